This is an optimization exercise on Yosys and OpenROAD, whose aim is small area, a short achievable clock period and few clock cycles per item, not a production implementation.
Where RTL was checked, it was by simulation tests only, not by an equivalence proof against the original.
Order is by start time. A run may have started before the one above it ended, and the first run may already hold edits.
The series may have gaps, and a smaller design here may also do less where the tests do not look.
The RTL of run 2 was laid out without a check of its function.

===== flow/config.mk =====
export PLATFORM = sky130hd
export DESIGN_NAME = chk_channel
export DESIGN_NICKNAME = chk_channel
export VERILOG_FILES = /design/flow/design.v
export SDC_FILE = /design/flow/constraint.sdc
export NUM_CORES = 4
export LEC_CHECK = 0
export CAP_MARGIN = 20
export CORE_MARGIN = 2
export CORE_UTILIZATION = 40
export PLACE_DENSITY = 0.6
export SLEW_MARGIN = 20

===== flow/constraint.sdc =====
create_clock -name core_clock -period 20.0 [get_ports {clk}]
set_input_delay 4.0000 -clock core_clock [delete_from_list [all_inputs] [get_ports {clk}]]
set_output_delay 4.0000 -clock core_clock [all_outputs]
set_load 0.01 [all_outputs]

===== flow/design.v =====
module chk_channel (
    input  wire        clk,
    input  wire        rst,
    input  wire        req_valid,
    output wire        req_ready,
    input  wire        req_write,
    input  wire [9:0]  req_addr,      
    input  wire [31:0] req_wdata,
    input  wire [3:0]  req_src,       
    output reg         resp_valid,
    output reg  [1:0]  resp_status,
    output reg  [31:0] resp_rdata
);
    localparam [1:0] ST_OK    = 2'd0;
    localparam [1:0] ST_RANGE = 2'd1;
    localparam [1:0] ST_BUSY  = 2'd2;
    localparam [1:0] CS_NONE     = 2'd0;
    localparam [1:0] CS_OPEN     = 2'd1;
    localparam [1:0] CS_COMPLETE = 2'd2;
    localparam [1:0] CS_INVALID  = 2'd3;
    localparam [9:0] A_POLY    = 10'h040;
    localparam [9:0] A_CFG     = 10'h041;
    localparam [9:0] A_INIT    = 10'h042;
    localparam [9:0] A_LEN     = 10'h043;
    localparam [9:0] A_CONTEXT = 10'h044;
    localparam [9:0] A_START   = 10'h045;
    localparam [9:0] A_FEED_B  = 10'h048;
    localparam [9:0] A_FEED_H  = 10'h049;
    localparam [9:0] A_FEED_W  = 10'h04A;
    localparam [9:0] A_RESULT  = 10'h04C;
    localparam [9:0] A_STATUS  = 10'h04D;
    localparam [9:0] A_HALF    = 10'h07C;
    localparam [9:0] A_INTRAW  = 10'h07D;
    localparam [9:0] A_INVAL   = 10'h07E;
    localparam [9:0] A_DRAIN   = 10'h07F;
    localparam [31:0] RST_POLY = 32'h1EDC_6F41;
    localparam [31:0] RST_MU   = 32'h1F91_CAF6;    
    localparam integer MU_STEPS = 8;
    localparam integer MU_CYC   = 32 / MU_STEPS;
    reg [31:0] poly;
    reg [5:0]  width;
    reg        refin, refout, finv;
    reg [31:0] init;
    reg [15:0] len;
    reg [31:0] context_w;
    reg        drain;
    reg [31:0] poly_al;       
    reg [31:0] init_al;       
    reg [31:0] mu;            
    reg        mu_ok;
    reg        mu_run;
    reg [31:0] mu_x;
    reg [1:0]  mu_cnt;
    reg [1:0]  cstate;
    reg        read_f;
    reg        reject_f;
    reg [3:0]  starter;
    reg [15:0] count;
    reg [31:0] crc;           
    reg [5:0]  run_width;     
    reg        run_refout, run_finv;
    reg [39:0] cnt_comp;
    reg [47:0] cnt_bytes;
    reg [39:0] cnt_rej;
    reg [39:0] cnt_aband;
    reg [39:0] cnt_inval;
    reg [4:0]  half;
    reg [3:0]  int_raw;
    reg [31:0] snap_lo [0:4];
    reg [4:0]  snap_v;
    reg        rdy;
    reg        r_v;
    reg        r_w;
    reg [9:0]  r_a;
    reg [31:0] r_d;
    reg [3:0]  r_s;
    reg        r_crc;         
    assign req_ready = rdy;
    wire accept = req_valid && rdy;
    function [31:0] width_mask;
        input [5:0] w;
        begin
            width_mask = (w >= 6'd32) ? 32'hFFFF_FFFF : ((32'd1 << w) - 32'd1);
        end
    endfunction
    function [31:0] rev32;
        input [31:0] v;
        integer i;
        begin
            for (i = 0; i < 32; i = i + 1) rev32[i] = v[31-i];
        end
    endfunction
    function [31:0] rev_bytes;
        input [31:0] v;
        integer i;
        begin
            for (i = 0; i < 32; i = i + 1) rev_bytes[i] = v[(i & ~7) + 7 - (i & 7)];
        end
    endfunction
    function [31:0] crc_word;
        input [31:0] v;
        input [31:0] m;
        input [31:0] p;
        reg   [31:0] q;
        integer i, j;
        begin
            q = v;
            for (j = 0; j < 31; j = j + 1)
                for (i = j + 1; i < 32; i = i + 1)
                    q[j] = q[j] ^ (v[i] & m[32+j-i]);
            crc_word = 32'd0;
            for (j = 0; j < 32; j = j + 1)
                for (i = 0; i <= j; i = i + 1)
                    crc_word[j] = crc_word[j] ^ (q[i] & p[j-i]);
        end
    endfunction
    wire        stall     = r_v && r_crc && !mu_ok;
    wire        exec      = r_v && !stall;
    wire        is_open   = (cstate == CS_OPEN);
    wire        f_b       = (r_a == A_FEED_B);
    wire        f_h       = (r_a == A_FEED_H);
    wire        f_w       = (r_a == A_FEED_W);
    wire [2:0]  feed_n    = f_b ? 3'd1 : f_h ? 3'd2 : 3'd4;
    wire [16:0] count_sum = {1'b0, count} + {14'd0, feed_n};
    wire        feed_rej  = !is_open || (len != 16'd0 && count_sum > {1'b0, len});
    wire [15:0] count_new = count_sum[16] ? 16'hFFFF : count_sum[15:0];
    wire        w_start   = exec && r_w && r_a == A_START && r_d[0] && !drain;
    wire        w_feed    = exec && r_w && (f_b || f_h || f_w) && !drain && !feed_rej;
    wire [31:0] wmask     = width_mask(width);
    wire        fold      = r_d[1];
    wire [31:0] din_al    = (r_a == A_START) ? context_w :
                            f_b ? {r_d[7:0], 24'd0} :
                            f_h ? {r_d[15:0], 16'd0} : r_d;
    wire [31:0] din       = refin ? rev_bytes(din_al) : din_al;
    wire [31:0] cbase     = (r_a == A_START) ? init_al : crc;
    wire [31:0] cu        = cbase ^ ((r_a == A_START && !fold) ? 32'd0 : din);
    wire        k0        = (r_a == A_START) && !fold;
    wire        k8        = (r_a != A_START) && f_b;
    wire        k16       = (r_a != A_START) && f_h;
    wire [31:0] cv        = k0  ? 32'd0 :
                            k8  ? {24'd0, cu[31:24]} :
                            k16 ? {16'd0, cu[31:16]} : cu;
    wire [31:0] cpass     = k0  ? cu :
                            k8  ? {cu[23:0], 8'd0} :
                            k16 ? {cu[15:0], 16'd0} : 32'd0;
    wire [31:0] crc_next  = crc_word(cv, mu, poly_al) ^ cpass;
    wire [5:0]  run_shift  = 6'd32 - run_width;
    wire [31:0] raw_result = run_refout ? rev32(crc) : (crc >> run_shift);
    wire [31:0] result     = run_finv ? (raw_result ^ width_mask(run_width)) : raw_result;
    wire [31:0] status_word = {count, 8'd0, starter, reject_f, read_f, cstate};
    wire        al_cfg   = (r_a == A_CFG);
    wire [5:0]  al_w     = al_cfg ? r_d[5:0] : width;
    wire [5:0]  al_sh    = 6'd32 - al_w;
    wire [31:0] al_poly  = (al_cfg ? poly : r_d) << al_sh;
    wire [31:0] al_init  = (al_cfg ? init : r_d) << al_sh;
    wire        is_cnt    = (r_a >= 10'h080) && (r_a <= 10'h089);
    wire [2:0]  cnt_idx   = r_a[3:1];
    wire        cnt_hi    = !r_a[0];
    reg  [47:0] cnt_live;
    always @(*) begin
        case (cnt_idx)
            3'd0:    cnt_live = {8'd0, cnt_comp};
            3'd1:    cnt_live = cnt_bytes;
            3'd2:    cnt_live = {8'd0, cnt_rej};
            3'd3:    cnt_live = {8'd0, cnt_aband};
            default: cnt_live = {8'd0, cnt_inval};
        endcase
    end
    wire [31:0] cnt_rd = cnt_hi ? {16'd0, cnt_live[47:32]} :
                         (snap_v[cnt_idx] ? snap_lo[cnt_idx] : cnt_live[31:0]);
    wire        mu_restart = exec && r_w && (r_a == A_POLY || r_a == A_CFG);
    wire        mu_done    = mu_run && mu_cnt == MU_CYC - 1;
    wire        mu_ok_next = mu_restart ? 1'b0 : (mu_ok || mu_done);
    reg  [31:0] mu_xs;
    reg  [MU_STEPS-1:0] mu_q;
    integer s;
    always @(*) begin
        mu_xs = (mu_cnt == 2'd0) ? poly_al : mu_x;
        for (s = MU_STEPS - 1; s >= 0; s = s - 1) begin
            mu_q[s] = mu_xs[31];
            mu_xs   = {mu_xs[30:0], 1'b0} ^ (mu_xs[31] ? poly_al : 32'd0);
        end
    end
    wire in_crc    = req_write && (req_addr == A_START || req_addr == A_FEED_B ||
                                   req_addr == A_FEED_H || req_addr == A_FEED_W);
    wire rv_next   = accept || (r_v && !exec);
    wire rcrc_next = accept ? in_crc : r_crc;
    integer k;
    always @(posedge clk) begin
        if (rst) begin
            rdy   <= 1'b1;
            r_v   <= 1'b0;
            r_crc <= 1'b0;
        end else begin
            rdy   <= !(rv_next && rcrc_next && !mu_ok_next);
            r_v   <= rv_next;
            r_crc <= rcrc_next;
        end
        if (accept) begin
            r_w <= req_write;
            r_a <= req_addr;
            r_d <= req_wdata;
            r_s <= req_src;
        end
    end
    always @(posedge clk) begin
        if (rst) begin
            mu     <= RST_MU;
            mu_ok  <= 1'b1;
            mu_run <= 1'b0;
            mu_cnt <= 2'd0;
        end else if (mu_restart) begin
            mu_ok  <= 1'b0;
            mu_run <= 1'b1;
            mu_cnt <= 2'd0;
        end else if (mu_run) begin
            mu     <= {mu[31-MU_STEPS:0], mu_q};
            mu_cnt <= mu_cnt + 2'd1;
            if (mu_done) begin
                mu_run <= 1'b0;
                mu_ok  <= 1'b1;
            end
        end
        if (mu_run)
            mu_x <= mu_xs;
    end
    always @(posedge clk) begin
        if (rst) begin
            poly        <= RST_POLY;
            width       <= 6'd32;
            refin       <= 1'b1;
            refout      <= 1'b1;
            finv        <= 1'b1;
            init        <= 32'hFFFF_FFFF;
            poly_al     <= RST_POLY;
            init_al     <= 32'hFFFF_FFFF;
            len         <= 16'd0;
            context_w   <= 32'd0;
            drain       <= 1'b0;
            cstate      <= CS_NONE;
            read_f      <= 1'b0;
            reject_f    <= 1'b0;
            starter     <= 4'd0;
            count       <= 16'd0;
            crc         <= 32'd0;
            run_width   <= 6'd32;
            run_refout  <= 1'b0;
            run_finv    <= 1'b0;
            cnt_comp    <= 40'd0;
            cnt_bytes   <= 48'd0;
            cnt_rej     <= 40'd0;
            cnt_aband   <= 40'd0;
            cnt_inval   <= 40'd0;
            half        <= 5'd0;
            int_raw     <= 4'd0;
            snap_v      <= 5'd0;
            for (k = 0; k < 5; k = k + 1) snap_lo[k] <= 32'd0;
            resp_valid  <= 1'b0;
            resp_status <= ST_OK;
            resp_rdata  <= 32'd0;
        end else begin
            resp_valid <= exec;
            if (w_start || w_feed)
                crc <= crc_next;
            if (exec) begin
                resp_status <= ST_OK;
                resp_rdata  <= 32'd0;
                if (r_w) begin
                    case (r_a)
                        A_POLY: begin
                            if (is_open || (r_d & ~wmask) != 32'd0 || !r_d[0])
                                resp_status <= ST_RANGE;
                            else begin
                                poly    <= r_d;
                                poly_al <= al_poly;
                            end
                        end
                        A_CFG: begin
                            if (is_open || r_d[5:0] < 6'd8 || r_d[5:0] > 6'd32)
                                resp_status <= ST_RANGE;
                            else begin
                                width   <= r_d[5:0];
                                refin   <= r_d[8];
                                refout  <= r_d[9];
                                finv    <= r_d[10];
                                poly_al <= al_poly;
                                init_al <= al_init;
                            end
                        end
                        A_INIT: begin
                            if (is_open || (r_d & ~wmask) != 32'd0)
                                resp_status <= ST_RANGE;
                            else begin
                                init    <= r_d;
                                init_al <= al_init;
                            end
                        end
                        A_LEN: begin
                            if (is_open)
                                resp_status <= ST_RANGE;
                            else
                                len <= r_d[15:0];
                        end
                        A_CONTEXT: context_w <= r_d;
                        A_START: begin
                            if (r_d[0]) begin
                                if (drain) begin
                                    resp_status <= ST_BUSY;
                                end else begin
                                    if (is_open) begin
                                        cnt_aband <= cnt_aband + 40'd1;
                                        if (!cnt_aband[39] && cnt_aband[38:0] == {39{1'b1}}) begin
                                            half[3]    <= 1'b1;
                                            int_raw[3] <= 1'b1;
                                        end
                                    end
                                    cnt_comp <= cnt_comp + 40'd1;
                                    if (!cnt_comp[39] && cnt_comp[38:0] == {39{1'b1}}) begin
                                        half[0]    <= 1'b1;
                                        int_raw[3] <= 1'b1;
                                    end
                                    cstate     <= CS_OPEN;
                                    count      <= 16'd0;
                                    read_f     <= 1'b0;
                                    reject_f   <= 1'b0;
                                    starter    <= r_s;
                                    run_width  <= width;
                                    run_refout <= refout;
                                    run_finv   <= finv;
                                end
                            end
                        end
                        A_FEED_B, A_FEED_H, A_FEED_W: begin
                            if (drain) begin
                                resp_status <= ST_BUSY;
                            end else if (feed_rej) begin
                                resp_status <= ST_RANGE;
                                reject_f    <= 1'b1;
                                int_raw[1]  <= 1'b1;
                                cnt_rej     <= cnt_rej + 40'd1;
                                if (!cnt_rej[39] && cnt_rej[38:0] == {39{1'b1}}) begin
                                    half[2]    <= 1'b1;
                                    int_raw[3] <= 1'b1;
                                end
                            end else begin
                                count     <= count_new;
                                cnt_bytes <= cnt_bytes + {45'd0, feed_n};
                                if (!cnt_bytes[47] && (cnt_bytes + {45'd0, feed_n}) >> 47 != 48'd0) begin
                                    half[1]    <= 1'b1;
                                    int_raw[3] <= 1'b1;
                                end
                                if (len != 16'd0 && count_new == len) begin
                                    cstate <= CS_COMPLETE;
                                    if (!starter[3]) int_raw[0] <= 1'b1;
                                end
                            end
                        end
                        A_HALF:   half    <= half & ~r_d[4:0];
                        A_INTRAW: int_raw <= int_raw & ~r_d[3:0];
                        A_INVAL: begin
                            if (r_d[0] && is_open) begin
                                cstate     <= CS_INVALID;
                                int_raw[2] <= 1'b1;
                                cnt_inval  <= cnt_inval + 40'd1;
                                if (!cnt_inval[39] && cnt_inval[38:0] == {39{1'b1}}) begin
                                    half[4]    <= 1'b1;
                                    int_raw[3] <= 1'b1;
                                end
                            end
                        end
                        A_DRAIN: drain <= r_d[0];
                        default: ;
                    endcase
                end else begin
                    case (r_a)
                        A_POLY:    resp_rdata <= poly;
                        A_CFG:     resp_rdata <= {21'd0, finv, refout, refin, 2'd0, width};
                        A_INIT:    resp_rdata <= init;
                        A_LEN:     resp_rdata <= {16'd0, len};
                        A_CONTEXT: resp_rdata <= context_w;
                        A_RESULT: begin
                            if (cstate == CS_COMPLETE) begin
                                resp_rdata <= result;
                                read_f     <= 1'b1;
                            end else if (is_open) begin
                                resp_rdata <= result;
                                if (len == 16'd0) begin
                                    cstate <= CS_COMPLETE;
                                    read_f <= 1'b1;
                                    if (!starter[3]) int_raw[0] <= 1'b1;
                                end
                            end
                        end
                        A_STATUS:  resp_rdata <= status_word;
                        A_HALF:    resp_rdata <= {27'd0, half};
                        A_INTRAW:  resp_rdata <= {28'd0, int_raw};
                        A_DRAIN:   resp_rdata <= {31'd0, drain};
                        default: begin
                            if (is_cnt) begin
                                resp_rdata <= cnt_rd;
                                if (cnt_hi) begin
                                    snap_lo[cnt_idx] <= cnt_live[31:0];
                                    snap_v[cnt_idx]  <= 1'b1;
                                end
                            end
                        end
                    endcase
                end
            end
        end
    end
endmodule

===== flow/run.sh =====
#!/bin/bash
# synth_recipe.tcl (not shown) runs the flow's synth.tcl, then flattens the netlist and writes it again
# the make line also repeats each setting of config.mk as NAME=value (left out here)
make -C /OpenROAD-flow-scripts/flow DESIGN_CONFIG=/design/flow/config.mk WORK_HOME=/design/flow/orfs CLKGATE_MAP_FILE= SYNTH_SCRIPT=/design/flow/synth_recipe.tcl finish

==> flow_summary.ini, run 1 <==
[die]
initial_core_util_pct = 40.37
die_area_um2 = 172500
boundaryPins = 86
die_x_um = 415.3
num_rows = 150
core_area_um2 = 167600
die_h_um = 415.3

[clock_tree]
clockRootBuffer = clkbuf_16
cts_buffer_depth = 3
clock_sinks = 884
cts_inserted_buffers = 102
clk_latency_ps = 790
cts_tree = built
holdBufCountCts = 0
path_clk_slew_ps = 60
cts_setup_buffers = 0
ctsResizeCount = 0
htree_levels = 3

[synthesis]
ys_seq_area_share_pct = 31.11
synth.distinct_cells = 119
ys.flop_type = dfxtp_1
syn_area_um2 = 67660
syn-mean-instance-area_um2 = 8.075
yosysWarnings = 1
synth-seq-cells = 884
synth_edf_count = 335
async_flop_share_pct = 0
syn_inst = 8379

[detailed_routing]
wl_per_cell_um = 26.37
top_layer = met5
met3_wirelength_um = 32160
ant_nets = 0
vias_per_cell = 6.078
drt-initial-drc-count = 8988
dr.pass1.iters = 9
via_count = 63890
drc = 0
drt-met1-wl_um = 113600
routed_wl_um = 277200
wl_met2_um = 116100

[min_path]
worstHoldPathCells = 2
hold_path_class = flip-flop to flip-flop
holdPathEnd = int_raw[1]$_SDFFE_PP0P_
min_from = int_raw[1]$_SDFFE_PP0P_

[critical_path]
path_buf_inv = 2
critical_path_depth = 25
critical_path_class = flip-flop to flip-flop
crit_arrival_ps = 9180
start_kind = flip-flop
ff2ff_setup_slack_ps = 11500
cp.required_ps = 20680
reg2reg_from = r_a[7]$_DFFE_PP_
cpPeakStageDelay_ps = 760
slowest_stage = inv_1
crit_family = simple AND/OR/NAND/NOR gates
path_max_fanout = 22
timing.rr.end = cnt_bytes[36]$_SDFFE_PP0P_
worst_setup_path_end_kind = flip-flop
worst_path_most_repeated_cell = a21oi_1
rr_worst_depth = 25
crit_path_start = r_a[7]$_DFFE_PP_

[status]
status = timing/DRC/antenna clean

[timing]
hold_viol = 0
rsz0062_at_grt = false
period_share_pct = 42.51
max-slew-margin-rel_pct = 8.529
period_needed_ps = 8501
tightest_slew_ps = 1372
drv_slew = 0
skew_ps = 86.24
finalSetupTns_ps = 0
max_clock_freq_ghz = 0.1176
setup_viol = 0

[grt]
grt_overflow = 0
grt_use_total_pct = 31.01
antenna_found_initial = 12
grt_pass1_vias = 58730
grt_max_degree = 183
grt_pass1_wl_um = 404400

[layout]
fill_cells = 16540
drive_above_1_share_pct = 7.362
area_delta_synth_final_pct = 9.903
final_nets = 8310

[flow_run]
max_cap_viol_count = 0

[placed_design]
hpwlAfterDp_um = 194900
globalplace.congestion = 1.031
port_buffers = 85
[how the worst max path moves through the flow]
| stage | endpoint |
|---|---|
| final | cnt_bytes[36]$_SDFFE_PP0P_ |
| after global routing | cnt_bytes[44]$_SDFFE_PP0P_ |
| after CTS | cnt_bytes[36]$_SDFFE_PP0P_ |
| after detailed placement | cnt_bytes[43]$_SDFFE_PP0P_ |
| after global placement | cnt_bytes[36]$_SDFFE_PP0P_ |
| after floorplan | cnt_bytes[36]$_SDFFE_PP0P_ |
[through the flow]
step | hold slack (ps) | area, um^2 | util (%) | setup slack (ps) | std cells
after floorplan | 431.0 | 68020 | - | 13060 | 8474
after CTS | 459.8 | 74320 | 44.34 | 11660 | 10500
final | 464.0 | 74360 | 44.37 | 11500 | 10510
after global routing | 479.2 | 74340 | 44.36 | 10800 | 10500
after global placement | 446.5 | 70710 | 42.19 | 11830 | 10310
after detailed placement | 449.1 | 70720 | 42.20 | 11720 | 10310
[cell families after synthesis]
logic type / count (synthesis) / share of synthesized area (%)
AOI/OAI and AO/OA: 1385 / 13.71
xor gates and xnor gates: 1390 / 19.88
adders and majority gates: 47 / 0.8913
buffers and inverters: 779 / 4.729
DFF: 884 / 31.11
muxes: 428 / 7.859
other: 1 / 0.005542
and+or+nand+nor: 3465 / 21.81
[synthesized netlist by cell type, drive strengths merged (217+ instances only)]
cell    instances  share of area, %
mux2i         321               4.8
nand3         226               1.7
nor3          217               1.7
o21ai         237               1.8
a21oi         407               3.0
clkbuf        476               2.6
nand2        1744               9.7
xor2          321               4.2
nor2          902               5.0
dfxtp         549                16
edfxtp        335                15
xnor2         983                13
[registers in the layout, summed over array words and instances (netlist names), 40 cells and up, named ones only]
signal / flops
cnt_inval: 40
cnt_rej: 40
cnt_bytes: 48
snap_lo: 256
cnt_aband: 40
cnt_comp: 40
[area by class of cell]
cell class / count / area (um^2) / share of cell area (%)
Clock buffer: 138 / 2849 / 3.831
Inverter: 123 / 464.2 / 0.6243
Timing Repair Buffer: 291 / 2410 / 3.241
Multi-Input combinational cell: 6811 / 44050 / 59.24
Clock inverter: 52 / 747.0 / 1.005
Sequential cell: 884 / 21060 / 28.32
Tap cell: 2204 / 2758 / 3.708
Antenna cell: 8 / 20.02 / 0.02692
[cell usage in the layout, fill, tap and decap left out, types with 64 or more instances in the layout]
cell	instances
xor2_1	312
buf_4	201
nor3_1	203
a31oi_1	80
a211oi_1	92
xnor3_1	79
inv_1	115
mux2i_1	318
xnor2_1	969
edfxtp_1	335
nor2_1	893
clkbuf_16	103
a22oi_1	139
mux4_2	77
dfxtp_1	544
nand2_1	1737
and3_1	103
o21ai_0	192
clkdlybuf4s50_1	84
a221oi_1	64
a21oi_1	402
conb_1	96
nand3_1	224
[tightest hold or removal path: cells and delay by family (launching register included)]
kind            cells  cell delay [ps]
flops               1              310
compound gates      1               60
simple gates        1               50
[per-layer routing]
layer,vias up,track usage (%)
met1,30880,42.84
met5,-,0
li1,28400,-
met3,732,7.577
met2,3866,44.96
met4,6,15.13
Testbench counts, summed over its fixed seeds: cycles 13,484, bytes 39,606.
Power of run 1 is not shown: the default activity estimate is doubtful for this run.
==> run 2: changes to the inputs <==
==> flow/design.v (replaced) <==
module chk_channel (
    input  wire        clk,
    input  wire        rst,
    input  wire        req_valid,
    output wire        req_ready,
    input  wire        req_write,
    input  wire [9:0]  req_addr,      
    input  wire [31:0] req_wdata,
    input  wire [3:0]  req_src,       
    output reg         resp_valid,
    output reg  [1:0]  resp_status,
    output reg  [31:0] resp_rdata
);
    localparam [1:0] ST_OK    = 2'd0;
    localparam [1:0] ST_RANGE = 2'd1;
    localparam [1:0] ST_BUSY  = 2'd2;
    localparam [1:0] CS_NONE     = 2'd0;
    localparam [1:0] CS_OPEN     = 2'd1;
    localparam [1:0] CS_COMPLETE = 2'd2;
    localparam [1:0] CS_INVALID  = 2'd3;
    localparam [9:0] A_POLY    = 10'h040;
    localparam [9:0] A_CFG     = 10'h041;
    localparam [9:0] A_INIT    = 10'h042;
    localparam [9:0] A_LEN     = 10'h043;
    localparam [9:0] A_CONTEXT = 10'h044;
    localparam [9:0] A_START   = 10'h045;
    localparam [9:0] A_FEED_B  = 10'h048;
    localparam [9:0] A_FEED_H  = 10'h049;
    localparam [9:0] A_FEED_W  = 10'h04A;
    localparam [9:0] A_RESULT  = 10'h04C;
    localparam [9:0] A_STATUS  = 10'h04D;
    localparam [9:0] A_HALF    = 10'h07C;
    localparam [9:0] A_INTRAW  = 10'h07D;
    localparam [9:0] A_INVAL   = 10'h07E;
    localparam [9:0] A_DRAIN   = 10'h07F;
    localparam [31:0] RST_POLY = 32'h1EDC_6F41;
    localparam [31:0] RST_MU   = 32'h1F91_CAF6;    
    localparam integer MU_STEPS = 8;
    localparam integer MU_CYC   = 32 / MU_STEPS;
    reg [31:0] poly;
    reg [5:0]  width;
    reg        refin, refout, finv;
    reg [31:0] init;
    reg [15:0] len;
    reg [31:0] context_w;
    reg        drain;
    reg [31:0] poly_al;       
    reg [31:0] init_al;       
    reg [31:0] mu;            
    reg        mu_ok;
    reg        mu_run;
    reg [31:0] mu_x;
    reg [1:0]  mu_cnt;
    reg [1:0]  cstate;
    reg        read_f;
    reg        reject_f;
    reg [3:0]  starter;
    reg [15:0] count;
    reg [31:0] crc;           
    reg [5:0]  run_width;     
    reg        run_refout, run_finv;
    reg [39:0] cnt_comp;
    reg [47:0] cnt_bytes;
    reg [39:0] cnt_rej;
    reg [39:0] cnt_aband;
    reg [39:0] cnt_inval;
    reg [4:0]  half;
    reg [3:0]  int_raw;
    reg [31:0] snap_lo [0:4];
    reg [4:0]  snap_v;
    reg        rdy;
    reg        rst_q;         
    reg        r_v;
    reg [31:0] r_d;
    reg [3:0]  r_s;
    reg        r_crc;         
    reg        w_poly, w_cfg, w_init, w_len, w_ctx, w_start, w_feed;
    reg        w_half, w_intraw, w_inval, w_drain;
    reg        f_b, f_h;      
    reg        q_poly, q_cfg, q_init, q_len, q_ctx, q_result, q_status;
    reg        q_half, q_intraw, q_drain, q_cnt;
    reg [2:0]  cnt_idx;
    reg        cnt_hi;
    assign req_ready = rdy;
    wire accept = req_valid && rdy;
    function [31:0] width_mask;
        input [5:0] w;
        begin
            width_mask = (w >= 6'd32) ? 32'hFFFF_FFFF : ((32'd1 << w) - 32'd1);
        end
    endfunction
    function [31:0] rev32;
        input [31:0] v;
        integer i;
        begin
            for (i = 0; i < 32; i = i + 1) rev32[i] = v[31-i];
        end
    endfunction
    function [31:0] rev_bytes;
        input [31:0] v;
        integer i;
        begin
            for (i = 0; i < 32; i = i + 1) rev_bytes[i] = v[(i & ~7) + 7 - (i & 7)];
        end
    endfunction
    function [31:0] crc_word;
        input [31:0] v;
        input [31:0] m;
        input [31:0] p;
        reg   [31:0] q;
        integer i, j;
        begin
            q = v;
            for (j = 0; j < 31; j = j + 1)
                for (i = j + 1; i < 32; i = i + 1)
                    q[j] = q[j] ^ (v[i] & m[32+j-i]);
            crc_word = 32'd0;
            for (j = 0; j < 32; j = j + 1)
                for (i = 0; i <= j; i = i + 1)
                    crc_word[j] = crc_word[j] ^ (q[i] & p[j-i]);
        end
    endfunction
    wire        a_feed    = (req_addr[9:2] == 8'h12) && (req_addr[1:0] != 2'd3);
    wire        a_cnt     = (req_addr >= 10'h080) && (req_addr <= 10'h089);
    wire        in_crc    = req_write && (req_addr == A_START || a_feed);
    wire        stall     = r_v && r_crc && !mu_ok;
    wire        exec      = r_v && !stall;
    wire        is_open   = (cstate == CS_OPEN);
    wire [2:0]  feed_n    = {!f_b && !f_h, f_h, f_b};
    wire [16:0] count_sum = {1'b0, count} + {14'd0, feed_n};
    wire        feed_rej  = !is_open || (len != 16'd0 && count_sum > {1'b0, len});
    wire [15:0] count_new = count_sum[16] ? 16'hFFFF : count_sum[15:0];
    wire        do_start  = exec && w_start && r_d[0] && !drain;
    wire        do_feed   = exec && w_feed && !drain && !feed_rej;
    wire        do_rej    = exec && w_feed && !drain && feed_rej;
    wire        do_inval  = exec && w_inval && r_d[0] && is_open;
    wire [31:0] wmask     = width_mask(width);
    wire        poly_bad  = is_open || (r_d & ~wmask) != 32'd0 || !r_d[0];
    wire        cfg_bad   = is_open || r_d[5:0] < 6'd8 || r_d[5:0] > 6'd32;
    wire        init_bad  = is_open || (r_d & ~wmask) != 32'd0;
    wire        fold      = r_d[1];
    wire [31:0] din_al    = w_start ? context_w :
                            f_b ? {r_d[7:0], 24'd0} :
                            f_h ? {r_d[15:0], 16'd0} : r_d;
    wire [31:0] din       = refin ? rev_bytes(din_al) : din_al;
    wire [31:0] cbase     = w_start ? init_al : crc;
    wire [31:0] cu        = cbase ^ ((w_start && !fold) ? 32'd0 : din);
    wire        k0        = w_start && !fold;
    wire        k8        = !w_start && f_b;
    wire        k16       = !w_start && f_h;
    wire [31:0] cv        = k0  ? 32'd0 :
                            k8  ? {24'd0, cu[31:24]} :
                            k16 ? {16'd0, cu[31:16]} : cu;
    wire [31:0] cpass     = k0  ? cu :
                            k8  ? {cu[23:0], 8'd0} :
                            k16 ? {cu[15:0], 16'd0} : 32'd0;
    wire [31:0] crc_next  = crc_word(cv, mu, poly_al) ^ cpass;
    wire [5:0]  run_shift  = 6'd32 - run_width;
    wire [31:0] raw_result = run_refout ? rev32(crc) : (crc >> run_shift);
    wire [31:0] result     = run_finv ? (raw_result ^ width_mask(run_width)) : raw_result;
    wire [31:0] status_word = {count, 8'd0, starter, reject_f, read_f, cstate};
    wire [5:0]  al_w     = w_cfg ? r_d[5:0] : width;
    wire [5:0]  al_sh    = 6'd32 - al_w;
    wire [31:0] al_poly  = (w_cfg ? poly : r_d) << al_sh;
    wire [31:0] al_init  = (w_cfg ? init : r_d) << al_sh;
    reg  [47:0] cnt_live;
    always @(*) begin
        case (cnt_idx)
            3'd0:    cnt_live = {8'd0, cnt_comp};
            3'd1:    cnt_live = cnt_bytes;
            3'd2:    cnt_live = {8'd0, cnt_rej};
            3'd3:    cnt_live = {8'd0, cnt_aband};
            default: cnt_live = {8'd0, cnt_inval};
        endcase
    end
    wire [31:0] cnt_rd = cnt_hi ? {16'd0, cnt_live[47:32]} :
                         (snap_v[cnt_idx] ? snap_lo[cnt_idx] : cnt_live[31:0]);
    wire [31:0] rdata = ({32{q_poly}}   & poly) |
                        ({32{q_cfg}}    & {21'd0, finv, refout, refin, 2'd0, width}) |
                        ({32{q_init}}   & init) |
                        ({32{q_len}}    & {16'd0, len}) |
                        ({32{q_ctx}}    & context_w) |
                        ({32{q_result && (cstate == CS_COMPLETE || is_open)}} & result) |
                        ({32{q_status}} & status_word) |
                        ({32{q_half}}   & {27'd0, half}) |
                        ({32{q_intraw}} & {28'd0, int_raw}) |
                        ({32{q_drain}}  & {31'd0, drain}) |
                        ({32{q_cnt}}    & cnt_rd);
    wire [1:0]  status = (((w_start && r_d[0]) || w_feed) && drain) ? ST_BUSY :
                         ((w_poly && poly_bad) || (w_cfg && cfg_bad) ||
                          (w_init && init_bad) || (w_len && is_open) ||
                          (w_feed && feed_rej)) ? ST_RANGE : ST_OK;
    wire        mu_restart = exec && (w_poly || w_cfg);
    wire        mu_done    = mu_run && mu_cnt == MU_CYC - 1;
    wire        mu_ok_next = mu_restart ? 1'b0 : (mu_ok || mu_done);
    reg  [31:0] mu_xs;
    reg  [MU_STEPS-1:0] mu_q;
    integer s;
    always @(*) begin
        mu_xs = (mu_cnt == 2'd0) ? poly_al : mu_x;
        for (s = MU_STEPS - 1; s >= 0; s = s - 1) begin
            mu_q[s] = mu_xs[31];
            mu_xs   = {mu_xs[30:0], 1'b0} ^ (mu_xs[31] ? poly_al : 32'd0);
        end
    end
    wire rv_next   = accept || (r_v && !exec);
    wire rcrc_next = accept ? in_crc : r_crc;
    always @(posedge clk) begin
        rst_q <= rst;
        if (rst) begin
            rdy   <= 1'b1;
            r_v   <= 1'b0;
            r_crc <= 1'b0;
        end else begin
            rdy   <= !(rv_next && rcrc_next && !mu_ok_next);
            r_v   <= rv_next;
            r_crc <= rcrc_next;
        end
        if (rdy) begin
            r_d      <= req_wdata;
            r_s      <= req_src;
            w_poly   <= req_write && req_addr == A_POLY;
            w_cfg    <= req_write && req_addr == A_CFG;
            w_init   <= req_write && req_addr == A_INIT;
            w_len    <= req_write && req_addr == A_LEN;
            w_ctx    <= req_write && req_addr == A_CONTEXT;
            w_start  <= req_write && req_addr == A_START;
            w_feed   <= req_write && a_feed;
            w_half   <= req_write && req_addr == A_HALF;
            w_intraw <= req_write && req_addr == A_INTRAW;
            w_inval  <= req_write && req_addr == A_INVAL;
            w_drain  <= req_write && req_addr == A_DRAIN;
            f_b      <= req_addr[1:0] == 2'd0;
            f_h      <= req_addr[1:0] == 2'd1;
            q_poly   <= !req_write && req_addr == A_POLY;
            q_cfg    <= !req_write && req_addr == A_CFG;
            q_init   <= !req_write && req_addr == A_INIT;
            q_len    <= !req_write && req_addr == A_LEN;
            q_ctx    <= !req_write && req_addr == A_CONTEXT;
            q_result <= !req_write && req_addr == A_RESULT;
            q_status <= !req_write && req_addr == A_STATUS;
            q_half   <= !req_write && req_addr == A_HALF;
            q_intraw <= !req_write && req_addr == A_INTRAW;
            q_drain  <= !req_write && req_addr == A_DRAIN;
            q_cnt    <= !req_write && a_cnt;
            cnt_idx  <= req_addr[3:1];
            cnt_hi   <= !req_addr[0];
        end
    end
    always @(posedge clk) begin
        if (rst_q)
            mu <= RST_MU;
        if (rst) begin
            mu_ok  <= 1'b1;
            mu_run <= 1'b0;
            mu_cnt <= 2'd0;
        end else if (mu_restart) begin
            mu_ok  <= 1'b0;
            mu_run <= 1'b1;
            mu_cnt <= 2'd0;
        end else if (mu_run) begin
            if (!rst_q) mu <= {mu[31-MU_STEPS:0], mu_q};
            mu_cnt <= mu_cnt + 2'd1;
            if (mu_done) begin
                mu_run <= 1'b0;
                mu_ok  <= 1'b1;
            end
        end
        if (mu_run)
            mu_x <= mu_xs;
    end
    always @(posedge clk) begin
        if (rst)
            resp_valid <= 1'b0;
        else
            resp_valid <= exec;
        if (exec) begin
            resp_status <= status;
            resp_rdata  <= rdata;
        end
        if (do_start || do_feed)
            crc <= crc_next;
        if (do_start) begin
            run_width  <= width;
            run_refout <= refout;
            run_finv   <= finv;
        end
        if (exec && q_cnt && cnt_hi)
            snap_lo[cnt_idx] <= cnt_live[31:0];
        if (rst_q) begin
            poly        <= RST_POLY;
            width       <= 6'd32;
            refin       <= 1'b1;
            refout      <= 1'b1;
            finv        <= 1'b1;
            init        <= 32'hFFFF_FFFF;
            poly_al     <= RST_POLY;
            init_al     <= 32'hFFFF_FFFF;
            len         <= 16'd0;
            context_w   <= 32'd0;
            drain       <= 1'b0;
            cstate      <= CS_NONE;
            read_f      <= 1'b0;
            reject_f    <= 1'b0;
            starter     <= 4'd0;
            count       <= 16'd0;
            cnt_comp    <= 40'd0;
            cnt_bytes   <= 48'd0;
            cnt_rej     <= 40'd0;
            cnt_aband   <= 40'd0;
            cnt_inval   <= 40'd0;
            half        <= 5'd0;
            int_raw     <= 4'd0;
            snap_v      <= 5'd0;
        end else begin
            if (exec && w_poly && !poly_bad) begin
                poly    <= r_d;
                poly_al <= al_poly;
            end
            if (exec && w_cfg && !cfg_bad) begin
                width   <= r_d[5:0];
                refin   <= r_d[8];
                refout  <= r_d[9];
                finv    <= r_d[10];
                poly_al <= al_poly;
                init_al <= al_init;
            end
            if (exec && w_init && !init_bad) begin
                init    <= r_d;
                init_al <= al_init;
            end
            if (exec && w_len && !is_open)
                len <= r_d[15:0];
            if (exec && w_ctx)
                context_w <= r_d;
            if (exec && w_drain)
                drain <= r_d[0];
            if (do_start) begin
                cstate     <= CS_OPEN;
                count      <= 16'd0;
                read_f     <= 1'b0;
                reject_f   <= 1'b0;
                starter    <= r_s;
            end
            if (do_feed) begin
                count <= count_new;
                if (len != 16'd0 && count_new == len)
                    cstate <= CS_COMPLETE;
            end
            if (do_rej)
                reject_f <= 1'b1;
            if (do_inval)
                cstate <= CS_INVALID;
            if (exec && q_result) begin
                if (cstate == CS_COMPLETE)
                    read_f <= 1'b1;
                else if (is_open && len == 16'd0) begin
                    cstate <= CS_COMPLETE;
                    read_f <= 1'b1;
                end
            end
            if (do_start) begin
                cnt_comp <= cnt_comp + 40'd1;
                if (is_open) cnt_aband <= cnt_aband + 40'd1;
            end
            if (do_feed)
                cnt_bytes <= cnt_bytes + {45'd0, feed_n};
            if (do_rej)
                cnt_rej <= cnt_rej + 40'd1;
            if (do_inval)
                cnt_inval <= cnt_inval + 40'd1;
            half    <= (exec && w_half)   ? (half & ~r_d[4:0])    : half;
            int_raw <= (exec && w_intraw) ? (int_raw & ~r_d[3:0]) : int_raw;
            if (do_start && !cnt_comp[39] && cnt_comp[38:0] == {39{1'b1}}) begin
                half[0]    <= 1'b1;
                int_raw[3] <= 1'b1;
            end
            if (do_start && is_open && !cnt_aband[39] && cnt_aband[38:0] == {39{1'b1}}) begin
                half[3]    <= 1'b1;
                int_raw[3] <= 1'b1;
            end
            if (do_feed && !cnt_bytes[47] && (cnt_bytes + {45'd0, feed_n}) >> 47 != 48'd0) begin
                half[1]    <= 1'b1;
                int_raw[3] <= 1'b1;
            end
            if (do_rej) begin
                int_raw[1] <= 1'b1;
                if (!cnt_rej[39] && cnt_rej[38:0] == {39{1'b1}}) begin
                    half[2]    <= 1'b1;
                    int_raw[3] <= 1'b1;
                end
            end
            if (do_inval) begin
                int_raw[2] <= 1'b1;
                if (!cnt_inval[39] && cnt_inval[38:0] == {39{1'b1}}) begin
                    half[4]    <= 1'b1;
                    int_raw[3] <= 1'b1;
                end
            end
            if (((do_feed && len != 16'd0 && count_new == len) ||
                 (exec && q_result && is_open && len == 16'd0)) && !starter[3])
                int_raw[0] <= 1'b1;
            if (exec && q_cnt && cnt_hi)
                snap_v[cnt_idx] <= 1'b1;
        end
    end
endmodule
==> run 2 against run 1 <==
Compared with the run above: wire length fell by 7.4%; clock skew fell by 8.8 ps; core utilization fell by 0.69 points; register-to-register slack improved by 1200 ps; non-clock buffer count fell by 20; final cell count fell by 9.7%; largest cell class unchanged; highest routed layer unchanged.
==> flow_summary.ini, run 2 <==
[clock_tree]
clk_latency_ps = 760
htree_levels = 3
cts_setup_buffers = 0
cts_tree = built
path_clk_slew_ps = 60
cts_buffer_depth = 3
cts_inserted_buffers = 93
holdBufCountCts = 0
ctsResizeCount = 0
clockRootBuffer = clkbuf_16
clock_sinks = 806

[critical_path]
crit_family = XOR/XNOR gates
critical_path_class = flip-flop to flip-flop
cp_cell_sequence = buf_4 -> buf_4 -> nor2_2 -> a221oi_1 -> or4_1 -> nand3_1 -> xnor3_1 -> xnor3_1 -> xnor3_1 -> nor2_2 -> xor2_2 -> a222oi_1 -> xnor2_1 -> xnor2_1 -> xnor3_1 -> xnor3_1
path_buf_inv = 2
path_max_fanout = 71
cpPeakStageDelay_ps = 920
worst_path_most_repeated_cell = xnor3_1
cp.required_ps = 20440
slowest_stage = xor2_2
crit_arrival_ps = 7790
worst_setup_path_end_kind = flip-flop
start_kind = flip-flop

[layout]
reg_top3 = snap_lo: 160 flops, cnt_bytes: 48 flops
mostFrequentLayoutCells = nand2_1, xnor2_1, nand3_1
multi_input_area_um2 = 42140
fill_cells = 15850
max_flop_register = snap_lo
ff_latch_area_um2 = 19450
stdcell_area_um2 = 70050
area_delta_synth_final_pct = 8.500
layout_commonest_cell = nand2_1
final_nets = 7349
drive_above_1_share_pct = 8.034
largest_register_ffs = 160

[flow_run]
max_cap_viol_count = 0

[detailed_routing]
drc = 0
ant_nets = 0
vias_per_cell = 6.065
routed_wl_um = 256800
dr.pass1.iters = 10
wl_per_cell_um = 27.04
via_count = 57580
drt-initial-drc-count = 7644

[synthesis]
synth_common_cells = nand2_1, xnor2_1, nand3_1
synth_area_leader_cell = edfxtp_1
synth-seq-cells = 806
yosysWarnings = 1
synth_most_common_cell = nand2_1
async_flop_share_pct = 0
ys_seq_area_share_pct = 30.11
ys.flop_type = dfxtp_1
syn_inst = 7545
synth.distinct_cells = 100
synth.area.top_cells = edfxtp_1, dfxtp_1, xnor2_1
synth_edf_count = 330
yosysTopAreaCellShare_pct = 15.35
syn_area_um2 = 64560
syn-mean-instance-area_um2 = 8.557

[grt]
grt_pass1_wl_um = 374800
grt_max_degree = 190
grt_pass1_vias = 54530
grt_overflow = 0
grt_use_total_pct = 30.52
antenna_found_initial = 6

[placed_design]
port_buffers = 85
placed_cell_area_um2 = 66910
hpwlAfterDp_um = 176500
globalplace.congestion = 1.040

[timing]
rsz0062_at_grt = false
period_share_pct = 36.74
drv_slew = 0
period_needed_ps = 7348
finalSetupTns_ps = 0
max_clock_freq_ghz = 0.1361
skew_ps = 77.41
setup_viol = 0
max-slew-margin-rel_pct = 10.53
hold_viol = 0
tightest_slew_ps = 1342

[die]
die_area_um2 = 164600
core_area_um2 = 160400
die_x_um = 405.8
boundaryPins = 86
initial_core_util_pct = 40.25
die_h_um = 405.8
num_rows = 147

[min_path]
hold_path_class = flip-flop to flip-flop

[status]
status = timing/DRC/antenna clean
[run 2: worst paths after layout]
check,slack (ps),endpoint,startpoint,cells past startpoint
worst min-delay path,450,poly_al[30]$_SDFFE_PP0P_,poly_al[30]$_SDFFE_PP0P_,2
worst max-delay path,12650,crc[15]$_DFFE_PP_,w_start$_DFFE_PP_,16
worst min register to register,450,poly_al[30]$_SDFFE_PP0P_,poly_al[30]$_SDFFE_PP0P_,2
worst max register to register,12650,crc[15]$_DFFE_PP_,w_start$_DFFE_PP_,16
[run 2: stage by stage]
| stage | std cells | setup slack, ps | hold slack [ps] | utilization [%] |
|---|---|---|---|---|
| 6_report | 9495 | 12650 | 454.1 | 43.68 |
| 5_1_grt | 9493 | 12510 | 479.2 | 43.67 |
| 4_1_cts | 9489 | 12860 | 457.3 | 43.66 |
| 3_5_place_dp | 9314 | 12930 | 450.1 | 41.72 |
| 3_3_place_gp | 9314 | 13110 | 438.8 | 41.71 |
| 2_1_floorplan | 7545 | 14170 | 406.4 | - |
[run 2: final cells by class]
class / count / area share [%]
Multi-Input combinational cell: 5982 / 60.16
Clock buffer: 133 / 3.724
Tap cell: 2160 / 3.858
Clock inverter: 42 / 0.7163
Sequential cell: 806 / 27.77
Antenna cell: 4 / 0.01429
Inverter: 97 / 0.5198
Timing Repair Buffer: 271 / 3.237
[run 2: logic make-up (layout without fill, tap and decap cells)]
group                      count (synthesis)  in the layout  share of synthesized area (%)
xor gates and xnor gates                1280           1280                          21.34
other                                      0              4                              0
buffers and inverters                    757            543                          4.998
adders and majority gates                 48             48                         0.9535
and+or+nand+nor                         3002           3002                          20.79
muxes                                    427            427                          9.103
AOI/OAI and AO/OA                       1225           1225                          12.70
DFF                                      806            806                          30.11
[run 2: tightest hold or removal path: cells and delay by family, from the launching register on]
kind	cells	cell delay, ps
AND/OR/NAND/NOR	1	50
AO/OA/AOI/OAI	1	50
flip-flops	1	310
[run 2: per-layer routing]
layer / up-vias / share of wire (%) / global-route usage [%]
li1: 25710 / - / -
met1: 27960 / 39 / 38.82
met2: 3188 / 44 / 47.63
met3: 719 / 9.3 / 5.447
met4: 2 / 7.8 / 19.82
met5: - / 0.0031 / 0
Power of run 2 is not shown: the default activity estimate is doubtful for this run.
==> run 3: changes to the inputs <==
--- a/flow/design.v
+++ b/flow/design.v
@@ -37,3 +37,3 @@
     localparam [31:0] RST_MU   = 32'h1F91_CAF6;    
-    localparam integer MU_STEPS = 8;
+    localparam integer MU_STEPS = 4;
     localparam integer MU_CYC   = 32 / MU_STEPS;
@@ -41,2 +41,3 @@
     reg [5:0]  width;
+    reg [5:0]  wsh;           
     reg        refin, refout, finv;
@@ -52,3 +53,3 @@
     reg [31:0] mu_x;
-    reg [1:0]  mu_cnt;
+    reg [2:0]  mu_cnt;
     reg [1:0]  cstate;
@@ -58,2 +59,4 @@
     reg [15:0] count;
+    reg [15:0] rem;           
+    reg        len_nz;        
     reg [31:0] crc;           
@@ -71,2 +74,3 @@
     reg        rdy;
+    reg        hold;          
     reg        rst_q;         
@@ -79,2 +83,9 @@
     reg        f_b, f_h;      
+    reg        k0, k8, k16;   
+    reg        k_fold;        
+    reg        k32;           
+    reg        d_feed;        
+    reg [5:0]  r_nb;          
+    reg [5:0]  r_sh;          
+    reg        c_start;       
     reg        q_poly, q_cfg, q_init, q_len, q_ctx, q_result, q_status;
@@ -105,2 +116,20 @@
     endfunction
+    function [39:0] inc40;
+        input [39:0] v;
+        reg   [4:0]  g;
+        reg          c, t;
+        integer b, i, j;
+        begin
+            for (b = 0; b < 5; b = b + 1) g[b] = &v[8*b +: 8];
+            for (b = 0; b < 5; b = b + 1) begin
+                c = 1'b1;
+                for (j = 0; j < b; j = j + 1) c = c & g[j];
+                for (i = 0; i < 8; i = i + 1) begin
+                    t = c;
+                    for (j = 0; j < i; j = j + 1) t = t & v[8*b + j];
+                    inc40[8*b + i] = v[8*b + i] ^ t;
+                end
+            end
+        end
+    endfunction
     function [31:0] crc_word;
@@ -125,2 +154,12 @@
     wire        in_crc    = req_write && (req_addr == A_START || a_feed);
+    wire [31:0] in_feed_al = (req_addr[1:0] == 2'd0) ? {req_wdata[7:0], 24'd0} :
+                             (req_addr[1:0] == 2'd1) ? {req_wdata[15:0], 16'd0} : req_wdata;
+    wire [31:0] in_feed_d  = refin ? rev_bytes(in_feed_al) : in_feed_al;
+    reg  [5:0]  in_nb;
+    integer n;
+    always @(*) begin
+        in_nb = 6'd0;
+        for (n = 0; n < 32; n = n + 1)
+            if (req_wdata[n]) in_nb = n + 1;
+    end
     wire        stall     = r_v && r_crc && !mu_ok;
@@ -130,4 +169,15 @@
     wire [16:0] count_sum = {1'b0, count} + {14'd0, feed_n};
-    wire        feed_rej  = !is_open || (len != 16'd0 && count_sum > {1'b0, len});
+    wire        rem_lt    = f_b ? (rem == 16'd0) :
+                            f_h ? (rem[15:1] == 15'd0) : (rem[15:2] == 14'd0);
+    wire        rem_eq    = f_b ? (rem == 16'd1) :
+                            f_h ? (rem == 16'd2) : (rem == 16'd4);
+    wire        feed_rej  = !is_open || (len_nz && rem_lt);
+    wire        feed_done = len_nz && rem_eq;
     wire [15:0] count_new = count_sum[16] ? 16'hFFFF : count_sum[15:0];
+    wire [3:0]  bytes_lo  = {1'b0, cnt_bytes[2:0]} + {1'b0, feed_n};
+    wire [44:0] bytes_inc;
+    wire        bytes_cy  = bytes_lo[3] && (&cnt_bytes[46:3]);    
+    assign bytes_inc[39:0]  = inc40(cnt_bytes[42:3]);
+    assign bytes_inc[44:40] = cnt_bytes[47:43] + {4'd0, &cnt_bytes[42:3]};
+    wire [47:0] bytes_new = {bytes_lo[3] ? bytes_inc : cnt_bytes[47:3], bytes_lo[2:0]};
     wire        do_start  = exec && w_start && r_d[0] && !drain;
@@ -136,22 +186,15 @@
     wire        do_inval  = exec && w_inval && r_d[0] && is_open;
-    wire [31:0] wmask     = width_mask(width);
-    wire        poly_bad  = is_open || (r_d & ~wmask) != 32'd0 || !r_d[0];
+    wire        poly_bad  = is_open || r_nb > width || !r_d[0];
     wire        cfg_bad   = is_open || r_d[5:0] < 6'd8 || r_d[5:0] > 6'd32;
-    wire        init_bad  = is_open || (r_d & ~wmask) != 32'd0;
-    wire        fold      = r_d[1];
-    wire [31:0] din_al    = w_start ? context_w :
-                            f_b ? {r_d[7:0], 24'd0} :
-                            f_h ? {r_d[15:0], 16'd0} : r_d;
-    wire [31:0] din       = refin ? rev_bytes(din_al) : din_al;
-    wire [31:0] cbase     = w_start ? init_al : crc;
-    wire [31:0] cu        = cbase ^ ((w_start && !fold) ? 32'd0 : din);
-    wire        k0        = w_start && !fold;
-    wire        k8        = !w_start && f_b;
-    wire        k16       = !w_start && f_h;
-    wire [31:0] cv        = k0  ? 32'd0 :
-                            k8  ? {24'd0, cu[31:24]} :
-                            k16 ? {16'd0, cu[31:16]} : cu;
-    wire [31:0] cpass     = k0  ? cu :
-                            k8  ? {cu[23:0], 8'd0} :
-                            k16 ? {cu[15:0], 16'd0} : 32'd0;
+    wire        init_bad  = is_open || r_nb > width;
+    wire [31:0] ctx_r     = refin ? rev_bytes(context_w) : context_w;
+    wire [31:0] din       = ({32{d_feed}} & r_d) | ({32{k_fold}} & ctx_r);
+    wire [31:0] cbase     = c_start ? init_al : crc;
+    wire [31:0] cu        = cbase ^ din;
+    wire [31:0] cv        = ({32{k32}} & cu) |
+                            ({32{k16}} & {16'd0, cu[31:16]}) |
+                            ({32{k8}}  & {24'd0, cu[31:24]});
+    wire [31:0] cpass     = ({32{k0}}  & cu) |
+                            ({32{k16}} & {cu[15:0], 16'd0}) |
+                            ({32{k8}}  & {cu[23:0], 8'd0});
     wire [31:0] crc_next  = crc_word(cv, mu, poly_al) ^ cpass;
@@ -161,4 +204,3 @@
     wire [31:0] status_word = {count, 8'd0, starter, reject_f, read_f, cstate};
-    wire [5:0]  al_w     = w_cfg ? r_d[5:0] : width;
-    wire [5:0]  al_sh    = 6'd32 - al_w;
+    wire [5:0]  al_sh    = w_cfg ? r_sh : wsh;
     wire [31:0] al_poly  = (w_cfg ? poly : r_d) << al_sh;
@@ -199,3 +241,3 @@
     always @(*) begin
-        mu_xs = (mu_cnt == 2'd0) ? poly_al : mu_x;
+        mu_xs = (mu_cnt == 3'd0) ? poly_al : mu_x;
         for (s = MU_STEPS - 1; s >= 0; s = s - 1) begin
@@ -211,2 +253,3 @@
             rdy   <= 1'b1;
+            hold  <= 1'b0;
             r_v   <= 1'b0;
@@ -215,2 +258,3 @@
             rdy   <= !(rv_next && rcrc_next && !mu_ok_next);
+            hold  <= rv_next && rcrc_next && !mu_ok_next;
             r_v   <= rv_next;
@@ -218,4 +262,8 @@
         end
-        if (rdy) begin
-            r_d      <= req_wdata;
+        if (!hold) begin
+            r_d      <= a_feed ? in_feed_d : req_wdata;
+            r_nb     <= in_nb;
+            r_sh     <= 6'd32 - req_wdata[5:0];
+            d_feed   <= a_feed;
+            k32      <= req_addr == A_FEED_W || (req_addr == A_START && req_wdata[1]);
             r_s      <= req_src;
@@ -234,2 +282,7 @@
             f_h      <= req_addr[1:0] == 2'd1;
+            k0       <= req_addr == A_START && !req_wdata[1];
+            c_start  <= req_addr == A_START;
+            k_fold   <= req_addr == A_START && req_wdata[1];
+            k8       <= req_addr == A_FEED_B;
+            k16      <= req_addr == A_FEED_H;
             q_poly   <= !req_write && req_addr == A_POLY;
@@ -255,3 +308,3 @@
             mu_run <= 1'b0;
-            mu_cnt <= 2'd0;
+            mu_cnt <= 3'd0;
         end else if (mu_restart) begin
@@ -259,6 +312,6 @@
             mu_run <= 1'b1;
-            mu_cnt <= 2'd0;
+            mu_cnt <= 3'd0;
         end else if (mu_run) begin
             if (!rst_q) mu <= {mu[31-MU_STEPS:0], mu_q};
-            mu_cnt <= mu_cnt + 2'd1;
+            mu_cnt <= mu_cnt + 3'd1;
             if (mu_done) begin
@@ -292,2 +345,3 @@
             width       <= 6'd32;
+            wsh         <= 6'd0;
             refin       <= 1'b1;
@@ -299,2 +353,3 @@
             len         <= 16'd0;
+            len_nz      <= 1'b0;
             context_w   <= 32'd0;
@@ -321,2 +376,3 @@
                 width   <= r_d[5:0];
+                wsh     <= r_sh;
                 refin   <= r_d[8];
@@ -331,4 +387,6 @@
             end
-            if (exec && w_len && !is_open)
-                len <= r_d[15:0];
+            if (exec && w_len && !is_open) begin
+                len    <= r_d[15:0];
+                len_nz <= r_d[15:0] != 16'd0;
+            end
             if (exec && w_ctx)
@@ -340,2 +398,3 @@
                 count      <= 16'd0;
+                rem        <= len;
                 read_f     <= 1'b0;
@@ -346,3 +405,4 @@
                 count <= count_new;
-                if (len != 16'd0 && count_new == len)
+                rem   <= rem - {13'd0, feed_n};
+                if (feed_done)
                     cstate <= CS_COMPLETE;
@@ -362,11 +422,11 @@
             if (do_start) begin
-                cnt_comp <= cnt_comp + 40'd1;
-                if (is_open) cnt_aband <= cnt_aband + 40'd1;
+                cnt_comp <= inc40(cnt_comp);
+                if (is_open) cnt_aband <= inc40(cnt_aband);
             end
             if (do_feed)
-                cnt_bytes <= cnt_bytes + {45'd0, feed_n};
+                cnt_bytes <= bytes_new;
             if (do_rej)
-                cnt_rej <= cnt_rej + 40'd1;
+                cnt_rej <= inc40(cnt_rej);
             if (do_inval)
-                cnt_inval <= cnt_inval + 40'd1;
+                cnt_inval <= inc40(cnt_inval);
             half    <= (exec && w_half)   ? (half & ~r_d[4:0])    : half;
@@ -381,3 +441,3 @@
             end
-            if (do_feed && !cnt_bytes[47] && (cnt_bytes + {45'd0, feed_n}) >> 47 != 48'd0) begin
+            if (do_feed && !cnt_bytes[47] && bytes_cy) begin
                 half[1]    <= 1'b1;
@@ -399,3 +459,3 @@
             end
-            if (((do_feed && len != 16'd0 && count_new == len) ||
+            if (((do_feed && feed_done) ||
                  (exec && q_result && is_open && len == 16'd0)) && !starter[3])
--- a/flow/config.mk
+++ b/flow/config.mk
@@ -7,3 +7,3 @@
 export LEC_CHECK = 0
-export CAP_MARGIN = 20
+export CAP_MARGIN = 30
 export CORE_MARGIN = 2
@@ -11,2 +11,2 @@
 export PLACE_DENSITY = 0.6
-export SLEW_MARGIN = 20
+export SLEW_MARGIN = 60
==> run 3 against run 2 <==
Compared with the run above: still clean on timing, DRC and antenna; clock-buffer cell count is 21 lower; synthesized cell count increased by 0.97%; via count decreased by 1.7%; fmax is 19% higher; global-route usage is 2.4 points lower; core utilization increased by 0.88 points; design area rose by 0.50%; clock skew fell by 12 ps; wire length is 8.5% lower; die area shrank 1.7%; worst hold slack gained 0.99 ps; sequential share of layout area is 1.6 points higher; critical path type is now primary input to flip-flop; highest routed layer is now met4.
==> flow_summary.ini, run 3 <==
[status]
status = timing/DRC/antenna clean

[min_path]
hold_path_class = flip-flop to flip-flop
min_from = poly_al[3]$_SDFFE_PP0P_

[layout]
max_flop_register = snap_lo
layout_commonest_cell = nand2_1
mostFrequentLayoutCells = nand2_1, xnor2_1, a21oi_1
largest_register_ffs = 160
fill_cells = 15300
final_nets = 7682
post-route-util_pct = 44.55
diodes = 0
reg_top3 = snap_lo: 160 flops, cnt_bytes: 48 flops
area_delta_synth_final_pct = 10.97
drive_above_1_share_pct = 8.662

[timing]
max_clock_freq_ghz = 0.1614
finalSetupTns_ps = 0
hold_viol = 0
setup_viol = 0
max-slew-margin-rel_pct = 56.70
skew_ps = 65.25
period_share_pct = 30.98
drv_slew = 0
tightest_slew_ps = 649.5
period_needed_ps = 6196
rsz0062_at_grt = false

[clock_tree]
cts_setup_buffers = 0
cts_tree = built
holdBufCountCts = 0
clk_latency_ps = 730
path_clk_slew_ps = 60
ctsResizeCount = 0
cts_buffer_depth = 3
clockRootBuffer = clkbuf_16
clock_sinks = 850
htree_levels = 3
cts_inserted_buffers = 96

[synthesis]
syn_area_um2 = 63440
synth_most_common_cell = nand2_1
synth.area.top_cells = edfxtp_1, dfxtp_1, xnor2_1
synth_common_cells = nand2_1, xnor2_1, a21oi_1
synth-seq-cells = 850
async_flop_share_pct = 0
synth.distinct_cells = 83
yosysWarnings = 1
synth_edf_count = 365
synth_area_leader_cell = edfxtp_1
ys_seq_area_share_pct = 32.58
syn_inst = 7618
ys.flop_type = dfxtp_1
syn-mean-instance-area_um2 = 8.328
yosysTopAreaCellShare_pct = 17.28

[flow_run]
max_cap_viol_count = 0

[die]
num_rows = 146
initial_core_util_pct = 40.15
boundaryPins = 86
die_x_um = 402.3
die_area_um2 = 161800
core_area_um2 = 158000
die_h_um = 402.3

[grt]
antenna_found_initial = 9
grt_max_degree = 102
grt_pass1_wl_um = 347400
grt_use_total_pct = 28.10
grt_overflow = 0
grt_pass1_vias = 52350

[detailed_routing]
via_count = 56630
dr.pass1.iters = 8
ant_nets = 0
wl_per_cell_um = 24.54
routed_wl_um = 235000
drc = 0
drt-initial-drc-count = 7999
vias_per_cell = 5.914

[placed_design]
hpwlAfterDp_um = 164700
globalplace.congestion = 0.9551
port_buffers = 85

[critical_path]
cp.required_ps = 20510
critical_path_class = primary input to flip-flop
slowest_stage = clkdlybuf4s50_1
crit_arrival_ps = 6710
path_max_fanout = 7
crit_path_start = req_wdata[1]
reg2reg_from = refin$_SDFFE_PP1P_
start_kind = primary input
cp_cell_sequence = clkdlybuf4s50_1 -> inv_1 -> ha_1 -> o21bai_1 -> a21oi_1 -> o21bai_1 -> a21oi_1 -> o21bai_1 -> a21oi_1 -> o21bai_1 -> a21oi_1 -> o21bai_1 -> a21oi_1 -> o21bai_1 -> a21oi_1 -> o21bai_1 -> a221oi_1
worst_setup_path_end_kind = flip-flop
worst_path_most_repeated_cell = o21bai_1
cpPeakStageDelay_ps = 550
## run 3: cell types whose count changed in the layout (fill, tap and decap cells not counted), sizes merged, moves of 55 or more
cell   change
a21oi    +162
or3       -57
nand2    +429
xor2      -91
mux4      -78
xnor2     +94
xnor3     -97
and3      -55
ha       +162
nand3    -430
## run 3: per-layer routing
metal / wire length (um) / vias to the layer above / global-route usage (%) / share of wire, %
li1: - / 25800 / - / -
met1: 99810 / 27310 / 39.99 / 42
met2: 102800 / 3030 / 42.63 / 44
met3: 24060 / 497 / 5.000 / 10
met4: 8389 / 0 / 9.755 / 3.6
met5: 0 / - / 0.02974 / 0
## run 3: worst max-delay path: cells and delay by family
family,cells,cell delay [ps]
buf+inv,2,820
fa+ha+maj,1,190
compound gates,14,1700
## run 3: cell families (layout without fill, tap and decap cells)
group / Yosys count / after routing / synth area share [%]
AO/OA/AOI/OAI: 1416 / 1416 / 14.41
buffers and inverters: 685 / 571 / 4.404
flip-flops: 850 / 850 / 32.58
adder cells (fa/ha/maj): 211 / 211 / 4.197
AND/OR/NAND/NOR: 2907 / 2907 / 19.29
multiplexers: 365 / 365 / 6.839
XOR/XNOR: 1184 / 1184 / 18.28
## run 3: cell type report
type,count,area [um^2],area share (%)
inverters,68,256.5,0.3643
well taps,2072,2592,3.682
clock buffers,112,2537,3.604
multi-input cells,6083,40650,57.73
clock inverters,69,775.7,1.102
repair buffers,322,2902,4.121
flip-flops and latches,850,20690,29.39
## run 3: worst paths after layout
check             slack [ps]                       to  cells past startpoint
setup reg to reg       14090        crc[28]$_DFFE_PN_                     15
hold reg to reg          460  poly_al[3]$_SDFFE_PP0P_                      2
setup / recovery       13800    r_nb[0]$_SDFFCE_PP0N_                     17
hold / removal           460  poly_al[3]$_SDFFE_PP0P_                      2
## run 3: stage by stage
step	area, um^2	std cells	hold WS, ps	worst slack (ps)
after floorplan	63440	7618	430.6	14090
after global placement	65890	9340	444.4	12810
after detailed placement	66700	9382	446.5	13140
after CTS	70010	9563	454.7	13880
after global routing	70400	9576	484.9	13520
final	70400	9576	455.1	13800
Testbench counts for the RTL of run 3, summed over its fixed seeds: cycles 13,692, bytes 39,606.
Power of run 3 is not shown: the default activity estimate is doubtful for this run.
==> run 4: changes to the inputs <==
--- a/flow/design.v
+++ b/flow/design.v
@@ -42,2 +42,3 @@
     reg [5:0]  wsh;           
+    reg [31:8] whi;           
     reg        refin, refout, finv;
@@ -87,4 +88,2 @@
     reg        d_feed;        
-    reg [5:0]  r_nb;          
-    reg [5:0]  r_sh;          
     reg        c_start;       
@@ -157,9 +156,2 @@
     wire [31:0] in_feed_d  = refin ? rev_bytes(in_feed_al) : in_feed_al;
-    reg  [5:0]  in_nb;
-    integer n;
-    always @(*) begin
-        in_nb = 6'd0;
-        for (n = 0; n < 32; n = n + 1)
-            if (req_wdata[n]) in_nb = n + 1;
-    end
     wire        stall     = r_v && r_crc && !mu_ok;
@@ -186,5 +178,6 @@
     wire        do_inval  = exec && w_inval && r_d[0] && is_open;
-    wire        poly_bad  = is_open || r_nb > width || !r_d[0];
+    wire        over_w    = (r_d[31:8] & whi) != 24'd0;
+    wire        poly_bad  = is_open || over_w || !r_d[0];
     wire        cfg_bad   = is_open || r_d[5:0] < 6'd8 || r_d[5:0] > 6'd32;
-    wire        init_bad  = is_open || r_nb > width;
+    wire        init_bad  = is_open || over_w;
     wire [31:0] ctx_r     = refin ? rev_bytes(context_w) : context_w;
@@ -204,3 +197,5 @@
     wire [31:0] status_word = {count, 8'd0, starter, reject_f, read_f, cstate};
-    wire [5:0]  al_sh    = w_cfg ? r_sh : wsh;
+    wire [5:0]  cfg_sh   = 6'd32 - r_d[5:0];
+    wire [31:0] cfg_whi  = ~width_mask(r_d[5:0]);
+    wire [5:0]  al_sh    = w_cfg ? cfg_sh : wsh;
     wire [31:0] al_poly  = (w_cfg ? poly : r_d) << al_sh;
@@ -263,5 +258,3 @@
         if (!hold) begin
-            r_d      <= a_feed ? in_feed_d : req_wdata;
-            r_nb     <= in_nb;
-            r_sh     <= 6'd32 - req_wdata[5:0];
+            r_d      <= (req_addr[3] && !req_addr[2]) ? in_feed_d : req_wdata;
             d_feed   <= a_feed;
@@ -329,6 +322,4 @@
             resp_valid <= exec;
-        if (exec) begin
-            resp_status <= status;
-            resp_rdata  <= rdata;
-        end
+        resp_status <= status;
+        resp_rdata  <= rdata;
         if (do_start || do_feed)
@@ -346,2 +337,3 @@
             wsh         <= 6'd0;
+            whi         <= 24'd0;
             refin       <= 1'b1;
@@ -376,3 +368,4 @@
                 width   <= r_d[5:0];
-                wsh     <= r_sh;
+                wsh     <= cfg_sh;
+                whi     <= cfg_whi[31:8];
                 refin   <= r_d[8];
==> flow/flow/run.sh (new file) <==
#!/bin/bash
# Layout flow: the standard flow (standard.sh: standard synthesis, floorplan, placement,
# CTS, routing, finish), unchanged except that ORFS's repair_timing is asked for more setup
# slack than the clock period needs, so that it sizes and buffers the critical paths.
# The SDC, clock period and all other settings are the standard flow's.
set -euo pipefail
export SETUP_SLACK_MARGIN=14.5
bash standard.sh > standard.log 2>&1
==> flow/standard.sh (new file) <==
#!/bin/bash
# synth_recipe.tcl (not shown) runs the flow's synth.tcl, then flattens the netlist and writes it again
# the make line also repeats each setting of config.mk as NAME=value (left out here)
make -C /OpenROAD-flow-scripts/flow DESIGN_CONFIG=/design/flow/config.mk WORK_HOME=/design/flow/orfs CLKGATE_MAP_FILE= SYNTH_SCRIPT=/design/flow/synth_recipe.tcl "${@:-finish}"
removed: flow/run.sh
==> run 4 against run 3 <==
Compared with the run above: fmax rose by 13%; clock-buffer cell count rose by 26; via count rose by 0.96%; flip-flop and latch count rose by 11.
==> flow_summary.ini, run 4 <==
[min_path]
worstHoldPathCells = 2
hold_path_class = flip-flop to flip-flop

[clock_tree]
cts_buffer_depth = 3
cts_inserted_buffers = 97
path_clk_slew_ps = 70
clock_sinks = 861
holdBufCountCts = 0
clockRootBuffer = clkbuf_16
cts_tree = built
clk_latency_ps = 740
htree_levels = 3

[timing]
max-slew-margin-rel_pct = 54.20
skew_ps = 38.73
tightest_slew_ps = 686.9
period_share_pct = 27.33
drv_slew = 0
setup_viol = 0
finalSetupTns_ps = 0
max_clock_freq_ghz = 0.1830
hold_ws_ps = 454.7
rsz0062_at_grt = false
period_needed_ps = 5466
worst_slack_ps = 14530
hold_viol = 0

[critical_path]
crit_arrival_ps = 5940
slowest_stage = or2_2
worst_path_most_repeated_cell = xnor3_1
cp_cell_sequence = buf_12 -> mux2_2 -> o211a_1 -> or2_2 -> a222oi_1 -> buf_4 -> nor2b_1 -> xnor3_1 -> xnor3_1 -> xnor3_1 -> buf_6 -> nand2_1 -> xnor2_1 -> xnor3_1 -> xnor3_1
path_buf_inv = 3
cpPeakStageDelay_ps = 590
critical_path_class = flip-flop to flip-flop
rr_worst_depth = 15
worst_setup_path_end_kind = flip-flop
crit_family = XOR/XNOR gates
critical_path_depth = 15
cp.required_ps = 20470
path_max_fanout = 31
start_kind = flip-flop

[layout]
mostFrequentLayoutCells = nand2_1, xnor2_1, dfxtp_1
area_delta_synth_final_pct = 11.85
drive_above_1_share_pct = 10.78
reg_top3 = snap_lo: 160 flops, cnt_bytes: 48 flops
stdcell_count = 9460
max_flop_register = snap_lo
ff_latch_area_um2 = 20470
largest_register_ffs = 160
fill_cells = 15230
layout_commonest_cell = nand2_1
multi_input_area_um2 = 41650
final_nets = 7558

[synthesis]
synth_common_cells = nand2_1, xnor2_1, dfxtp_1
yosysTopAreaCellShare_pct = 17.02
synth.area.top_cells = dfxtp_1, edfxtp_1, nand2_1
synth_most_common_cell = nand2_1
synth_area_leader_cell = dfxtp_1
syn_inst = 7490
yosysWarnings = 1
async_flop_share_pct = 0
synth-seq-cells = 861
ys_seq_area_share_pct = 32.04
ys.flop_type = dfxtp_1
syn-mean-instance-area_um2 = 8.513
synth.distinct_cells = 81
synth_edf_count = 319
syn_area_um2 = 63760

[detailed_routing]
via_count = 57180
ant_nets = 0
dr.pass1.iters = 8
wl_per_cell_um = 26.21
routed_wl_um = 247900
drc = 0
vias_per_cell = 6.044
drt-initial-drc-count = 7509

[die]
initial_core_util_pct = 40.26
core_area_um2 = 158400
boundaryPins = 86
die_area_um2 = 162600
num_rows = 146
die_x_um = 403.3
die_h_um = 403.3

[placed_design]
port_buffers = 85
globalplace.congestion = 1.004
placed_cells = 9255
post-place-ws_ps = 13310
hpwlAfterDp_um = 172500

[grt]
grt_overflow = 0
grt_pass1_wl_um = 360300
antenna_found_initial = 8
grt_pass1_vias = 53070
grt_max_degree = 86
grt_use_total_pct = 29.45

[status]
status = timing/DRC/antenna clean

[flow_run]
max_cap_viol_count = 0
==> run 4: cell types whose count changed in the layout (fill, tap and decap cells not counted), moves of 43 or more <==
| cell | before | now |
|---|---|---|
| nor3_1 | 95 | 48 |
| o21ai_0 | 236 | 283 |
| mux4_2 | 47 | 107 |
| xnor3_1 | 69 | 154 |
| xnor2_1 | 825 | 674 |
| a211o_1 | 84 | 36 |
| dfxtp_1 | 471 | 514 |
| edfxtp_1 | 365 | 319 |
==> run 4: final timing paths <==
check	to	startpoint	slack [ps]
worst max-delay path	crc[21]$_DFFE_PN_	refin$_SDFFE_PP1P_	14530
worst min-delay path	mu[0]$_DFF_P_	mu[0]$_DFF_P_	450
worst max register to register	crc[21]$_DFFE_PN_	refin$_SDFFE_PP1P_	14530
worst min register to register	mu[0]$_DFF_P_	mu[0]$_DFF_P_	450
==> run 4: metrics by stage <==
step                util (%)  area, um^2
finish                 45.03       71320
global route           45.03       71310
CTS                    44.69       70770
detailed placement     42.52       67350
global placement       41.92       66390
floorplan                  -       63780
==> run 4: tightest hold or removal path: cells and delay by family, from the launching register on <==
family | cells | cell delay, ps
AOI/OAI and AO/OA | 1 | 50
DFF | 1 | 310
and+or+nand+nor | 1 | 50
==> run 4: cells by family (layout without fill, tap and decap cells) <==
logic type | Yosys count | after routing | share of synthesized area (%)
flops | 861 | 861 | 32.04
compound gates | 1415 | 1415 | 14.11
fa+ha+maj | 209 | 209 | 4.136
simple gates | 2839 | 2839 | 18.55
other cells | 0 | 4 | 0
mux | 399 | 399 | 8.497
buf+inv | 685 | 579 | 4.186
xor+xnor | 1082 | 1082 | 18.48
==> run 4: layout make-up <==
class | instances | area share [%]
Multi-Input combinational cell | 5944 | 58.40
Timing Repair Buffer | 343 | 4.317
Clock buffer | 138 | 3.937
Tap cell | 2072 | 3.635
Clock inverter | 46 | 0.7140
Antenna cell | 4 | 0.01403
Inverter | 52 | 0.2807
Sequential cell | 861 | 28.70
==> run 4: timing repair <==
item,CTS,global route
setup endpoints to repair,82,22
pin swaps,1,1
setup buffers,4,4
hold endpoints to repair,0,0
gates cloned,1,1
resized for setup,75,38
==> run 4: routing by layer <==
layer,GRT usage [%],part of all wire [%],routed length [um]
met2,43.72,43,106000
met3,6.041,11,26580
met1,41.25,42,103400
met4,12.93,4.8,11880
met5,0,0.014,34
Testbench counts for the RTL of run 4, summed over its fixed seeds: cycles 13,692, bytes 39,606.
Power of run 4 is not shown: the default activity estimate is doubtful for this run.
==> run 5: changes to the inputs <==
--- a/flow/design.v
+++ b/flow/design.v
@@ -41,4 +41,2 @@
     reg [5:0]  width;
-    reg [5:0]  wsh;           
-    reg [31:8] whi;           
     reg        refin, refout, finv;
@@ -152,3 +150,3 @@
     wire        a_cnt     = (req_addr >= 10'h080) && (req_addr <= 10'h089);
-    wire        in_crc    = req_write && (req_addr == A_START || a_feed);
+    wire        in_crc    = req_write && ((req_addr == A_START && req_wdata[1]) || a_feed);
     wire [31:0] in_feed_al = (req_addr[1:0] == 2'd0) ? {req_wdata[7:0], 24'd0} :
@@ -178,3 +176,9 @@
     wire        do_inval  = exec && w_inval && r_d[0] && is_open;
-    wire        over_w    = (r_d[31:8] & whi) != 24'd0;
+    reg         over_w;
+    integer     b;
+    always @(*) begin
+        over_w = 1'b0;
+        for (b = 8; b < 32; b = b + 1)
+            if (r_d[b] && width <= b) over_w = 1'b1;
+    end
     wire        poly_bad  = is_open || over_w || !r_d[0];
@@ -197,7 +201,7 @@
     wire [31:0] status_word = {count, 8'd0, starter, reject_f, read_f, cstate};
-    wire [5:0]  cfg_sh   = 6'd32 - r_d[5:0];
-    wire [31:0] cfg_whi  = ~width_mask(r_d[5:0]);
-    wire [5:0]  al_sh    = w_cfg ? cfg_sh : wsh;
-    wire [31:0] al_poly  = (w_cfg ? poly : r_d) << al_sh;
-    wire [31:0] al_init  = (w_cfg ? init : r_d) << al_sh;
+    wire [5:0]  al_w     = w_cfg ? r_d[5:0] : width;
+    wire [63:0] al_poly_w = {(w_cfg ? poly : r_d), 32'd0} >> al_w;
+    wire [63:0] al_init_w = {(w_cfg ? init : r_d), 32'd0} >> al_w;
+    wire [31:0] al_poly  = al_poly_w[31:0];
+    wire [31:0] al_init  = al_init_w[31:0];
     reg  [47:0] cnt_live;
@@ -336,4 +340,2 @@
             width       <= 6'd32;
-            wsh         <= 6'd0;
-            whi         <= 24'd0;
             refin       <= 1'b1;
@@ -368,4 +370,2 @@
                 width   <= r_d[5:0];
-                wsh     <= cfg_sh;
-                whi     <= cfg_whi[31:8];
                 refin   <= r_d[8];
--- a/flow/config.mk
+++ b/flow/config.mk
@@ -9,4 +9,4 @@
 export CORE_MARGIN = 2
-export CORE_UTILIZATION = 40
-export PLACE_DENSITY = 0.6
+export CORE_UTILIZATION = 60
+export PLACE_DENSITY = 0.75
 export SLEW_MARGIN = 60
==> run 5 against run 4 <==
Compared with the run above: wire length fell by 0.71%; sequential share of layout area fell by 0.27 points; still clean; synthesized cell count shrank 0.93%; global-route usage rose by 15 points; clock skew down 7.1 ps; fmax fell by 2.7%.
==> flow_summary.ini, run 5 <==
[detailed_routing]
drc = 0
wl_per_cell_um = 28.26
dr.pass1.iters = 9
vias_per_cell = 6.701
via_count = 58380
routed_wl_um = 246200
ant_nets = 0
drt-initial-drc-count = 9281

[critical_path]
reg2reg_from = c_start$_DFFE_PN_
ff2ff_setup_slack_ps = 14380
crit_arrival_ps = 6070
rr_worst_depth = 13
crit_path_start = c_start$_DFFE_PN_
critPathCapture = crc[28]$_DFFE_PN_
cp.required_ps = 20460
path_max_fanout = 32
critical_path_class = flip-flop to flip-flop
worst_setup_path_end_kind = flip-flop
start_kind = flip-flop
timing.rr.end = crc[28]$_DFFE_PN_

[grt]
grt_max_degree = 82
grt_use_total_pct = 44.43
grt_overflow = 0
antenna_found_initial = 9
grt_pass1_vias = 54080
grt_pass1_wl_um = 358700

[clock_tree]
holdBufCountCts = 0
clk_latency_ps = 720
cts_tree = built
clockRootBuffer = clkbuf_16
clock_sinks = 832
htree_levels = 3
cts_buffer_depth = 3
path_clk_slew_ps = 60
cts_inserted_buffers = 90

[die]
initial_core_util_pct = 60.28
die_x_um = 328.5
boundaryPins = 86
die_area_um2 = 107900
core_area_um2 = 104800
num_rows = 119
die_h_um = 328.5

[synthesis]
ys.flop_type = dfxtp_1
async_flop_share_pct = 0
synth.area.top_cells = dfxtp_1, edfxtp_1, nand2_1
synth.distinct_cells = 80
syn-mean-instance-area_um2 = 8.516
syn_inst = 7420
synth_edf_count = 319
synth_most_common_cell = nand2_1
synth-seq-cells = 832
synth_common_cells = nand2_1, xnor2_1, nor2_1
yosysTopAreaCellShare_pct = 16.25
yosysWarnings = 1
syn_area_um2 = 63190
synth_area_leader_cell = dfxtp_1
ys_seq_area_share_pct = 31.41

[timing]
period_needed_ps = 5617
max-slew-margin-rel_pct = 55.27
max_clock_freq_ghz = 0.1780
hold_viol = 0
skew_ps = 31.63
drv_slew = 0
rsz0062_at_grt = true
tightest_slew_ps = 664.0
period_share_pct = 28.09
finalSetupTns_ps = 0
setup_viol = 0

[layout]
reg_top3 = snap_lo: 160 flops, cnt_bytes: 48 flops
largest_register_ffs = 160
drive_above_1_share_pct = 10.66
final_nets = 7495
mostFrequentLayoutCells = nand2_1, xnor2_1, nor2_1
layout_commonest_cell = nand2_1
area_delta_synth_final_pct = 10.67
max_flop_register = snap_lo

[min_path]
hold_path_class = flip-flop to flip-flop

[placed_design]
globalplace.congestion = 1.058
port_buffers = 85
hpwlAfterDp_um = 170600

[flow_run]
max_cap_viol_count = 0

[status]
status = timing/DRC/antenna clean
[run 5: cells by family (layout without fill, tap and decap cells)]
group | count (synthesis) | count (layout) | synth area share [%]
xor+xnor | 1101 | 1101 | 18.30
compound gates | 1418 | 1418 | 14.40
buf+inv | 673 | 571 | 4.210
flops | 832 | 832 | 31.41
fa+ha+maj | 203 | 203 | 4.055
simple gates | 2704 | 2704 | 17.67
other cells | 0 | 3 | 0
mux | 489 | 489 | 9.956
[run 5: per-layer routing]
layer  part of all wire [%]  vias to the layer above  track usage, %
met5                 0.0093                        -               0
met4                    7.5                        4           27.45
met3                     12                      972           10.09
met2                     42                     4326           65.30
met1                     38                    27640           59.45
li1                       -                    25430               -
[run 5: worst min-delay path by stage]
stage | cells past startpoint | from | slack, ps | endpoint
after detailed placement | 2 | int_raw[2]$_SDFFE_PP0P_ | 450 | int_raw[2]$_SDFFE_PP0P_
after CTS | 2 | int_raw[2]$_SDFFE_PP0P_ | 450 | int_raw[2]$_SDFFE_PP0P_
after global routing | 2 | int_raw[2]$_SDFFE_PP0P_ | 480 | int_raw[2]$_SDFFE_PP0P_
final | 2 | int_raw[2]$_SDFFE_PP0P_ | 460 | int_raw[2]$_SDFFE_PP0P_
after global placement | 2 | int_raw[2]$_SDFFE_PP0P_ | 440 | int_raw[2]$_SDFFE_PP0P_
after floorplan | 0 | width[1]$_SDFFE_PP0P_ | 410 | run_width[1]$_DFFE_PP_
[run 5: stage by stage]
stage	hold slack, ps	instance area (um^2)	setup WS, ps	util, %	instances
6_report	456.3	69930	14380	66.72	8712
5_1_grt	479.0	69920	14450	66.71	8709
4_1_cts	454.3	69270	14430	66.09	8689
3_5_place_dp	446.9	66140	13340	63.10	8514
3_3_place_gp	442.4	65020	13270	62.03	8473
2_1_floorplan	406.4	63190	14570	-	7420
[run 5: cell type report]
| type | instances | area, um^2 |
|---|---|---|
| Clock buffer | 135 | 2648 |
| Tap cell | 1391 | 1740 |
| Inverter | 60 | 235.2 |
| Timing Repair Buffer | 343 | 3157 |
| Clock inverter | 33 | 344.1 |
| Fill cell | 8524 | 34890 |
| Sequential cell | 832 | 19880 |
| Multi-Input combinational cell | 5915 | 41920 |
| Antenna cell | 3 | 7.507 |
[run 5: what timing repair did]
| action | 4_1_cts | 5_1_grt |
|---|---|---|
| pin swaps | 1 | 4 |
| setup buffers | 7 | 6 |
| setup endpoints to repair | 73 | 30 |
| gates cloned | 0 | 1 |
| gates resized for setup | 69 | 35 |
[run 5: critical path: stages, from the launching register on]
cell	delay, ps
edfxtp_1	380
buf_12	280
mux2i_2	480
o211a_1	480
or2_2	490
xnor3_1	590
nand2_1	140
xnor3_1	620
nand2_1	170
xor2_1	440
xnor2_1	150
xnor2_1	360
xnor3_1	390
xnor3_1	360
Testbench counts for the RTL of run 5, summed over its fixed seeds: cycles 13,660, bytes 39,606.
Power of run 5 is not shown: the default activity estimate is doubtful for this run.
==> run 6: changes to the inputs <==
--- a/flow/design.v
+++ b/flow/design.v
@@ -85,3 +85,2 @@
     reg        k32;           
-    reg        d_feed;        
     reg        c_start;       
@@ -172,3 +171,3 @@
     wire [47:0] bytes_new = {bytes_lo[3] ? bytes_inc : cnt_bytes[47:3], bytes_lo[2:0]};
-    wire        do_start  = exec && w_start && r_d[0] && !drain;
+    wire        do_start  = exec && w_start && !drain;
     wire        do_feed   = exec && w_feed && !drain && !feed_rej;
@@ -186,4 +185,6 @@
     wire        init_bad  = is_open || over_w;
-    wire [31:0] ctx_r     = refin ? rev_bytes(context_w) : context_w;
-    wire [31:0] din       = ({32{d_feed}} & r_d) | ({32{k_fold}} & ctx_r);
+    wire        in_fold_rf = (exec && w_cfg && !cfg_bad) ? r_d[8] : refin;
+    wire [31:0] in_fold_c  = (exec && w_ctx) ? r_d : context_w;
+    wire [31:0] in_fold_d  = in_fold_rf ? rev_bytes(in_fold_c) : in_fold_c;
+    wire [31:0] din       = r_d;
     wire [31:0] cbase     = c_start ? init_al : crc;
@@ -229,3 +230,3 @@
                         ({32{q_cnt}}    & cnt_rd);
-    wire [1:0]  status = (((w_start && r_d[0]) || w_feed) && drain) ? ST_BUSY :
+    wire [1:0]  status = ((w_start || w_feed) && drain) ? ST_BUSY :
                          ((w_poly && poly_bad) || (w_cfg && cfg_bad) ||
@@ -262,4 +263,5 @@
         if (!hold) begin
-            r_d      <= (req_addr[3] && !req_addr[2]) ? in_feed_d : req_wdata;
-            d_feed   <= a_feed;
+            r_d      <= (req_addr[3] && !req_addr[2]) ? in_feed_d :
+                        (!req_addr[3] && req_addr[2] && req_addr[0]) ?
+                            (req_wdata[1] ? in_fold_d : 32'd0) : req_wdata;
             k32      <= req_addr == A_FEED_W || (req_addr == A_START && req_wdata[1]);
@@ -271,3 +273,3 @@
             w_ctx    <= req_write && req_addr == A_CONTEXT;
-            w_start  <= req_write && req_addr == A_START;
+            w_start  <= req_write && req_addr == A_START && req_wdata[0];
             w_feed   <= req_write && a_feed;
--- a/flow/config.mk
+++ b/flow/config.mk
@@ -7,3 +7,3 @@
 export LEC_CHECK = 0
-export CAP_MARGIN = 30
+export CAP_MARGIN = 20
 export CORE_MARGIN = 2
@@ -11,2 +11,2 @@
 export PLACE_DENSITY = 0.75
-export SLEW_MARGIN = 60
+export SLEW_MARGIN = 30
==> run 6 against run 5 <==
Compared with the run above: non-clock buffer count decreased by 63; final cell count shrank 1.5%; critical path type unchanged; synthesized area grew 0.14%; largest cell class unchanged; fmax is 3.5% higher; design area fell by 1.9%; register-to-register slack better by 190 ps; critical endpoint is now crc[25]$_DFFE_PN_; first-iteration DRC count shrank 13%; clock-buffer cell count fell by 13; synthesized cell count decreased by 0.66%; clock skew grew 20 ps.
==> flow_summary.ini, run 6 <==
[status]
status = timing/DRC/antenna clean

[layout]
drive_above_1_share_pct = 8.163
stdcell_area_um2 = 68630
diodes = 0
layout_commonest_cell = nand2_1
reg_top3 = snap_lo: 160 flops, cnt_bytes: 48 flops
max_flop_register = snap_lo
mostFrequentLayoutCells = nand2_1, xnor2_1, nor2_1
post-route-util_pct = 65.39
fill_cells = 8561
area_delta_synth_final_pct = 8.467
final_nets = 7367
largest_register_ffs = 160

[critical_path]
ff2ff_setup_slack_ps = 14570
crit_family = XOR/XNOR gates
reg2reg_from = r_d[24]$_DFFE_PN_
crit_path_start = r_d[24]$_DFFE_PN_
worst_setup_path_end_kind = flip-flop
cpPeakStageDelay_ps = 850
critical_path_depth = 13
path_max_fanout = 24
slowest_stage = edfxtp_1
worst_path_most_repeated_cell = xnor3_1
timing.rr.end = crc[25]$_DFFE_PN_
path_buf_inv = 2
cp_cell_sequence = inv_1 -> xnor2_2 -> buf_4 -> a211oi_1 -> o21ai_0 -> xnor3_1 -> xnor3_2 -> nand2_1 -> xor2_1 -> xnor3_1 -> xnor3_1 -> xnor3_1 -> xnor3_1
rr_worst_depth = 13
critical_path_class = flip-flop to flip-flop
crit_arrival_ps = 5850
start_kind = flip-flop
cp.required_ps = 20430
critPathCapture = crc[25]$_DFFE_PN_

[flow_run]
max_cap_viol_count = 0

[clock_tree]
clk_latency_ps = 710
cts_buffer_depth = 3
holdBufCountCts = 0
path_clk_slew_ps = 60
cts_inserted_buffers = 89
clockRootBuffer = clkbuf_16
htree_levels = 3
clock_sinks = 830
cts_tree = built

[detailed_routing]
wl_per_cell_um = 26.64
drt-initial-drc-count = 8076
dr.pass1.iters = 9
via_count = 56650
drc = 0
ant_nets = 0
routed_wl_um = 228600
vias_per_cell = 6.601

[die]
num_rows = 119
die_h_um = 328.8
die_x_um = 328.8
die_area_um2 = 108100
initial_core_util_pct = 60.28
core_area_um2 = 105000
boundaryPins = 86

[synthesis]
syn_inst = 7371
ys_seq_area_share_pct = 31.27
async_flop_share_pct = 0
synth-seq-cells = 830
synth_edf_count = 317
synth.area.top_cells = dfxtp_1, edfxtp_1, xnor2_1
synth_area_leader_cell = dfxtp_1
synth_most_common_cell = nand2_1
syn_area_um2 = 63280
synth.distinct_cells = 81
syn-mean-instance-area_um2 = 8.585
yosysTopAreaCellShare_pct = 16.23
ys.flop_type = dfxtp_1
synth_common_cells = nand2_1, xnor2_1, nor2_1
yosysWarnings = 1

[placed_design]
globalplace.congestion = 1.011
port_buffers = 85
placed_cell_area_um2 = 65120
hpwlAfterDp_um = 158400

[grt]
grt_use_total_pct = 41.41
grt_overflow = 0
grt_pass1_wl_um = 339300
antenna_found_initial = 7
grt_max_degree = 97
grt_pass1_vias = 53280

[timing]
skew_ps = 52.13
period_needed_ps = 5426
max-slew-margin-rel_pct = 28.35
max_clock_freq_ghz = 0.1843
period_share_pct = 27.13
setup_viol = 0
hold_viol = 0
drv_slew = 0
rsz0062_at_grt = true
finalSetupTns_ps = 0
tightest_slew_ps = 1067

[min_path]
hold_path_class = flip-flop to flip-flop
==> run 6: timing repair <==
item,CTS,global route
setup buffers,3,5
pin swaps,2,2
resized for setup,54,22
setup endpoints to repair,93,26
endpoints found under the hold margin,0,0
==> run 6: how the worst min path moves through the flow <==
stage          slack [ps]                endpoint             startpoint  depth (start not counted)
5_1_grt               470    half[1]$_SDFFE_PP0P_   half[1]$_SDFFE_PP0P_                          2
4_1_cts               460    half[1]$_SDFFE_PP0P_   half[1]$_SDFFE_PP0P_                          2
2_1_floorplan         410  run_width[3]$_DFFE_PP_  width[3]$_SDFFE_PP0P_                          0
3_5_place_dp          450    half[1]$_SDFFE_PP0P_   half[1]$_SDFFE_PP0P_                          2
6_report              460          mu[22]$_DFF_P_         mu[22]$_DFF_P_                          2
3_3_place_gp          440   reject_f$_SDFFE_PP0P_  reject_f$_SDFFE_PP0P_                          2
==> run 6: layout make-up <==
cell class / count / area (um^2) / share of cell area (%)
Clock buffer: 122 / 2557 / 3.726
Multi-Input combinational cell: 5847 / 41180 / 59.99
Sequential cell: 830 / 19800 / 28.85
Timing Repair Buffer: 280 / 2397 / 3.493
Tap cell: 1391 / 1740 / 2.536
Clock inverter: 46 / 713.2 / 1.039
Inverter: 66 / 250.2 / 0.3646
==> run 6: worst min-delay path, cell delays in order, from the launching register on <==
cell and delay [ps]:
dfxtp_1 310, nand2_1 50, a21oi_1 50
==> run 6: metrics by stage <==
stage                     setup WS, ps  cells  hold slack, ps
after CTS                        14360   8574           455.4
after global routing             14470   8582           470.7
after floorplan                  14550   7371           406.4
after detailed placement         13290   8403           447.0
after global placement           13150   8401           441.5
final                            14570   8582           460.4
==> run 6: cell families (layout without fill, tap and decap cells) <==
family                   Yosys count  count (layout)  share of synthesized area [%]
adder cells (fa/ha/maj)          203             203                          4.050
XOR/XNOR                        1109            1109                          18.46
buffers and inverters            694             514                          4.293
AO/OA/AOI/OAI                   1250            1250                          12.47
multiplexers                     616             616                          12.16
AND/OR/NAND/NOR                 2669            2669                          17.30
flip-flops                       830             830                          31.27
==> run 6: per-layer routing <==
metal	part of all wire [%]	GRT usage, %	vias to the layer above	wire (um)
li1	-	-	25060	-
met4	9.1	30.92	4	20910
met2	44	63.41	3867	100000
met1	36	52.12	26720	83210
met3	11	7.773	997	24410
met5	0.015	0	-	34
Testbench counts for the RTL of run 6, summed over its fixed seeds: cycles 13,660, bytes 39,606.
Power of run 6 is not shown: the default activity estimate is doubtful for this run.
==> run 7: changes to the inputs <==
--- a/flow/design.v
+++ b/flow/design.v
@@ -47,3 +47,2 @@
     reg [31:0] poly_al;       
-    reg [31:0] init_al;       
     reg [31:0] mu;            
@@ -51,3 +50,2 @@
     reg        mu_run;
-    reg [31:0] mu_x;
     reg [2:0]  mu_cnt;
@@ -188,5 +186,8 @@
     wire [31:0] in_fold_d  = in_fold_rf ? rev_bytes(in_fold_c) : in_fold_c;
+    wire [31:0] in_init    = (exec && w_init && !init_bad) ? r_d : init;
+    wire [5:0]  in_w       = (exec && w_cfg && !cfg_bad) ? r_d[5:0] : width;
+    wire [63:0] in_init_w  = {in_init, 32'd0} >> in_w;
+    wire [31:0] in_start_d = in_init_w[31:0] ^ (req_wdata[1] ? in_fold_d : 32'd0);
     wire [31:0] din       = r_d;
-    wire [31:0] cbase     = c_start ? init_al : crc;
-    wire [31:0] cu        = cbase ^ din;
+    wire [31:0] cu        = (c_start ? 32'd0 : crc) ^ din;
     wire [31:0] cv        = ({32{k32}} & cu) |
@@ -204,5 +205,3 @@
     wire [63:0] al_poly_w = {(w_cfg ? poly : r_d), 32'd0} >> al_w;
-    wire [63:0] al_init_w = {(w_cfg ? init : r_d), 32'd0} >> al_w;
     wire [31:0] al_poly  = al_poly_w[31:0];
-    wire [31:0] al_init  = al_init_w[31:0];
     reg  [47:0] cnt_live;
@@ -237,10 +236,17 @@
     wire        mu_ok_next = mu_restart ? 1'b0 : (mu_ok || mu_done);
-    reg  [31:0] mu_xs;
-    reg  [MU_STEPS-1:0] mu_q;
-    integer s;
+    reg  [MU_STEPS-1:0] mu_q;      
+    reg  [MU_STEPS-1:0] nq;
+    reg                 acc;
+    integer s, d;
     always @(*) begin
-        mu_xs = (mu_cnt == 3'd0) ? poly_al : mu_x;
-        for (s = MU_STEPS - 1; s >= 0; s = s - 1) begin
-            mu_q[s] = mu_xs[31];
-            mu_xs   = {mu_xs[30:0], 1'b0} ^ (mu_xs[31] ? poly_al : 32'd0);
+        for (s = 0; s < MU_STEPS; s = s + 1) begin
+            acc = poly_al[31 - MU_STEPS * mu_cnt - s];
+            for (d = 1; d < 32; d = d + 1) begin
+                if (d <= s)
+                    acc = acc ^ (nq[s-d] & poly_al[32-d]);
+                else
+                    acc = acc ^ (mu[d-s-1] & poly_al[32-d]);
+            end
+            nq[s] = acc;
+            mu_q[MU_STEPS-1-s] = acc;
         end
@@ -265,3 +271,3 @@
                         (!req_addr[3] && req_addr[2] && req_addr[0]) ?
-                            (req_wdata[1] ? in_fold_d : 32'd0) : req_wdata;
+                            in_start_d : req_wdata;
             k32      <= req_addr == A_FEED_W || (req_addr == A_START && req_wdata[1]);
@@ -309,2 +315,3 @@
         end else if (mu_restart) begin
+            if (!rst_q) mu <= 32'd0;
             mu_ok  <= 1'b0;
@@ -320,4 +327,2 @@
         end
-        if (mu_run)
-            mu_x <= mu_xs;
     end
@@ -347,3 +352,2 @@
             poly_al     <= RST_POLY;
-            init_al     <= 32'hFFFF_FFFF;
             len         <= 16'd0;
@@ -376,3 +380,2 @@
                 poly_al <= al_poly;
-                init_al <= al_init;
             end
@@ -380,3 +383,2 @@
                 init    <= r_d;
-                init_al <= al_init;
             end
==> run 7 against run 6 <==
Compared with the run above: highest routed layer unchanged; largest cell class unchanged; non-clock buffer count up 19; still clean; wire length decreased by 1.3%; synthesized area fell by 2.7%; fmax decreased by 0.89%; core utilization about the same; global-route usage is 0.14 points lower; setup slack got worse by 49 ps; worst hold slack gained 5.4 ps; first-iteration DRC count grew 20%; synthesized cell count is 3.6% higher; clock-buffer cell count fell by 14; via count is 3.0% higher.
==> flow_summary.ini, run 7 <==
[critical_path]
crit_family = flip-flops
reg2reg_from = c_start$_DFFE_PN_
crit_arrival_ps = 1480
cpPeakStageDelay_ps = 450
crit_path_start = rdy$_SDFF_PP1_
critical_path_class = flip-flop to output pin
slowest_stage = dfxtp_2
start_kind = flip-flop
cp_cell_sequence = dlygate4sd2_1
cp.required_ps = 16000
path_max_fanout = 2
worst_setup_path_end_kind = output pin
path_buf_inv = 1

[clock_tree]
clock_sinks = 766
clk_latency_ps = 710
cts_inserted_buffers = 85
cts_tree = built
htree_levels = 3
cts_buffer_depth = 3
clockRootBuffer = clkbuf_16
path_clk_slew_ps = 60

[detailed_routing]
drc = 0
dr.pass1.iters = 12
vias_per_cell = 6.615
via_count = 58370
drt-initial-drc-count = 9680
wl_per_cell_um = 25.56
routed_wl_um = 225500
ant_nets = 0

[synthesis]
synth_common_cells = nand2_1, xnor2_1, dfxtp_1
synth.distinct_cells = 84
synth-seq-cells = 766
syn_area_um2 = 61560
synth_xor_area_share_pct = 19.04
async_flop_share_pct = 0
synth_edf_count = 285
yosysWarnings = 1
syn-mean-instance-area_um2 = 8.063
synth_most_common_cell = nand2_1
synthAdderAreaFrac_pct = 4.174
ys.flop_type = dfxtp_1
synth_comb_area_leader = simple AND/OR/NAND/NOR gates
yosysTopAreaCellShare_pct = 15.64
yosys-mux-area-fraction_pct = 8.662
synth_area_leader_cell = dfxtp_1
synth.area.top_cells = dfxtp_1, edfxtp_1, xnor2_1
syn_inst = 7635
synth-simple-area-share_pct = 20.40
ys_seq_area_share_pct = 29.54
synth_compound_area_share_pct = 13.70

[placed_design]
port_buffers = 85
globalplace.congestion = 0.9978
hpwlAfterDp_um = 152200
placed_cells = 8647
post-place-ws_ps = 13200

[layout]
multi_input_area_um2 = 40900
ff_latch_area_um2 = 18200
final_nets = 7631
max_flop_register = snap_lo
largest_register_ffs = 160
area_delta_synth_final_pct = 7.999
layout_commonest_cell = nand2_1
fill_cells = 8532
mostFrequentLayoutCells = nand2_1, xnor2_1, dfxtp_1
drive_above_1_share_pct = 7.475
reg_top3 = snap_lo: 160 flops, cnt_bytes: 48 flops
stdcell_count = 8823

[min_path]
min_from = int_raw[2]$_SDFFE_PP0P_
hold_path_class = flip-flop to flip-flop

[grt]
grt_max_degree = 191
grt_pass1_vias = 53820
antenna_found_initial = 7
grt_overflow = 0
grt_use_total_pct = 41.27
grt_pass1_wl_um = 336700

[timing]
period_needed_ps = 5475
rsz0062_at_grt = false
max_clock_freq_ghz = 0.1826
worst_slack_ps = 14520
finalSetupTns_ps = 0
max-slew-margin-rel_pct = 25.98
tightest_slew_ps = 1109
hold_viol = 0
period_share_pct = 27.38
drv_slew = 0
setup_viol = 0
skew_ps = 50.63

[die]
die_area_um2 = 105200
core_area_um2 = 101700
initial_core_util_pct = 60.51
num_rows = 117
die_x_um = 324.3
die_h_um = 324.3
boundaryPins = 86

[flow_run]
max_cap_viol_count = 0

[status]
status = timing/DRC/antenna clean
run 7: cell types whose count changed in the layout (fill, tap and decap cells not counted), sizes merged, moves of 32 or more:
cell / change
xnor3: -82
o21a: +35
nor2b: +51
nand3: +68
xnor2: +160
nand2: +330
edfxtp: -32
nor2: -212
dfxtp: -32
a21oi: +75
mux2i: -182
o22ai: -32
xor2: +60
run 7: cell families after synthesis:
| family | Yosys count |
|---|---|
| muxes | 415 |
| xor gates and xnor gates | 1245 |
| buffers and inverters | 700 |
| and+or+nand+nor | 2973 |
| DFF | 766 |
| adders and majority gates | 204 |
| AOI/OAI and AO/OA | 1332 |
run 7: what timing repair did:
action / in CTS / in global routing
hold buffers: 0 / 0
pin swaps: 1 / 5
setup endpoints to repair: 70 / 45
setup buffers: 4 / 7
resized for setup: 48 / 25
run 7: cell type report:
type / instances / share of cell area, %
antenna: 3 / 0.01129
clock buffer: 108 / 3.453
clock inverter: 52 / 0.9842
inverter: 58 / 0.3293
multi-input combinational: 6169 / 61.52
sequential: 766 / 27.37
tap: 1368 / 2.574
timing repair buffer: 299 / 3.754
run 7: final timing paths:
kind                            slack (ps)  cells after the start                      end
worst max-delay path                 14520                      1                req_ready
worst min-delay path                   470                      2  int_raw[2]$_SDFFE_PP0P_
worst max register to register       14570                     15        crc[29]$_DFFE_PN_
worst min register to register         470                      2  int_raw[2]$_SDFFE_PP0P_
run 7: per-layer routing:
metal / up-vias / wire length (um) / global-route usage (%)
met5: - / 34 / 0
met2: 4368 / 94980 / 61.08
met4: 6 / 15860 / 23.87
met1: 27380 / 83130 / 55.07
li1: 25640 / - / -
met3: 975 / 31530 / 9.783
run 7: tightest hold or removal path: stages (launching register included):
cell	delay, ps
dfxtp_1	310
nand2_1	50
a21oi_1	60
run 7: through the flow:
stage               instance area, um^2  hold WS (ps)  utilization [%]
global placement                  63280         446.7            62.20
global route                      66480         493.5            65.34
detailed placement                63370         450.3            62.28
floorplan                         61590         402.9                -
finish                            66490         465.7            65.35
CTS                               66320         458.9            65.19
Testbench counts for the RTL of run 7, summed over its fixed seeds: cycles 13,660, bytes 39,606.
Power of run 7 is not shown: the default activity estimate is doubtful for this run.
==> run 8: changes to the inputs <==
--- a/flow/design.v
+++ b/flow/design.v
@@ -70,3 +70,3 @@
     reg [4:0]  snap_v;
-    reg        rdy;
+    reg        rdy;           
     reg        hold;          
@@ -89,3 +89,3 @@
     assign req_ready = rdy;
-    wire accept = req_valid && rdy;
+    wire accept = req_valid && !hold;
     function [31:0] width_mask;
--- a/flow/flow/run.sh
+++ b/flow/flow/run.sh
@@ -6,3 +6,3 @@
 set -euo pipefail
-export SETUP_SLACK_MARGIN=14.5
+export SETUP_SLACK_MARGIN=15
 bash standard.sh > standard.log 2>&1
==> run 8 against run 7 <==
Compared with the run above: register-to-register slack gained 420 ps; design area grew 1.8%; setup slack gained 320 ps; clock skew grew 10 ps; sequential share of layout area shrank 0.44 points; synthesized cell count shrank 0.35%; wire length grew 1.9%; worst hold slack lost 9.1 ps; first-iteration DRC count grew 3.7%; die area grew 0.11%; highest routed layer unchanged.
==> flow_summary.ini, run 8 <==
[clock_tree]
clock_sinks = 766
cts_buffer_depth = 3
htree_levels = 3
clk_latency_ps = 700
cts_tree = built
path_clk_slew_ps = 60
clockRootBuffer = clkbuf_16
cts_inserted_buffers = 84

[layout]
drive_above_1_share_pct = 10.39
final_nets = 7650
area_delta_synth_final_pct = 9.872
largest_register_ffs = 160
reg_top3 = snap_lo: 160 flops, cnt_bytes: 48 flops
mostFrequentLayoutCells = nand2_1, xnor2_1, dfxtp_1
layout_commonest_cell = nand2_1
max_flop_register = snap_lo

[timing]
tightest_slew_ps = 1088
setup_viol = 0
max-slew-margin-rel_pct = 27.37
rsz0062_at_grt = true
period_needed_ps = 5157
period_share_pct = 25.78
hold_viol = 0
drv_slew = 0
skew_ps = 60.83
finalSetupTns_ps = 0
max_clock_freq_ghz = 0.1939

[min_path]
min_from = int_raw[2]$_SDFFE_PP0P_
worstHoldPathCells = 2
hold_path_class = flip-flop to flip-flop
holdPathEnd = int_raw[2]$_SDFFE_PP0P_

[grt]
grt_pass1_wl_um = 340700
grt_use_total_pct = 41.84
grt_overflow = 0
antenna_found_initial = 8
grt_pass1_vias = 53170
grt_max_degree = 173

[detailed_routing]
via_count = 58650
ant_nets = 0
dr.pass1.iters = 10
drt-initial-drc-count = 10040
wl_per_cell_um = 25.99
vias_per_cell = 6.635
routed_wl_um = 229700
drc = 0

[synthesis]
yosysTopAreaCellShare_pct = 15.62
syn_area_um2 = 61630
synth.area.top_cells = dfxtp_1, edfxtp_1, nand2_1
synth_most_common_cell = nand2_1
synth_edf_count = 285
yosysWarnings = 1
synth_area_leader_cell = dfxtp_1
async_flop_share_pct = 0
syn-mean-instance-area_um2 = 8.101
synth-seq-cells = 766
synth_common_cells = nand2_1, xnor2_1, dfxtp_1
syn_inst = 7608
ys.flop_type = dfxtp_1
ys_seq_area_share_pct = 29.51
synth.distinct_cells = 90

[critical_path]
rr_worst_depth = 19
worst_setup_path_end_kind = output pin
reg2reg_from = r_d[1]$_DFFE_PN_
path_buf_inv = 1
ff2ff_setup_slack_ps = 14990
cp.required_ps = 16000
crit_arrival_ps = 1160
timing.rr.end = r_d[6]$_DFFE_PN_
path_max_fanout = 1
critical_path_depth = 1
start_kind = flip-flop
slowest_stage = dfxtp_2
cp_cell_sequence = buf_6
cpPeakStageDelay_ps = 360
crit_family = flip-flops
critical_path_class = flip-flop to output pin

[die]
core_area_um2 = 101900
die_h_um = 324.5
boundaryPins = 86
num_rows = 117
die_area_um2 = 105300
initial_core_util_pct = 60.49
die_x_um = 324.5

[placed_design]
hpwlAfterDp_um = 155800
globalplace.congestion = 1.023
port_buffers = 85

[flow_run]
max_cap_viol_count = 0

[status]
status = timing/DRC/antenna clean
[run 8: cell types whose count changed in the layout (fill, tap and decap cells not counted), sizes merged, moves of 16 or more]
cell	change
xnor2	-43
nor2	-44
clkbuf	+16
buf	+80
mux2i	-44
dlygate4sd2	-36
xor2	+20
mux4	+19
a21oi	-24
nor3	-30
nand2	+87
[run 8: layer usage]
metal	global-route usage [%]	routed length [um]
met4	24.08	17210
met3	9.202	30210
met2	62.50	97710
met1	55.90	84560
met5	0.1812	42
[run 8: worst max path at each step]
stage	start	to	slack [ps]
2_1_floorplan	req_addr[1]	r_d[17]$_DFFE_PN_	14630
3_3_place_gp	req_addr[0]	r_d[17]$_DFFE_PN_	13350
3_5_place_dp	req_addr[0]	r_d[17]$_DFFE_PN_	13340
4_1_cts	rdy$_SDFF_PP1_	req_ready	14810
5_1_grt	rdy$_SDFF_PP1_	req_ready	14820
6_report	rdy$_SDFF_PP1_	req_ready	14840
[run 8: final cells by class]
cell class	count	area [um^2]
Antenna cell	5	12.51
Fill cell	8453	34170
Inverter	56	226.5
Multi-Input combinational cell	6143	41460
Clock inverter	36	429.2
Timing Repair Buffer	347	3203
Tap cell	1368	1712
Sequential cell	766	18240
Clock buffer	118	2437
[run 8: what timing repair did]
item                       CTS  global route
setup endpoints to repair  145           105
hold buffers                 0             0
gates cloned                 4             3
resized for setup          289           118
setup buffers               15            52
pin swaps                   11            20
[run 8: cells by family after synthesis]
| logic type | count (synthesis) | synth area share, % |
|---|---|---|
| XOR/XNOR | 1230 | 18.97 |
| buffers and inverters | 699 | 4.517 |
| AO/OA/AOI/OAI | 1306 | 13.51 |
| multiplexers | 384 | 8.541 |
| flip-flops | 766 | 29.51 |
| AND/OR/NAND/NOR | 3021 | 20.82 |
| adder cells (fa/ha/maj) | 202 | 4.137 |
[run 8: metrics by stage]
| step | setup slack (ps) | instance area (um^2) | hold WS, ps | std cells | util (%) |
|---|---|---|---|---|---|
| CTS | 14810 | 66770 | 456.0 | 8777 | 65.53 |
| floorplan | 14630 | 61830 | 406.4 | 7608 | - |
| global route | 14820 | 67700 | 470.4 | 8834 | 66.45 |
| finish | 14840 | 67720 | 456.7 | 8839 | 66.46 |
| global placement | 13350 | 63290 | 441.6 | 8603 | 62.11 |
| detailed placement | 13340 | 63330 | 448.2 | 8604 | 62.16 |
[run 8: worst min-delay path, stage by stage, from the launching register on]
cell	delay, ps
dfxtp_1	310
nand2_1	50
a21oi_1	50
Testbench counts for the RTL of run 8, summed over its fixed seeds: cycles 13,660, bytes 39,606.
Power of run 8 is not shown: the default activity estimate is doubtful for this run.

==> separate check: timing with driven ports <==
How much do the figures lean on ideal ports? The routed layouts below were timed once more, with nothing changed but the port constraints. Step 1, drivers: a clkbuf_16 drives clk and a buf_2 each remaining input, both assumed. Step 2 also shifts input and output timing later by t, the mid clock arrival at the registers, as if the neighbouring blocks saw the same clock. Three values: ideal ports, drivers, drivers and shift; two values: the first two.
run | t, ns | slack for setup (ns) | worst hold slack (ns) | clock arrival spread, ns | cell pins on the clock port's net
run 1 | 0.834 | 11.499 / 11.499 / 11.499 | 0.464 / 0.464 / 0.464 | 0.087 / 0.088 | 1
run 2 | 0.801 | 12.652 / 12.652 / 12.652 | 0.454 / 0.454 / 0.454 | 0.077 / 0.077 | 1
run 3 | 0.782 | 13.804 / 13.863 / 13.081 | 0.455 / 0.455 / 0.455 | 0.069 / 0.068 | 1
run 4 | 0.814 | 14.535 / 14.482 / 13.899 | 0.455 / 0.455 / 0.455 | 0.039 / 0.039 | 1
run 5 | 0.780 | 14.383 / 14.383 / 13.854 | 0.456 / 0.456 / 0.456 | 0.036 / 0.035 | 1
run 6 | 0.752 | 14.574 / 14.560 / 13.937 | 0.460 / 0.460 / 0.460 | 0.053 / 0.053 | 1
run 7 | 0.762 | 14.525 / 14.444 / 13.930 | 0.466 / 0.466 / 0.466 | 0.051 / 0.052 | 1
run 8 | 0.750 | 14.843 / 14.766 / 14.332 | 0.457 / 0.457 / 0.457 | 0.063 / 0.063 | 1
After both steps every run listed still meets setup and hold. The setup slack of run 3, which loses most, moves by +0.059 ns with the drivers and by -0.723 ns with both steps.
